Source: an optimization exercise on an open RTL-to-GDS flow (aim: small area). Production flows keep margins and buffers that such runs may drop.
The RTL was checked by simulation tests, not by an equivalence proof against the original design.
Order is by start time. A run may have started before the one above it ended, and the first run may already hold edits.
Some runs may be left out. An edit can pass the tests and still lose a function that they never use.
No activity file was given, so power comes from the tool's default toggle rates.

File: flow/design.v
module pec_factor (
  input  wire        clk,
  input  wire        rst,           
  input  wire        in_valid,
  output wire        in_ready,
  input  wire [31:0] c0,            
  input  wire [31:0] c1,
  input  wire [31:0] c2,
  input  wire [31:0] c3,
  input  wire [31:0] cu,            
  input  wire [15:0] w0,            
  input  wire [15:0] w1,
  input  wire [15:0] w2,
  input  wire [15:0] w3,
  input  wire [15:0] wu,            
  input  wire [3:0]  k_en,          
  input  wire        under,         
  input  wire [15:0] f_base,        
  output reg         out_valid,
  output wire [15:0] f,             
  output wire        clamp_hi,
  output wire        clamp_lo
);
  localparam [5:0] LAST = 6'd55;
  reg  [5:0]  cnt;
  reg  [18:0] acc;                  
  reg  [36:0] den;                  
  reg  [37:0] r;                    
  reg  [16:0] q;                    
  reg         lo_q;                 
  reg         dlo_q;                
  assign in_ready = (cnt == LAST);
  always @(posedge clk) begin
    if (rst || !in_valid || in_ready)
      cnt <= 6'd0;
    else
      cnt <= cnt + 6'd1;
  end
  wire [4:0] j    = cnt[4:0];
  wire       colv = ~cnt[5];
  wire b0 = colv & k_en[0] & c0[j];
  wire b1 = colv & k_en[1] & c1[j];
  wire b2 = colv & k_en[2] & c2[j];
  wire b3 = colv & k_en[3] & c3[j];
  wire bu = colv & under   & cu[j];
  wire signed [19:0] x = (b0 ? $signed(w0) : 20'sd0) + (b1 ? $signed(w1) : 20'sd0)
                       + (b2 ? $signed(w2) : 20'sd0) + (b3 ? $signed(w3) : 20'sd0)
                       + (bu ? $signed(wu) : 20'sd0);
  wire signed [19:0] a = (cnt == 6'd0) ? 20'sd0 : $signed(acc);
  wire signed [19:0] p = a + x + ((cnt == 6'd28) ? 20'sd1 : 20'sd0);
  always @(posedge clk) acc <= p[19:1];
  wire acc_zero = (acc == 19'd0);
  wire dlo = acc[18] | (acc_zero & (den[36:24] == 13'd0));
  always @(posedge clk) begin
    if (cnt <= 6'd36)
      den <= {p[0], den[36:1]};
    else if (cnt == 6'd37 && dlo)
      den <= 37'h1000000;
    if (cnt == 6'd37) begin
      dlo_q <= dlo;
      lo_q  <= ~acc[18] & ~acc_zero;
    end
  end
  wire [16:0] hi_sum = {1'b0, f_base} + {9'd0, den[36:29]};
  wire [37:0] r_init = {10'd0, hi_sum, den[28:18]};
  wire [4:0]  i      = LAST[4:0] - cnt[4:0];       
  wire        nb     = den[i + 5'd1];
  wire [37:0] rs     = {r[36:0], nb};
  wire [37:0] r_nxt  = r[37] ? rs + den : rs - den;
  always @(posedge clk) begin
    r <= (cnt == 6'd38) ? r_init : r_nxt;
    q <= {q[15:0], ~r_nxt[37]};
  end
  always @(posedge clk) begin
    if (rst)
      out_valid <= 1'b0;
    else
      out_valid <= in_valid && in_ready;
  end
  wire ovf = q[16] & ~lo_q;
  assign clamp_hi = dlo_q | ovf;
  assign clamp_lo = ~clamp_hi & (lo_q | (q[15:8] == 8'd0));
  assign f = ovf ? 16'hFFFF : clamp_lo ? 16'h0100 : q[15:0];
endmodule
File: flow/run.sh
#!/bin/bash
# synth_recipe.tcl (not shown) runs the flow's synth.tcl, then flattens the netlist and writes it again
# the make line also repeats each setting of config.mk as NAME=value (left out here)
make -C /OpenROAD-flow-scripts/flow DESIGN_CONFIG=/design/flow/config.mk WORK_HOME=/design/flow/orfs CLKGATE_MAP_FILE= SYNTH_SCRIPT=/design/flow/synth_recipe.tcl finish
File: flow/config.mk
export PLATFORM = sky130hd
export DESIGN_NAME = pec_factor
export DESIGN_NICKNAME = pec_factor
export VERILOG_FILES = /design/flow/design.v
export SDC_FILE = /design/flow/constraint.sdc
export NUM_CORES = 4
export LEC_CHECK = 0
export CAP_MARGIN = 20
export CORE_MARGIN = 2
export CORE_UTILIZATION = 40
export SLEW_MARGIN = 20
File: flow/constraint.sdc
create_clock -name core_clock -period 160.0 [get_ports {clk}]
set_input_delay 32.0000 -clock core_clock [delete_from_list [all_inputs] [get_ports {clk}]]
set_output_delay 32.0000 -clock core_clock [all_outputs]
set_load 0.01 [all_outputs]
==> results of run 1 <==
[state kept, by name (all words and copies together), names as in the netlist]
signal and flops:
r 38, acc 19, q 17, den 37, dlo_q 1, cnt 6
out_valid 1, lo_q 1
[metrics by stage]
stage | total power, W | cells | hold slack [ns] | utilization (%) | area (sq um)
after floorplan | 0.0002287 | 1296 | 0.3314 | - | 12100
after global placement | 0.0002786 | 1921 | 0.3355 | 51.26 | 15230
after detailed placement | 0.0002805 | 1921 | 0.3374 | 51.26 | 15230
after CTS | 0.0003215 | 1953 | 0.3439 | 53.25 | 15820
after global routing | 0.0003515 | 1954 | 0.3582 | 53.26 | 15830
final | 0.0003212 | 1954 | 0.3418 | 53.26 | 15830
[cells by family (layout without fill, tap and decap cells)]
group           after synthesis  in the layout  share of synthesized area [%]
compound gates              241            241                          12.83
xor+xnor                    102            102                          7.444
fa+ha+maj                   142            142                          19.33
buf+inv                     181            448                          6.141
flops                       120            120                          23.08
mux                          73             73                          12.26
other cells                   0              1                              0
simple gates                437            437                          18.91
[report_power, final]
| group | switching (W) | internal, W | leakage, nW | total (W) |
|---|---|---|---|---|
| Sequential | 0.0000115 | 0.0000499 | 1.11 | 0.0000614 |
| Clock | 0.0000155 | 0.0000233 | 0.291 | 0.0000389 |
| Combinational | 0.000121 | 0.000100 | 5.20 | 0.000221 |
| Total | 0.000148 | 0.000174 | 6.60 | 0.000321 |
[final cells by class]
| cell class | count | area share [%] |
|---|---|---|
| Sequential cell | 120 | 17.68 |
| Inverter | 120 | 2.846 |
| Antenna cell | 1 | 0.01581 |
| Tap cell | 390 | 3.083 |
| Clock buffer | 18 | 2.712 |
| Timing Repair Buffer | 296 | 18.52 |
| Multi-Input combinational cell | 995 | 54.12 |
| Clock inverter | 14 | 1.028 |
[path summary, 6_finish.rpt]
path / from / end / slack (ns) / cells after the start
max reg2reg: cnt[0] / acc[15] / 152.87 / 23
min reg2reg: q[6] / q[7] / 0.34 / 0
max: cu[15] / acc[15] / 122.15 / 23
min: q[6] / q[7] / 0.34 / 0
[layer usage]
| metal | up-vias | routed length (microns) | share of wire [%] | GRT usage (%) |
|---|---|---|---|---|
| li1 | 5038 | - | - | - |
| met1 | 4935 | 14630 | 42 | 27.90 |
| met2 | 303 | 17840 | 51 | 39.05 |
| met3 | 38 | 1566 | 4.5 | 3.278 |
| met4 | 0 | 824 | 2.4 | 7.787 |
| met5 | - | 0 | 0 | 0 |
[layout by cell type (no fill, tap or decap), types with 39 or more instances in the layout]
cell type / instances
clkdlybuf4s50_1: 283
a21oi_1: 89
fa_1: 75
o21ai_0: 42
xnor2_1: 52
nor2_1: 120
dfxtp_1: 79
inv_1: 120
and2_1: 110
nand2_1: 55
mux4_2: 60
edfxtp_1: 39
ha_1: 67
xor2_1: 49
[cells in the mapped netlist, drive strengths merged, types with 44 or more instances]
cell type  count  area [sq um]
a21oi         89         445.4
nand2         55         206.5
fa            75          1501
o21ai         44         220.2
inv          120         450.4
xor2          49         429.2
mux4          60          1351
dfxtp         81          1622
xnor2         53         471.7
nor2         120         450.4
ha            67         838.3
and2         111         696.9
==> metrics.md, run 1 <==
| Metric | Value |
|---|---|
| Fillers | 2728 |
| Clock latency (worst-skew pair) | 0.42 ns |
| DIE HEIGHT | ~180 microns |
| Synth unique cells | 70 |
| Initial Utilization | between 40 and 50% |
| Min-Delay Path Class | reg2reg |
| Vias in the first global route | 10.57k |
| Clk_skew | 0.01105 ns |
| #FFs+latches synth | 120 |
| Critical path launch point type | input pin |
| Multi-input gate area | ~8600 sq um |
| I/O pin count | 284 |
| Max cap viols | 0 |
| Worst Path Required | 160.35 ns |
| CTS Root Cell | clkbuf_16 |
| Area Growth Syn to Fin | 30.78% |
| Inserted Clock Buffers | 17 |
| GPL Wtd Cong | 0.8705 |
| Fin crit period | 37.85 ns |
| Worst path arrival time | 38.20 ns |
| Mapped Nets | 1702 |
| Worst Path Max Fanout | 16 |
| Largest net degree at the start of global routing | 55 |
| Final setup margin | between 100 and 150 ns |
| Async S/R FF share, synth | 0% |
| Clock buffer depth | 2 |
| CTS Hold Bufs | 0 |
| Area occupied by registers | 2798 sq um |
| Pre-CTS setup slack | between 100 and 150 ns |
| Worst vdd ir | 0.00001068 V |
| Core Area | 29720 sq um |
| Post-layout net count | 1956 |
| Seq/Total Area, Yosys | 23.08% |
| DRT Wirelength | 34860 microns |
| Remaining DRCs | 0 |
| # rows | between 60 and 70 |
| Total grt overflow | 0 |
| Crit-path max cell delay | 0.60 ns |
| Die X | between 150 and 200 microns |
| Synth Warn # | 1 |
| Iteration-0 DRC Markers | 555 |
| Worst Setup End Kind | flop |
| Vias/cell | 5.278 |
| Synth Area per Inst | 9.338 sq um |
| Max Clk Rate | 26.42 MHz |
| Final Hold Viols | 0 |
| Worst slew pin tran | just over 1 ns |
| Crit path max-delay cell type | o41ai_1 |
| P_leak | 6.596 nW |
| Clock transition at path regs | 0.06 ns |
| PwrDens | 20.29 nW/um^2 |
| Worst rel slew slack | between 30% and 40% |
| Ratio of cells with drive above 1 in the final layout | 8.381% |
| Antenna violations before repair | 1 |
| RSZ-0062 raised after global routing | no |
| Cts repair resizes | 0 |
| Setup Buffers After CTS | 0 |
| Top_reg_cell synth | dfxtp_1 |
| CP cell instances | clkdlybuf4s50_1 -> mux4_2 -> mux4_2 -> mux2i_1 -> nor3b_1 -> buf_4 -> and2_1 -> fa_1 -> fa_1 -> inv_1 -> fa_1 -> inv_1 -> ha_1 -> inv_1 -> fa_1 -> nor2b_1 -> o21ai_0 -> a21boi_0 -> o41ai_1 -> o211ai_1 -> a31o_2 -> a21oi_1 -> xnor2_1 |
| Delay-heaviest family, CP | adder cells |
| Avg WL per Cell | 17.84 microns |
| Critical path's most frequent cell | fa_1 |
| Final count of negative-setup-slack endpoints | 0 |
| Tcrit/Tclk final | a little under a quarter |
| Post-synth EDFFs | 39 |
| Max Slew Vio Count | 0 |
| H-tree depth | 4 |
| Cell Area, Synth | 12100 sq um |
| IO buf count | 283 |
| Mapped Cells | 1296 |
| Post-DP HPWL | 29010 microns |
| First-pass GRT wire length | roughly 55000 microns |
| Status | timing/DRC/antenna clean |
| Critical path class | in2reg |
| Detailed Routing Iterations Pass 1 | 6 |
| GR Util All Layers | between 20 and 25% |
| Clock sink total | 120 |
| CTS tree | built |
| Buf/Inv on CP | 5 |
| Via Count | 10.31k |
| Setup TNS | 0 ns |
| Die area | 31660 sq um |
| Final ANT Viol Nets | 0 |
==> inputs of run 2 (changes only) <==
--- a/flow/design.v
+++ b/flow/design.v
@@ -23,3 +23,4 @@
 );
-  localparam [5:0] LAST = 6'd55;
+  localparam [5:0]  LAST = 6'd56;
+  localparam [18:0] BIAS = 19'd163840;   
   reg  [5:0]  cnt;
@@ -28,3 +29,2 @@
   reg  [37:0] r;                    
-  reg  [16:0] q;                    
   reg         lo_q;                 
@@ -38,2 +38,5 @@
   end
+  wire mac  = (cnt <= 6'd36);
+  wire dstp = (cnt >= 6'd38) && (cnt <= 6'd55);    
+  wire rnd  = in_ready;                            
   wire [4:0] j    = cnt[4:0];
@@ -45,12 +48,17 @@
   wire bu = colv & under   & cu[j];
-  wire signed [19:0] x = (b0 ? $signed(w0) : 20'sd0) + (b1 ? $signed(w1) : 20'sd0)
-                       + (b2 ? $signed(w2) : 20'sd0) + (b3 ? $signed(w3) : 20'sd0)
-                       + (bu ? $signed(wu) : 20'sd0);
-  wire signed [19:0] a = (cnt == 6'd0) ? 20'sd0 : $signed(acc);
-  wire signed [19:0] p = a + x + ((cnt == 6'd28) ? 20'sd1 : 20'sd0);
-  always @(posedge clk) acc <= p[19:1];
-  wire acc_zero = (acc == 19'd0);
-  wire dlo = acc[18] | (acc_zero & (den[36:24] == 13'd0));
+  wire [15:0] u0 = {b0 ? ~w0[15] : ~rnd, w0[14:0] & {15{b0}}};
+  wire [15:0] u1 = {b1 ? ~w1[15] : ~rnd, w1[14:0] & {15{b1}}};
+  wire [15:0] u2 = {b2 ? ~w2[15] : ~rnd, w2[14:0] & {15{b2}}};
+  wire [15:0] u3 = {b3 ? ~w3[15] : ~rnd, w3[14:0] & {15{b3}}};
+  wire [15:0] uu = {bu ? ~wu[15] : ~rnd, wu[14:0] & {15{bu}}};
+  wire [18:0] a = (cnt == 6'd0) ? BIAS : {acc[18] & ~rnd, acc[17:0]};
+  wire        ci = (cnt == 6'd28) | rnd;
+  wire [19:0] p = a + u0 + u1 + u2 + u3 + uu + ci;
+  wire [37:0] r_nxt;
+  always @(posedge clk) acc <= dstp ? {acc[17:0], ~r_nxt[37]} : p[19:1];
+  wire acc_zero = (acc == BIAS);
+  wire acc_neg  = (acc <  BIAS);
+  wire dlo = acc_neg | (acc_zero & (den[36:24] == 13'd0));
   always @(posedge clk) begin
-    if (cnt <= 6'd36)
+    if (mac)
       den <= {p[0], den[36:1]};
@@ -60,15 +68,19 @@
       dlo_q <= dlo;
-      lo_q  <= ~acc[18] & ~acc_zero;
+      lo_q  <= ~acc_neg & ~acc_zero;
     end
   end
-  wire [16:0] hi_sum = {1'b0, f_base} + {9'd0, den[36:29]};
-  wire [37:0] r_init = {10'd0, hi_sum, den[28:18]};
-  wire [4:0]  i      = LAST[4:0] - cnt[4:0];       
-  wire        nb     = den[i + 5'd1];
-  wire [37:0] rs     = {r[36:0], nb};
-  wire [37:0] r_nxt  = r[37] ? rs + den : rs - den;
-  always @(posedge clk) begin
-    r <= (cnt == 6'd38) ? r_init : r_nxt;
-    q <= {q[15:0], ~r_nxt[37]};
-  end
+  wire        sub = ~r[37];
+  wire [37:0] da  = {1'b0, den} ^ {38{sub}};
+  wire [37:0] rs  = {r[36:0], 1'b0};
+  wire [38:0] cy;
+  assign cy[0] = sub;
+  genvar g;
+  generate
+    for (g = 0; g < 38; g = g + 1) begin : rc
+      assign r_nxt[g]  = rs[g] ^ da[g] ^ cy[g];
+      assign cy[g + 1] = (rs[g] & da[g]) | (cy[g] & (rs[g] ^ da[g]));
+    end
+  endgenerate
+  always @(posedge clk)
+    r <= (cnt == 6'd37) ? {11'd0, f_base, 11'd0} : r_nxt;
   always @(posedge clk) begin
@@ -79,3 +91,4 @@
   end
-  wire ovf = q[16] & ~lo_q;
+  wire [17:0] q   = acc[17:0];                
+  wire        ovf = (q[17] | q[16]) & ~lo_q;
   assign clamp_hi = dlo_q | ovf;
==> flow/flow/run.sh (new file) <==
#!/bin/bash
# Standard ORFS layout with two changes: the port buffers are the smallest
# buffer (buf_1) instead of the resizer's pick, and the clock tree uses
# smaller buffers without dummy loads. Every port still gets its buffer.
set -euo pipefail
export BUFFER_PORTS_ARGS="-buffer_cell sky130_fd_sc_hd__buf_1"
export CTS_ARGS="-sink_clustering_enable -repair_clock_nets -dont_use_dummy_load -buf_list {sky130_fd_sc_hd__clkbuf_4 sky130_fd_sc_hd__clkbuf_8}"
bash standard.sh finish > flow_standard.log 2>&1
==> flow/standard.sh (new file) <==
#!/bin/bash
# synth_recipe.tcl (not shown) runs the flow's synth.tcl, then flattens the netlist and writes it again
# the make line also repeats each setting of config.mk as NAME=value (left out here)
make -C /OpenROAD-flow-scripts/flow DESIGN_CONFIG=/design/flow/config.mk WORK_HOME=/design/flow/orfs CLKGATE_MAP_FILE= SYNTH_SCRIPT=/design/flow/synth_recipe.tcl "${@:-finish}"
removed: flow/run.sh
==> metrics.md, run 2 <==
| Metric | Value |
|---|---|
| DRT Wirelength | 24760 microns (-29%) |
| Clock latency (worst-skew pair) | 0.38 ns (-0.04 ns) |
| Final count of negative-setup-slack endpoints | 0 (unchanged) |
| Setup Buffers After CTS | 0 (unchanged) |
| Setup crit start | c3[29] |
| Async S/R FF share, synth | 0% (unchanged) |
| Most frequent cells after synthesis | inv_1, fa_1, nor2_1 |
| Max cap viols | 0 (unchanged) |
| Cell Area, Synth | 9276 sq um (-23%) |
| I/O pin count | 284 (unchanged) |
| Critical path launch point type | input pin |
| IO buf count | 283 (unchanged) |
| Setup TNS | 0 ns (unchanged) |
| Via Count | 7380 (-28%) |
| Detailed Routing Iterations Pass 1 | 5 (-1) |
| CTS Root Cell | clkbuf_8 |
| Tcrit/Tclk final | 22.93% (-0.72 points) |
| Worst Setup End Kind | flop |
| Cts repair resizes | 0 (unchanged) |
| Clock buffer depth | 2 (unchanged) |
| Vias in the first global route | 7480 (-29%) |
| Critical path class | in2reg |
| Clock transition at path regs | 0.10 ns (+0.04 ns) |
| #FFs+latches synth | 103 (-14%) |
| Multi-input gate area | 6117 sq um (-29%) |
| GPL Wtd Cong | 0.8873 (+1.9%) |
| Synth Area per Inst | 10.12 sq um (+8.3%) |
| Antenna violations before repair | 5 (+4) |
| Mapped Nets | 1305 (-23%) |
| Worst rel slew slack | 37.40% (+4.7 points) |
| Most frequent cell after synthesis | inv_1 |
| Remaining DRCs | 0 (unchanged) |
| Status | timing/DRC/antenna clean |
| CTS tree | built |
| First-pass GRT wire length | 39000 microns (-28%) |
| Synth Warn # | 1 (unchanged) |
| Top cell type's share of synthesized area | 21.80% (+8.4 points) |
| Iteration-0 DRC Markers | 315 (-43%) |
| Synth area leader | fa_1 |
| Initial Utilization | 40.85% (+0.13 points) |
| Clk_skew | 0.02633 ns (+0.01528 ns) |
| # rows | 55 (-13%) |
| Core Area | 22710 sq um (-24%) |
| Area occupied by registers | 2457 sq um (-12%) |
| Vias/cell | 5.051 (-4.3%) |
| Largest regs | r x38, den x37, acc x19 |
| Max Slew Vio Count | 0 (unchanged) |
| Worst slew pin tran | 0.9391 ns (-0.06816 ns) |
| Worst vdd ir | 0.000006886 V (-35%) |
| Top_reg_cell synth | dfxtp_1 |
| Post-layout net count | 1561 (-20%) |
| Worst Path Required | 160.29 ns (-0.06 ns) |
| Area Growth Syn to Fin | 14.42% |
| Max FFs per register | 38 (unchanged) |
| Hold_sp | acc[0] |
| DIE HEIGHT | 156.3 microns (-12%) |
| Hold_ws | 0.4960 ns (+0.1542 ns) |
| Inserted Clock Buffers | 9 (-8) |
| H-tree depth | 3 (-1) |
| Avg WL per Cell | 16.95 microns (-5.0%) |
| Min-Delay Path Class | reg2reg |
| Worst path arrival time | 36.99 ns (-1.21 ns) |
| Most flops, register | r |
| Clock sink total | 103 (-14%) |
| Total grt overflow | 0 (unchanged) |
| Largest net degree at the start of global routing | 56 (+1.8%) |
| Seq/Total Area, Yosys | 26.44% (+3.4 points) |
| Post-synth EDFFs | 39 (unchanged) |
| RSZ-0062 raised after global routing | no |
| Worst Path Max Fanout | 16 (unchanged) |
| Post-DP HPWL | 20480 microns (-29%) |
| Synth unique cells | 58 (-17%) |
| Max Clk Rate | 27.25 MHz (+3.1%) |
| Ratio of cells with drive above 1 in the final layout | 7.771% (-0.61 points) |
| Fin crit period | 36.69 ns (-1.154 ns) |
| Most frequent cells in the layout | buf_1, inv_1, fa_1 |
| PwrDens | 15.11 nW/um^2 (-26%) |
| Die area | 24430 sq um (-23%) |
| Final ANT Viol Nets | 0 (unchanged) |
| CTS Hold Bufs | 0 (unchanged) |
| GR Util All Layers | 20.59% (-1.7 points) |
| Commonest non-fill, non-tap cell in the layout | buf_1 |
| Die X | 156.3 microns (-12%) |
| Synth area leaders | fa_1, dfxtp_1, edfxtp_1, mux4_2, inv_1 |
| Fillers | 2230 (-18%) |
| P_leak | 4.257 nW (-35%) |
| Mapped Cells | 917 (-29%) |
| R2r startpoint | r[37] |
| Final Hold Viols | 0 (unchanged) |
-- run 2: changes by cell type in the layout (fill, tap and decap cells not counted), moves of 29 or more --
cell             before  now
buf_1                 0  283
xnor2_1              52   15
o21ai_0              42   13
clkdlybuf4s50_1     283    0
and2_1              110   43
ha_1                 67   23
a21oi_1              89   39
mux4_2               60   23
-- run 2: cell families (layout without fill, tap and decap cells) --
kind of cell             after synthesis  after routing  share of synthesized area (%)
adder cells (fa/ha/maj)              124            124                          24.90
AO/OA/AOI/OAI                        119            119                          9.239
AND/OR/NAND/NOR                      306            306                          16.51
buffers and inverters                158            412                          7.796
XOR/XNOR                              56             56                          5.287
other                                  0              5                              0
flip-flops                           103            103                          26.44
multiplexers                          51             51                          9.833
-- run 2: through the flow --
stage	util (%)	area, sq um	cells	total power (W)	worst slack, ns
floorplan	-	9276	917	0.0001250	123.51
global placement	46.07	10460	1447	0.0001465	122.83
detailed placement	46.07	10460	1447	0.0001492	122.67
CTS	46.62	10590	1456	0.0001634	123.08
global route	46.74	10610	1461	0.0001816	123.00
finish	46.74	10610	1461	0.0001603	123.31
-- run 2: area by class of cell --
| cell class | instances | area share, % |
|---|---|---|
| Sequential cell | 103 | 23.15 |
| Tap cell | 285 | 3.360 |
| Multi-Input combinational cell | 656 | 57.63 |
| Inverter | 111 | 3.926 |
| Timing Repair Buffer | 292 | 10.64 |
| Antenna cell | 5 | 0.1179 |
| Clock buffer | 9 | 1.167 |
-- run 2: power by group --
part           total [W]  switching (W)  internal [W]
sequential     0.0000505     0.00000778     0.0000428
clock          0.0000133     0.00000825    0.00000507
combinational  0.0000965      0.0000512     0.0000453
-- run 2: routing by layer --
metal,global-route usage (%),routed length (microns)
met5,0,0
met2,34.13,11900
met4,7.689,488
met1,27.99,11250
met3,2.160,1127
-- run 2: final timing paths --
| check | slack, ns | endpoint | depth (start not counted) |
|---|---|---|---|
| worst max-delay path | 123.31 | acc[11] | 20 |
| worst min-delay path | 0.50 | acc[1] | 2 |
| worst max register to register | 143.86 | r[37] | 47 |
| worst min register to register | 0.50 | acc[1] | 2 |
-- run 2: critical path, cell delays in order --
cell,delay (ns)
buf_1,0.07
mux4_1,0.49
a22o_1,0.19
a211oi_1,0.43
a2111oi_4,0.05
buf_4,0.24
nand2_1,0.12
fa_1,0.42
inv_1,0.08
fa_1,0.44
fa_1,0.56
ha_1,0.19
inv_1,0.07
fa_1,0.40
nor2b_1,0.17
o31ai_1,0.12
a31oi_1,0.45
a21boi_0,0.19
xor2_1,0.17
o21ai_0,0.14
==> inputs of run 3 (changes only) <==
--- a/flow/design.v
+++ b/flow/design.v
@@ -23,5 +23,25 @@
 );
-  localparam [5:0]  LAST = 6'd56;
   localparam [18:0] BIAS = 19'd163840;   
-  reg  [5:0]  cnt;
+  reg  [3:0]  lq;
+  reg  [7:0]  hq;
+  reg         ph;
+  wire        clr = rst | ~in_valid | in_ready;
+  always @(posedge clk) begin
+    if (clr) begin
+      lq <= 4'b0001;
+      hq <= 8'b00000001;
+      ph <= 1'b0;
+    end else begin
+      lq <= {lq[2:0], lq[3]};
+      if (lq[3]) hq <= {hq[6:0], hq[7]};
+      if (lq[3] & hq[7]) ph <= 1'b1;
+    end
+  end
+  wire first = ~ph & hq[0] & lq[0];                           
+  wire c28   = ~ph & hq[7] & lq[0];                           
+  wire mac   = ~ph | hq[0] | (hq[1] & lq[0]);                 
+  wire c37   =  ph & hq[1] & lq[1];                           
+  wire dstp  =  ph & ((hq[1] & (lq[2] | lq[3])) | hq[2] | hq[3] | hq[4] | hq[5]);  
+  wire rnd   =  ph & hq[6] & lq[0];                           
+  assign in_ready = rnd;
   reg  [18:0] acc;                  
@@ -31,27 +51,242 @@
   reg         dlo_q;                
-  assign in_ready = (cnt == LAST);
-  always @(posedge clk) begin
-    if (rst || !in_valid || in_ready)
-      cnt <= 6'd0;
-    else
-      cnt <= cnt + 6'd1;
-  end
-  wire mac  = (cnt <= 6'd36);
-  wire dstp = (cnt >= 6'd38) && (cnt <= 6'd55);    
-  wire rnd  = in_ready;                            
-  wire [4:0] j    = cnt[4:0];
-  wire       colv = ~cnt[5];
-  wire b0 = colv & k_en[0] & c0[j];
-  wire b1 = colv & k_en[1] & c1[j];
-  wire b2 = colv & k_en[2] & c2[j];
-  wire b3 = colv & k_en[3] & c3[j];
-  wire bu = colv & under   & cu[j];
-  wire [15:0] u0 = {b0 ? ~w0[15] : ~rnd, w0[14:0] & {15{b0}}};
-  wire [15:0] u1 = {b1 ? ~w1[15] : ~rnd, w1[14:0] & {15{b1}}};
-  wire [15:0] u2 = {b2 ? ~w2[15] : ~rnd, w2[14:0] & {15{b2}}};
-  wire [15:0] u3 = {b3 ? ~w3[15] : ~rnd, w3[14:0] & {15{b3}}};
-  wire [15:0] uu = {bu ? ~wu[15] : ~rnd, wu[14:0] & {15{bu}}};
-  wire [18:0] a = (cnt == 6'd0) ? BIAS : {acc[18] & ~rnd, acc[17:0]};
-  wire        ci = (cnt == 6'd28) | rnd;
-  wire [19:0] p = a + u0 + u1 + u2 + u3 + uu + ci;
+  wire c0_x0 = (hq[0] & c0[0]) | (hq[1] & c0[4]) | (hq[2] & c0[8]) | (hq[3] & c0[12]) | (hq[4] & c0[16]) | (hq[5] & c0[20]) | (hq[6] & c0[24]) | (hq[7] & c0[28]);
+  wire c0_x1 = (hq[0] & c0[1]) | (hq[1] & c0[5]) | (hq[2] & c0[9]) | (hq[3] & c0[13]) | (hq[4] & c0[17]) | (hq[5] & c0[21]) | (hq[6] & c0[25]) | (hq[7] & c0[29]);
+  wire c0_x2 = (hq[0] & c0[2]) | (hq[1] & c0[6]) | (hq[2] & c0[10]) | (hq[3] & c0[14]) | (hq[4] & c0[18]) | (hq[5] & c0[22]) | (hq[6] & c0[26]) | (hq[7] & c0[30]);
+  wire c0_x3 = (hq[0] & c0[3]) | (hq[1] & c0[7]) | (hq[2] & c0[11]) | (hq[3] & c0[15]) | (hq[4] & c0[19]) | (hq[5] & c0[23]) | (hq[6] & c0[27]) | (hq[7] & c0[31]);
+  wire c0_s = (lq[0] & c0_x0) | (lq[1] & c0_x1) | (lq[2] & c0_x2) | (lq[3] & c0_x3);
+  wire c1_x0 = (hq[0] & c1[0]) | (hq[1] & c1[4]) | (hq[2] & c1[8]) | (hq[3] & c1[12]) | (hq[4] & c1[16]) | (hq[5] & c1[20]) | (hq[6] & c1[24]) | (hq[7] & c1[28]);
+  wire c1_x1 = (hq[0] & c1[1]) | (hq[1] & c1[5]) | (hq[2] & c1[9]) | (hq[3] & c1[13]) | (hq[4] & c1[17]) | (hq[5] & c1[21]) | (hq[6] & c1[25]) | (hq[7] & c1[29]);
+  wire c1_x2 = (hq[0] & c1[2]) | (hq[1] & c1[6]) | (hq[2] & c1[10]) | (hq[3] & c1[14]) | (hq[4] & c1[18]) | (hq[5] & c1[22]) | (hq[6] & c1[26]) | (hq[7] & c1[30]);
+  wire c1_x3 = (hq[0] & c1[3]) | (hq[1] & c1[7]) | (hq[2] & c1[11]) | (hq[3] & c1[15]) | (hq[4] & c1[19]) | (hq[5] & c1[23]) | (hq[6] & c1[27]) | (hq[7] & c1[31]);
+  wire c1_s = (lq[0] & c1_x0) | (lq[1] & c1_x1) | (lq[2] & c1_x2) | (lq[3] & c1_x3);
+  wire c2_x0 = (hq[0] & c2[0]) | (hq[1] & c2[4]) | (hq[2] & c2[8]) | (hq[3] & c2[12]) | (hq[4] & c2[16]) | (hq[5] & c2[20]) | (hq[6] & c2[24]) | (hq[7] & c2[28]);
+  wire c2_x1 = (hq[0] & c2[1]) | (hq[1] & c2[5]) | (hq[2] & c2[9]) | (hq[3] & c2[13]) | (hq[4] & c2[17]) | (hq[5] & c2[21]) | (hq[6] & c2[25]) | (hq[7] & c2[29]);
+  wire c2_x2 = (hq[0] & c2[2]) | (hq[1] & c2[6]) | (hq[2] & c2[10]) | (hq[3] & c2[14]) | (hq[4] & c2[18]) | (hq[5] & c2[22]) | (hq[6] & c2[26]) | (hq[7] & c2[30]);
+  wire c2_x3 = (hq[0] & c2[3]) | (hq[1] & c2[7]) | (hq[2] & c2[11]) | (hq[3] & c2[15]) | (hq[4] & c2[19]) | (hq[5] & c2[23]) | (hq[6] & c2[27]) | (hq[7] & c2[31]);
+  wire c2_s = (lq[0] & c2_x0) | (lq[1] & c2_x1) | (lq[2] & c2_x2) | (lq[3] & c2_x3);
+  wire c3_x0 = (hq[0] & c3[0]) | (hq[1] & c3[4]) | (hq[2] & c3[8]) | (hq[3] & c3[12]) | (hq[4] & c3[16]) | (hq[5] & c3[20]) | (hq[6] & c3[24]) | (hq[7] & c3[28]);
+  wire c3_x1 = (hq[0] & c3[1]) | (hq[1] & c3[5]) | (hq[2] & c3[9]) | (hq[3] & c3[13]) | (hq[4] & c3[17]) | (hq[5] & c3[21]) | (hq[6] & c3[25]) | (hq[7] & c3[29]);
+  wire c3_x2 = (hq[0] & c3[2]) | (hq[1] & c3[6]) | (hq[2] & c3[10]) | (hq[3] & c3[14]) | (hq[4] & c3[18]) | (hq[5] & c3[22]) | (hq[6] & c3[26]) | (hq[7] & c3[30]);
+  wire c3_x3 = (hq[0] & c3[3]) | (hq[1] & c3[7]) | (hq[2] & c3[11]) | (hq[3] & c3[15]) | (hq[4] & c3[19]) | (hq[5] & c3[23]) | (hq[6] & c3[27]) | (hq[7] & c3[31]);
+  wire c3_s = (lq[0] & c3_x0) | (lq[1] & c3_x1) | (lq[2] & c3_x2) | (lq[3] & c3_x3);
+  wire cu_x0 = (hq[0] & cu[0]) | (hq[1] & cu[4]) | (hq[2] & cu[8]) | (hq[3] & cu[12]) | (hq[4] & cu[16]) | (hq[5] & cu[20]) | (hq[6] & cu[24]) | (hq[7] & cu[28]);
+  wire cu_x1 = (hq[0] & cu[1]) | (hq[1] & cu[5]) | (hq[2] & cu[9]) | (hq[3] & cu[13]) | (hq[4] & cu[17]) | (hq[5] & cu[21]) | (hq[6] & cu[25]) | (hq[7] & cu[29]);
+  wire cu_x2 = (hq[0] & cu[2]) | (hq[1] & cu[6]) | (hq[2] & cu[10]) | (hq[3] & cu[14]) | (hq[4] & cu[18]) | (hq[5] & cu[22]) | (hq[6] & cu[26]) | (hq[7] & cu[30]);
+  wire cu_x3 = (hq[0] & cu[3]) | (hq[1] & cu[7]) | (hq[2] & cu[11]) | (hq[3] & cu[15]) | (hq[4] & cu[19]) | (hq[5] & cu[23]) | (hq[6] & cu[27]) | (hq[7] & cu[31]);
+  wire cu_s = (lq[0] & cu_x0) | (lq[1] & cu_x1) | (lq[2] & cu_x2) | (lq[3] & cu_x3);
+  wire b0 = ~ph & k_en[0] & c0_s;
+  wire b1 = ~ph & k_en[1] & c1_s;
+  wire b2 = ~ph & k_en[2] & c2_s;
+  wire b3 = ~ph & k_en[3] & c3_s;
+  wire bu = ~ph & under   & cu_s;
+  wire [15:0] u0 = {~((b0 & w0[15]) | rnd), w0[14:0] & {15{b0}}};
+  wire [15:0] u1 = {~((b1 & w1[15]) | rnd), w1[14:0] & {15{b1}}};
+  wire [15:0] u2 = {~((b2 & w2[15]) | rnd), w2[14:0] & {15{b2}}};
+  wire [15:0] u3 = {~((b3 & w3[15]) | rnd), w3[14:0] & {15{b3}}};
+  wire [15:0] uu = {~((bu & wu[15]) | rnd), wu[14:0] & {15{bu}}};
+  wire [18:0] a  = first ? BIAS : {acc[18] & ~rnd, acc[17:0]};
+  wire        ci = c28 | rnd;
+  wire m1 = a[0] ^ u0[0];
+  wire m2 = a[0] & u0[0];
+  wire m3 = a[1] ^ u0[1];
+  wire m4 = a[1] & u0[1];
+  wire m5 = a[2] ^ u0[2];
+  wire m6 = a[2] & u0[2];
+  wire m7 = a[3] ^ u0[3];
+  wire m8 = a[3] & u0[3];
+  wire m9 = a[4] ^ u0[4];
+  wire m10 = a[4] & u0[4];
+  wire m11 = a[5] ^ u0[5];
+  wire m12 = a[5] & u0[5];
+  wire m13 = a[6] ^ u0[6];
+  wire m14 = a[6] & u0[6];
+  wire m15 = a[7] ^ u0[7];
+  wire m16 = a[7] & u0[7];
+  wire m17 = a[8] ^ u0[8];
+  wire m18 = a[8] & u0[8];
+  wire m19 = a[9] ^ u0[9];
+  wire m20 = a[9] & u0[9];
+  wire m21 = a[10] ^ u0[10];
+  wire m22 = a[10] & u0[10];
+  wire m23 = a[11] ^ u0[11];
+  wire m24 = a[11] & u0[11];
+  wire m25 = a[12] ^ u0[12];
+  wire m26 = a[12] & u0[12];
+  wire m27 = a[13] ^ u0[13];
+  wire m28 = a[13] & u0[13];
+  wire m29 = a[14] ^ u0[14];
+  wire m30 = a[14] & u0[14];
+  wire m31 = a[15] ^ u0[15];
+  wire m32 = a[15] & u0[15];
+  wire m33 = m1 ^ u1[0] ^ u2[0];
+  wire m34 = (m1 & u1[0]) | (u2[0] & (m1 ^ u1[0]));
+  wire m35 = u3[0] ^ uu[0];
+  wire m36 = u3[0] & uu[0];
+  wire m37 = m2 ^ m3 ^ u1[1];
+  wire m38 = (m2 & m3) | (u1[1] & (m2 ^ m3));
+  wire m39 = u2[1] ^ u3[1] ^ uu[1];
+  wire m40 = (u2[1] & u3[1]) | (uu[1] & (u2[1] ^ u3[1]));
+  wire m41 = m4 ^ m5 ^ u1[2];
+  wire m42 = (m4 & m5) | (u1[2] & (m4 ^ m5));
+  wire m43 = u2[2] ^ u3[2] ^ uu[2];
+  wire m44 = (u2[2] & u3[2]) | (uu[2] & (u2[2] ^ u3[2]));
+  wire m45 = m6 ^ m7 ^ u1[3];
+  wire m46 = (m6 & m7) | (u1[3] & (m6 ^ m7));
+  wire m47 = u2[3] ^ u3[3] ^ uu[3];
+  wire m48 = (u2[3] & u3[3]) | (uu[3] & (u2[3] ^ u3[3]));
+  wire m49 = m8 ^ m9 ^ u1[4];
+  wire m50 = (m8 & m9) | (u1[4] & (m8 ^ m9));
+  wire m51 = u2[4] ^ u3[4] ^ uu[4];
+  wire m52 = (u2[4] & u3[4]) | (uu[4] & (u2[4] ^ u3[4]));
+  wire m53 = m10 ^ m11 ^ u1[5];
+  wire m54 = (m10 & m11) | (u1[5] & (m10 ^ m11));
+  wire m55 = u2[5] ^ u3[5] ^ uu[5];
+  wire m56 = (u2[5] & u3[5]) | (uu[5] & (u2[5] ^ u3[5]));
+  wire m57 = m12 ^ m13 ^ u1[6];
+  wire m58 = (m12 & m13) | (u1[6] & (m12 ^ m13));
+  wire m59 = u2[6] ^ u3[6] ^ uu[6];
+  wire m60 = (u2[6] & u3[6]) | (uu[6] & (u2[6] ^ u3[6]));
+  wire m61 = m14 ^ m15 ^ u1[7];
+  wire m62 = (m14 & m15) | (u1[7] & (m14 ^ m15));
+  wire m63 = u2[7] ^ u3[7] ^ uu[7];
+  wire m64 = (u2[7] & u3[7]) | (uu[7] & (u2[7] ^ u3[7]));
+  wire m65 = m16 ^ m17 ^ u1[8];
+  wire m66 = (m16 & m17) | (u1[8] & (m16 ^ m17));
+  wire m67 = u2[8] ^ u3[8] ^ uu[8];
+  wire m68 = (u2[8] & u3[8]) | (uu[8] & (u2[8] ^ u3[8]));
+  wire m69 = m18 ^ m19 ^ u1[9];
+  wire m70 = (m18 & m19) | (u1[9] & (m18 ^ m19));
+  wire m71 = u2[9] ^ u3[9] ^ uu[9];
+  wire m72 = (u2[9] & u3[9]) | (uu[9] & (u2[9] ^ u3[9]));
+  wire m73 = m20 ^ m21 ^ u1[10];
+  wire m74 = (m20 & m21) | (u1[10] & (m20 ^ m21));
+  wire m75 = u2[10] ^ u3[10] ^ uu[10];
+  wire m76 = (u2[10] & u3[10]) | (uu[10] & (u2[10] ^ u3[10]));
+  wire m77 = m22 ^ m23 ^ u1[11];
+  wire m78 = (m22 & m23) | (u1[11] & (m22 ^ m23));
+  wire m79 = u2[11] ^ u3[11] ^ uu[11];
+  wire m80 = (u2[11] & u3[11]) | (uu[11] & (u2[11] ^ u3[11]));
+  wire m81 = m24 ^ m25 ^ u1[12];
+  wire m82 = (m24 & m25) | (u1[12] & (m24 ^ m25));
+  wire m83 = u2[12] ^ u3[12] ^ uu[12];
+  wire m84 = (u2[12] & u3[12]) | (uu[12] & (u2[12] ^ u3[12]));
+  wire m85 = m26 ^ m27 ^ u1[13];
+  wire m86 = (m26 & m27) | (u1[13] & (m26 ^ m27));
+  wire m87 = u2[13] ^ u3[13] ^ uu[13];
+  wire m88 = (u2[13] & u3[13]) | (uu[13] & (u2[13] ^ u3[13]));
+  wire m89 = m28 ^ m29 ^ u1[14];
+  wire m90 = (m28 & m29) | (u1[14] & (m28 ^ m29));
+  wire m91 = u2[14] ^ u3[14] ^ uu[14];
+  wire m92 = (u2[14] & u3[14]) | (uu[14] & (u2[14] ^ u3[14]));
+  wire m93 = m30 ^ m31 ^ u1[15];
+  wire m94 = (m30 & m31) | (u1[15] & (m30 ^ m31));
+  wire m95 = u2[15] ^ u3[15] ^ uu[15];
+  wire m96 = (u2[15] & u3[15]) | (uu[15] & (u2[15] ^ u3[15]));
+  wire m97 = m34 ^ m36;
+  wire m98 = m34 & m36;
+  wire m99 = m38 ^ m40 ^ m41;
+  wire m100 = (m38 & m40) | (m41 & (m38 ^ m40));
+  wire m101 = m42 ^ m44 ^ m45;
+  wire m102 = (m42 & m44) | (m45 & (m42 ^ m44));
+  wire m103 = m46 ^ m48 ^ m49;
+  wire m104 = (m46 & m48) | (m49 & (m46 ^ m48));
+  wire m105 = m50 ^ m52 ^ m53;
+  wire m106 = (m50 & m52) | (m53 & (m50 ^ m52));
+  wire m107 = m54 ^ m56 ^ m57;
+  wire m108 = (m54 & m56) | (m57 & (m54 ^ m56));
+  wire m109 = m58 ^ m60 ^ m61;
+  wire m110 = (m58 & m60) | (m61 & (m58 ^ m60));
+  wire m111 = m62 ^ m64 ^ m65;
+  wire m112 = (m62 & m64) | (m65 & (m62 ^ m64));
+  wire m113 = m66 ^ m68 ^ m69;
+  wire m114 = (m66 & m68) | (m69 & (m66 ^ m68));
+  wire m115 = m70 ^ m72 ^ m73;
+  wire m116 = (m70 & m72) | (m73 & (m70 ^ m72));
+  wire m117 = m74 ^ m76 ^ m77;
+  wire m118 = (m74 & m76) | (m77 & (m74 ^ m76));
+  wire m119 = m78 ^ m80 ^ m81;
+  wire m120 = (m78 & m80) | (m81 & (m78 ^ m80));
+  wire m121 = m82 ^ m84 ^ m85;
+  wire m122 = (m82 & m84) | (m85 & (m82 ^ m84));
+  wire m123 = m86 ^ m88 ^ m89;
+  wire m124 = (m86 & m88) | (m89 & (m86 ^ m88));
+  wire m125 = m90 ^ m92 ^ m93;
+  wire m126 = (m90 & m92) | (m93 & (m90 ^ m92));
+  wire m127 = m94 ^ m96 ^ m32;
+  wire m128 = (m94 & m96) | (m32 & (m94 ^ m96));
+  wire m129 = m33 ^ m35;
+  wire m130 = m33 & m35;
+  wire m131 = m97 ^ m37 ^ m39;
+  wire m132 = (m97 & m37) | (m39 & (m97 ^ m37));
+  wire m133 = m98 ^ m99 ^ m43;
+  wire m134 = (m98 & m99) | (m43 & (m98 ^ m99));
+  wire m135 = m100 ^ m101 ^ m47;
+  wire m136 = (m100 & m101) | (m47 & (m100 ^ m101));
+  wire m137 = m102 ^ m103 ^ m51;
+  wire m138 = (m102 & m103) | (m51 & (m102 ^ m103));
+  wire m139 = m104 ^ m105 ^ m55;
+  wire m140 = (m104 & m105) | (m55 & (m104 ^ m105));
+  wire m141 = m106 ^ m107 ^ m59;
+  wire m142 = (m106 & m107) | (m59 & (m106 ^ m107));
+  wire m143 = m108 ^ m109 ^ m63;
+  wire m144 = (m108 & m109) | (m63 & (m108 ^ m109));
+  wire m145 = m110 ^ m111 ^ m67;
+  wire m146 = (m110 & m111) | (m67 & (m110 ^ m111));
+  wire m147 = m112 ^ m113 ^ m71;
+  wire m148 = (m112 & m113) | (m71 & (m112 ^ m113));
+  wire m149 = m114 ^ m115 ^ m75;
+  wire m150 = (m114 & m115) | (m75 & (m114 ^ m115));
+  wire m151 = m116 ^ m117 ^ m79;
+  wire m152 = (m116 & m117) | (m79 & (m116 ^ m117));
+  wire m153 = m118 ^ m119 ^ m83;
+  wire m154 = (m118 & m119) | (m83 & (m118 ^ m119));
+  wire m155 = m120 ^ m121 ^ m87;
+  wire m156 = (m120 & m121) | (m87 & (m120 ^ m121));
+  wire m157 = m122 ^ m123 ^ m91;
+  wire m158 = (m122 & m123) | (m91 & (m122 ^ m123));
+  wire m159 = m124 ^ m125 ^ m95;
+  wire m160 = (m124 & m125) | (m95 & (m124 ^ m125));
+  wire m161 = m126 ^ m127 ^ a[16];
+  wire m162 = (m126 & m127) | (a[16] & (m126 ^ m127));
+  wire m163 = m128 ^ a[17];
+  wire m164 = m128 & a[17];
+  wire m165 = m129 ^ ci;
+  wire m166 = m129 & ci;
+  wire m167 = m130 ^ m131 ^ m166;
+  wire m168 = (m130 & m131) | (m166 & (m130 ^ m131));
+  wire m169 = m132 ^ m133 ^ m168;
+  wire m170 = (m132 & m133) | (m168 & (m132 ^ m133));
+  wire m171 = m134 ^ m135 ^ m170;
+  wire m172 = (m134 & m135) | (m170 & (m134 ^ m135));
+  wire m173 = m136 ^ m137 ^ m172;
+  wire m174 = (m136 & m137) | (m172 & (m136 ^ m137));
+  wire m175 = m138 ^ m139 ^ m174;
+  wire m176 = (m138 & m139) | (m174 & (m138 ^ m139));
+  wire m177 = m140 ^ m141 ^ m176;
+  wire m178 = (m140 & m141) | (m176 & (m140 ^ m141));
+  wire m179 = m142 ^ m143 ^ m178;
+  wire m180 = (m142 & m143) | (m178 & (m142 ^ m143));
+  wire m181 = m144 ^ m145 ^ m180;
+  wire m182 = (m144 & m145) | (m180 & (m144 ^ m145));
+  wire m183 = m146 ^ m147 ^ m182;
+  wire m184 = (m146 & m147) | (m182 & (m146 ^ m147));
+  wire m185 = m148 ^ m149 ^ m184;
+  wire m186 = (m148 & m149) | (m184 & (m148 ^ m149));
+  wire m187 = m150 ^ m151 ^ m186;
+  wire m188 = (m150 & m151) | (m186 & (m150 ^ m151));
+  wire m189 = m152 ^ m153 ^ m188;
+  wire m190 = (m152 & m153) | (m188 & (m152 ^ m153));
+  wire m191 = m154 ^ m155 ^ m190;
+  wire m192 = (m154 & m155) | (m190 & (m154 ^ m155));
+  wire m193 = m156 ^ m157 ^ m192;
+  wire m194 = (m156 & m157) | (m192 & (m156 ^ m157));
+  wire m195 = m158 ^ m159 ^ m194;
+  wire m196 = (m158 & m159) | (m194 & (m158 ^ m159));
+  wire m197 = m160 ^ m161 ^ m196;
+  wire m198 = (m160 & m161) | (m196 & (m160 ^ m161));
+  wire m199 = m162 ^ m163 ^ m198;
+  wire m200 = (m162 & m163) | (m198 & (m162 ^ m163));
+  wire m201 = m164 ^ a[18] ^ m200;
+  wire m202 = (m164 & a[18]) | (m200 & (m164 ^ a[18]));
+  wire [19:0] p = {m202, m201, m199, m197, m195, m193, m191, m189, m187, m185, m183, m181, m179, m177, m175, m173, m171, m169, m167, m165};
   wire [37:0] r_nxt;
@@ -64,5 +299,5 @@
       den <= {p[0], den[36:1]};
-    else if (cnt == 6'd37 && dlo)
+    else if (c37 & dlo)
       den <= 37'h1000000;
-    if (cnt == 6'd37) begin
+    if (c37) begin
       dlo_q <= dlo;
@@ -84,3 +319,3 @@
   always @(posedge clk)
-    r <= (cnt == 6'd37) ? {11'd0, f_base, 11'd0} : r_nxt;
+    r <= c37 ? {11'd0, f_base, 11'd0} : r_nxt;
   always @(posedge clk) begin
==> flow/flow/run.sh (replaced) <==
#!/bin/bash
# Standard ORFS layout with three changes:
#  - synthesis skips the generic ABC pass before full-adder extraction
#    (yosys synth -noabc in the fine step), so the full adders written out in
#    the RTL are found as they are, without inverters between them; the
#    registers are the standard synthesis's;
#  - the port buffers are the smallest buffer (buf_1) instead of the
#    resizer's pick; every port still gets its buffer;
#  - the clock tree uses smaller buffers and no dummy loads.
set -euo pipefail
export BUFFER_PORTS_ARGS="-buffer_cell sky130_fd_sc_hd__buf_1"
export CTS_ARGS="-sink_clustering_enable -repair_clock_nets -dont_use_dummy_load -buf_list {sky130_fd_sc_hd__clkbuf_4 sky130_fd_sc_hd__clkbuf_8}"
bash standard.sh SYNTH_ARGS=-noabc finish > flow_standard.log 2>&1
==> metrics.md, run 3 <==
| Metric | Value |
|---|---|
| IO buf count | 283 (unchanged) |
| Vias/cell | 5.169 (+2.3%) |
| Cts repair resizes | 0 (unchanged) |
| Fin crit period | 42.18 ns (+5.484 ns) |
| Antenna diode count | 0 (-5) |
| Met1 Resource Use GR | 31.29% (+3.3 points) |
| Synth Area per Inst | 11.65 sq um (+15%) |
| Global Route met3 Usage | 5.701% (+3.5 points) |
| Worst vdd ir | 0.000006928 V (+0.60%) |
| Min-Delay Path Class | reg2reg |
| Antenna violations before repair | 0 (-5) |
| Setup TNS | 0 ns (unchanged) |
| PwrDens | 15.23 nW/um^2 (+0.80%) |
| Via Count | 6564 (-11%) |
| Max Slew Vio Count | 0 (unchanged) |
| Final Hold Viols | 0 (unchanged) |
| Most flops, register | r |
| Most frequent cell after synthesis | fa_1 |
| Crit-path max cell delay | 0.74 ns (+0.18 ns) |
| Crit path max-delay cell type | o41a_1 |
| Cell Area, Synth | 8519 sq um (-8.2%) |
| Initial Utilization | 40.66% (-0.19 points) |
| Worst Path Required | 160.26 ns (-0.03 ns) |
| Mapped Cells | 731 (-20%) |
| DP Area | 9843 sq um (-5.9%) |
| Detailed Routing Iterations Pass 1 | 8 (+3) |
| Remaining DRCs | 0 (unchanged) |
| Worst R2R End | acc[0] |
| Util after Layout | 47.56% (+0.83 points) |
| Synth unique cells | 41 (-29%) |
| CTS tree | built |
| Mapped Nets | 1134 (-13%) |
| Grt met2 use | 32.03% (-2.1 points) |
| Most frequent cells after synthesis | fa_1, and2_1, a22oi_1 |
| Buf/Inv on CP | 1 (-3) |
| Inserted Clock Buffers | 9 (unchanged) |
| Largest net degree at the start of global routing | 39 (-30%) |
| Tcrit/Tclk final | 26.36% (+3.4 points) |
| Max Clk Rate | 23.71 MHz (-13%) |
| Largest regs | r x38, den x37, acc x19 |
| Ratio of cells with drive above 1 in the final layout | 7.035% (-0.74 points) |
| Die X | 149.9 microns (-4.1%) |
| Critical path class | in2reg |
| Max cap viols | 0 (unchanged) |
| DIE HEIGHT | 149.9 microns (-4.1%) |
| WHS Endpoint | r[37] |
| Die area | 22480 sq um (-8.0%) |
| CTS Hold Bufs | 0 (unchanged) |
| Post-synth EDFFs | 39 (unchanged) |
| Post-layout net count | 1400 (-10%) |
| Final ANT Viol Nets | 0 (unchanged) |
| Synth area leaders | fa_1, dfxtp_1, edfxtp_1, and2_1, a22oi_1 |
| Final count of negative-setup-slack endpoints | 0 (unchanged) |
| # rows | 53 (-3.6%) |
| RSZ-0062 raised after global routing | no |
| Worst rel slew slack | 29.97% (-7.4 points) |
| Worst slew pin tran | 1.045 ns (+0.1057 ns) |
| Critical path's most frequent cell | fa_1 |
| CTS Root Cell | clkbuf_8 |
| GPL Wtd Cong | 0.8843 (-0.34%) |
| R2r startpoint | r[37] |
| Iteration-0 DRC Markers | 479 (+52%) |
| Clock transition at path regs | 0.11 ns (about the same) |
| Status | timing/DRC/antenna clean |
| Hold_ws | 0.5338 ns (+0.03779 ns) |
| Synth area leader | fa_1 |
| Clock buffer depth | 2 (unchanged) |
| Post-route cell area | 9967 sq um (-6.1%) |
| Max FFs per register | 38 (unchanged) |
| Total grt overflow | 0 (unchanged) |
| Clock sink total | 110 (+6.8%) |
| #FFs+latches synth | 110 (+6.8%) |
| Clock latency (worst-skew pair) | 0.38 ns (about the same) |
| Core Area | 20960 sq um (-7.7%) |
| Setup Buffers After CTS | 0 (unchanged) |
| Post-DP HPWL | 18170 microns (-11%) |
| Commonest non-fill, non-tap cell in the layout | buf_1 |
| DRT Wirelength | 23100 microns (-6.7%) |
| Top cell type's share of synthesized area | 27.26% (+5.5 points) |
| Avg WL per Cell | 18.19 microns (+7.3%) |
| P_leak | 3.797 nW (-11%) |
| GRT busiest layer | met2 |
| Tot Pwr | 0.0001518 W (-5.3%) |
| Most frequent cells in the layout | buf_1, fa_1, and2_1 |
| First-pass GRT wire length | 36960 microns (-5.2%) |
| Vias in the first global route | 6909 (-7.6%) |
| Hold_sp | r[36] |
| Synth Warn # | 1 (unchanged) |
| GR Util All Layers | 21.25% (+0.66 points) |
| Reg2Reg Depth | 42 (-11%) |
| I/O pin count | 284 (unchanged) |
| Top_reg_cell synth | dfxtp_1 |
| Seq/Total Area, Yosys | 30.43% (+4.0 points) |
| H-tree depth | 3 (unchanged) |
| Critical path launch point type | input pin |
| Area Growth Syn to Fin | 16.99% |
| Worst path arrival time | 42.43 ns (+5.44 ns) |
| Worst Path Max Fanout | 16 (unchanged) |
| Clk_skew | 0.02493 ns (-0.001401 ns) |
| Async S/R FF share, synth | 0% (unchanged) |
| Worst Setup End Kind | flop |
| Setup slack, reg-to-reg | 143.84 ns (-0.02 ns) |
| Delay-heaviest family, CP | adder cells |
| Hold Path Cell Cnt | 2 (unchanged) |
[run 3: cell count changes in the layout (fill, tap and decap cells not counted), sizes merged, moves of 30 or more]
cell and delta:
nand3 -36, mux4 -30, nor2 -50, xor2 -41, and2 +69, a21oi -38
a22oi +75, nand2 -87, nor2b +33, mux2 +35, inv -98
[run 3: power by group]
part / switching [W] / internal (W) / total (W)
Clock: 0.00000837 / 0.00000508 / 0.0000134
Combinational: 0.0000380 / 0.0000469 / 0.0000849
Sequential: 0.00000935 / 0.0000440 / 0.0000534
Total: 0.0000557 / 0.0000960 / 0.000152
[run 3: logic make-up after synthesis]
group           Yosys count  synth area share, %
simple gates            229                15.30
fa+ha+maj               139                30.64
compound gates          118                11.12
flops                   110                30.43
buf+inv                  53                2.922
mux                      44                5.684
xor+xnor                 38                3.907
[run 3: worst register-to-register path, delay by kind of cell (launching register included)]
family	cells	cell delay [ns]
adders and majority gates	37	14.50
muxes	1	0.26
DFF	1	0.33
xor gates and xnor gates	2	0.32
buffers and inverters	2	0.67
[run 3: cell type report]
type                       instances  area, sq um
clock buffer                       9        123.9
fill                            2079        10990
inverter                          13        48.80
multi-input combinational        568         5704
sequential                       110         2594
tap                              275        344.1
timing repair buffer             295         1152
[run 3: per-layer routing]
layer	share of wire (%)	vias to the layer above
met5	0	-
met4	0.80	0
met3	7.6	18
met2	45	268
met1	47	3220
li1	-	3058
[run 3: worst max path at each step]
| stage | cells after the start | start | slack, ns | end |
|---|---|---|---|---|
| after global routing | 28 | c0[0] | 117.49 | acc[17] |
| after global placement | 28 | c0[0] | 117.53 | acc[17] |
| after floorplan | 28 | c0[0] | 118.25 | acc[17] |
| after detailed placement | 28 | c0[0] | 117.42 | acc[17] |
| final | 28 | c0[8] | 117.82 | acc[17] |
| after CTS | 28 | c0[0] | 117.81 | acc[17] |
[run 3: per-stage QoR]
stage	setup slack [ns]	std cells
2_1_floorplan	118.25	731
3_3_place_gp	117.53	1261
3_5_place_dp	117.42	1261
4_1_cts	117.81	1270
5_1_grt	117.49	1270
6_report	117.82	1270
==> inputs of run 4 (changes only) <==
==> flow/design.v (replaced) <==
module pec_factor (
  input  wire        clk,
  input  wire        rst,           
  input  wire        in_valid,
  output wire        in_ready,
  input  wire [31:0] c0,            
  input  wire [31:0] c1,
  input  wire [31:0] c2,
  input  wire [31:0] c3,
  input  wire [31:0] cu,            
  input  wire [15:0] w0,            
  input  wire [15:0] w1,
  input  wire [15:0] w2,
  input  wire [15:0] w3,
  input  wire [15:0] wu,            
  input  wire [3:0]  k_en,          
  input  wire        under,         
  input  wire [15:0] f_base,        
  output reg         out_valid,
  output wire [15:0] f,             
  output wire        clamp_hi,
  output wire        clamp_lo
);
  localparam [18:0] BIAS = 19'd163840;   
  reg  [1:0]  lb;
  reg  [2:0]  hb;
  wire [3:0]  lq = 4'b1 << lb;        
  wire [7:0]  hq = 8'b1 << hb;
  reg         ph;
  wire        clr = rst | ~in_valid | in_ready;
  always @(posedge clk) begin
    if (clr) begin
      lb <= 2'd0;
      hb <= 3'd0;
      ph <= 1'b0;
    end else begin
      lb <= lb + 2'd1;
      if (lq[3]) hb <= hb + 3'd1;
      if (lq[3] & hq[7]) ph <= 1'b1;
    end
  end
  wire first = ~ph & hq[0] & lq[0];                           
  wire c28   = ~ph & hq[7] & lq[0];                           
  wire mac   = ~ph | hq[0] | (hq[1] & lq[0]);                 
  wire c37   =  ph & hq[1] & lq[1];                           
  wire dstp  =  ph & ((hq[1] & (lq[2] | lq[3])) | hq[2] | hq[3] | hq[4] | hq[5]);  
  wire rnd   =  ph & hq[6] & lq[0];                           
  assign in_ready = rnd;
  reg  [18:0] acc;                  
  reg  [36:0] den;                  
  reg  [37:0] r;                    
  reg         lo_q;                 
  reg         dlo_q;                
  wire c0_x0 = (hq[0] & c0[0]) | (hq[1] & c0[4]) | (hq[2] & c0[8]) | (hq[3] & c0[12]) | (hq[4] & c0[16]) | (hq[5] & c0[20]) | (hq[6] & c0[24]) | (hq[7] & c0[28]);
  wire c0_x1 = (hq[0] & c0[1]) | (hq[1] & c0[5]) | (hq[2] & c0[9]) | (hq[3] & c0[13]) | (hq[4] & c0[17]) | (hq[5] & c0[21]) | (hq[6] & c0[25]) | (hq[7] & c0[29]);
  wire c0_x2 = (hq[0] & c0[2]) | (hq[1] & c0[6]) | (hq[2] & c0[10]) | (hq[3] & c0[14]) | (hq[4] & c0[18]) | (hq[5] & c0[22]) | (hq[6] & c0[26]) | (hq[7] & c0[30]);
  wire c0_x3 = (hq[0] & c0[3]) | (hq[1] & c0[7]) | (hq[2] & c0[11]) | (hq[3] & c0[15]) | (hq[4] & c0[19]) | (hq[5] & c0[23]) | (hq[6] & c0[27]) | (hq[7] & c0[31]);
  wire c0_s = (lq[0] & c0_x0) | (lq[1] & c0_x1) | (lq[2] & c0_x2) | (lq[3] & c0_x3);
  wire c1_x0 = (hq[0] & c1[0]) | (hq[1] & c1[4]) | (hq[2] & c1[8]) | (hq[3] & c1[12]) | (hq[4] & c1[16]) | (hq[5] & c1[20]) | (hq[6] & c1[24]) | (hq[7] & c1[28]);
  wire c1_x1 = (hq[0] & c1[1]) | (hq[1] & c1[5]) | (hq[2] & c1[9]) | (hq[3] & c1[13]) | (hq[4] & c1[17]) | (hq[5] & c1[21]) | (hq[6] & c1[25]) | (hq[7] & c1[29]);
  wire c1_x2 = (hq[0] & c1[2]) | (hq[1] & c1[6]) | (hq[2] & c1[10]) | (hq[3] & c1[14]) | (hq[4] & c1[18]) | (hq[5] & c1[22]) | (hq[6] & c1[26]) | (hq[7] & c1[30]);
  wire c1_x3 = (hq[0] & c1[3]) | (hq[1] & c1[7]) | (hq[2] & c1[11]) | (hq[3] & c1[15]) | (hq[4] & c1[19]) | (hq[5] & c1[23]) | (hq[6] & c1[27]) | (hq[7] & c1[31]);
  wire c1_s = (lq[0] & c1_x0) | (lq[1] & c1_x1) | (lq[2] & c1_x2) | (lq[3] & c1_x3);
  wire c2_x0 = (hq[0] & c2[0]) | (hq[1] & c2[4]) | (hq[2] & c2[8]) | (hq[3] & c2[12]) | (hq[4] & c2[16]) | (hq[5] & c2[20]) | (hq[6] & c2[24]) | (hq[7] & c2[28]);
  wire c2_x1 = (hq[0] & c2[1]) | (hq[1] & c2[5]) | (hq[2] & c2[9]) | (hq[3] & c2[13]) | (hq[4] & c2[17]) | (hq[5] & c2[21]) | (hq[6] & c2[25]) | (hq[7] & c2[29]);
  wire c2_x2 = (hq[0] & c2[2]) | (hq[1] & c2[6]) | (hq[2] & c2[10]) | (hq[3] & c2[14]) | (hq[4] & c2[18]) | (hq[5] & c2[22]) | (hq[6] & c2[26]) | (hq[7] & c2[30]);
  wire c2_x3 = (hq[0] & c2[3]) | (hq[1] & c2[7]) | (hq[2] & c2[11]) | (hq[3] & c2[15]) | (hq[4] & c2[19]) | (hq[5] & c2[23]) | (hq[6] & c2[27]) | (hq[7] & c2[31]);
  wire c2_s = (lq[0] & c2_x0) | (lq[1] & c2_x1) | (lq[2] & c2_x2) | (lq[3] & c2_x3);
  wire c3_x0 = (hq[0] & c3[0]) | (hq[1] & c3[4]) | (hq[2] & c3[8]) | (hq[3] & c3[12]) | (hq[4] & c3[16]) | (hq[5] & c3[20]) | (hq[6] & c3[24]) | (hq[7] & c3[28]);
  wire c3_x1 = (hq[0] & c3[1]) | (hq[1] & c3[5]) | (hq[2] & c3[9]) | (hq[3] & c3[13]) | (hq[4] & c3[17]) | (hq[5] & c3[21]) | (hq[6] & c3[25]) | (hq[7] & c3[29]);
  wire c3_x2 = (hq[0] & c3[2]) | (hq[1] & c3[6]) | (hq[2] & c3[10]) | (hq[3] & c3[14]) | (hq[4] & c3[18]) | (hq[5] & c3[22]) | (hq[6] & c3[26]) | (hq[7] & c3[30]);
  wire c3_x3 = (hq[0] & c3[3]) | (hq[1] & c3[7]) | (hq[2] & c3[11]) | (hq[3] & c3[15]) | (hq[4] & c3[19]) | (hq[5] & c3[23]) | (hq[6] & c3[27]) | (hq[7] & c3[31]);
  wire c3_s = (lq[0] & c3_x0) | (lq[1] & c3_x1) | (lq[2] & c3_x2) | (lq[3] & c3_x3);
  wire cu_x0 = (hq[0] & cu[0]) | (hq[1] & cu[4]) | (hq[2] & cu[8]) | (hq[3] & cu[12]) | (hq[4] & cu[16]) | (hq[5] & cu[20]) | (hq[6] & cu[24]) | (hq[7] & cu[28]);
  wire cu_x1 = (hq[0] & cu[1]) | (hq[1] & cu[5]) | (hq[2] & cu[9]) | (hq[3] & cu[13]) | (hq[4] & cu[17]) | (hq[5] & cu[21]) | (hq[6] & cu[25]) | (hq[7] & cu[29]);
  wire cu_x2 = (hq[0] & cu[2]) | (hq[1] & cu[6]) | (hq[2] & cu[10]) | (hq[3] & cu[14]) | (hq[4] & cu[18]) | (hq[5] & cu[22]) | (hq[6] & cu[26]) | (hq[7] & cu[30]);
  wire cu_x3 = (hq[0] & cu[3]) | (hq[1] & cu[7]) | (hq[2] & cu[11]) | (hq[3] & cu[15]) | (hq[4] & cu[19]) | (hq[5] & cu[23]) | (hq[6] & cu[27]) | (hq[7] & cu[31]);
  wire cu_s = (lq[0] & cu_x0) | (lq[1] & cu_x1) | (lq[2] & cu_x2) | (lq[3] & cu_x3);
  wire b0 = ~ph & k_en[0] & c0_s;
  wire b1 = ~ph & k_en[1] & c1_s;
  wire b2 = ~ph & k_en[2] & c2_s;
  wire b3 = ~ph & k_en[3] & c3_s;
  wire bu = ~ph & under   & cu_s;
  wire [15:0] u0 = {~((b0 & w0[15]) | rnd), w0[14:0] & {15{b0}}};
  wire [15:0] u1 = {~((b1 & w1[15]) | rnd), w1[14:0] & {15{b1}}};
  wire [15:0] u2 = {~((b2 & w2[15]) | rnd), w2[14:0] & {15{b2}}};
  wire [15:0] u3 = {~((b3 & w3[15]) | rnd), w3[14:0] & {15{b3}}};
  wire [15:0] uu = {~((bu & wu[15]) | rnd), wu[14:0] & {15{bu}}};
  wire [18:0] a  = first ? BIAS : {acc[18] & ~rnd, acc[17:0]};
  wire        ci = c28 | rnd;
  wire m1 = a[0] ^ u0[0] ^ u1[0];
  wire m2 = (a[0] & u0[0]) | (u1[0] & (a[0] ^ u0[0]));
  wire m3 = u2[0] ^ u3[0] ^ uu[0];
  wire m4 = (u2[0] & u3[0]) | (uu[0] & (u2[0] ^ u3[0]));
  wire m5 = ci ^ m1 ^ m3;
  wire m6 = (ci & m1) | (m3 & (ci ^ m1));
  wire m7 = a[1] ^ u0[1] ^ u1[1];
  wire m8 = (a[1] & u0[1]) | (u1[1] & (a[1] ^ u0[1]));
  wire m9 = u2[1] ^ u3[1] ^ uu[1];
  wire m10 = (u2[1] & u3[1]) | (uu[1] & (u2[1] ^ u3[1]));
  wire m11 = m2 ^ m4 ^ m6;
  wire m12 = (m2 & m4) | (m6 & (m2 ^ m4));
  wire m13 = m7 ^ m9 ^ m11;
  wire m14 = (m7 & m9) | (m11 & (m7 ^ m9));
  wire m15 = a[2] ^ u0[2] ^ u1[2];
  wire m16 = (a[2] & u0[2]) | (u1[2] & (a[2] ^ u0[2]));
  wire m17 = u2[2] ^ u3[2] ^ uu[2];
  wire m18 = (u2[2] & u3[2]) | (uu[2] & (u2[2] ^ u3[2]));
  wire m19 = m8 ^ m10 ^ m12;
  wire m20 = (m8 & m10) | (m12 & (m8 ^ m10));
  wire m21 = m14 ^ m15 ^ m17;
  wire m22 = (m14 & m15) | (m17 & (m14 ^ m15));
  wire m23 = m19 ^ m21;
  wire m24 = m19 & m21;
  wire m25 = a[3] ^ u0[3] ^ u1[3];
  wire m26 = (a[3] & u0[3]) | (u1[3] & (a[3] ^ u0[3]));
  wire m27 = u2[3] ^ u3[3] ^ uu[3];
  wire m28 = (u2[3] & u3[3]) | (uu[3] & (u2[3] ^ u3[3]));
  wire m29 = m16 ^ m18 ^ m20;
  wire m30 = (m16 & m18) | (m20 & (m16 ^ m18));
  wire m31 = m22 ^ m24 ^ m25;
  wire m32 = (m22 & m24) | (m25 & (m22 ^ m24));
  wire m33 = m27 ^ m29 ^ m31;
  wire m34 = (m27 & m29) | (m31 & (m27 ^ m29));
  wire m35 = a[4] ^ u0[4] ^ u1[4];
  wire m36 = (a[4] & u0[4]) | (u1[4] & (a[4] ^ u0[4]));
  wire m37 = u2[4] ^ u3[4] ^ uu[4];
  wire m38 = (u2[4] & u3[4]) | (uu[4] & (u2[4] ^ u3[4]));
  wire m39 = m26 ^ m28 ^ m30;
  wire m40 = (m26 & m28) | (m30 & (m26 ^ m28));
  wire m41 = m32 ^ m34 ^ m35;
  wire m42 = (m32 & m34) | (m35 & (m32 ^ m34));
  wire m43 = m37 ^ m39 ^ m41;
  wire m44 = (m37 & m39) | (m41 & (m37 ^ m39));
  wire m45 = a[5] ^ u0[5] ^ u1[5];
  wire m46 = (a[5] & u0[5]) | (u1[5] & (a[5] ^ u0[5]));
  wire m47 = u2[5] ^ u3[5] ^ uu[5];
  wire m48 = (u2[5] & u3[5]) | (uu[5] & (u2[5] ^ u3[5]));
  wire m49 = m36 ^ m38 ^ m40;
  wire m50 = (m36 & m38) | (m40 & (m36 ^ m38));
  wire m51 = m42 ^ m44 ^ m45;
  wire m52 = (m42 & m44) | (m45 & (m42 ^ m44));
  wire m53 = m47 ^ m49 ^ m51;
  wire m54 = (m47 & m49) | (m51 & (m47 ^ m49));
  wire m55 = a[6] ^ u0[6] ^ u1[6];
  wire m56 = (a[6] & u0[6]) | (u1[6] & (a[6] ^ u0[6]));
  wire m57 = u2[6] ^ u3[6] ^ uu[6];
  wire m58 = (u2[6] & u3[6]) | (uu[6] & (u2[6] ^ u3[6]));
  wire m59 = m46 ^ m48 ^ m50;
  wire m60 = (m46 & m48) | (m50 & (m46 ^ m48));
  wire m61 = m52 ^ m54 ^ m55;
  wire m62 = (m52 & m54) | (m55 & (m52 ^ m54));
  wire m63 = m57 ^ m59 ^ m61;
  wire m64 = (m57 & m59) | (m61 & (m57 ^ m59));
  wire m65 = a[7] ^ u0[7] ^ u1[7];
  wire m66 = (a[7] & u0[7]) | (u1[7] & (a[7] ^ u0[7]));
  wire m67 = u2[7] ^ u3[7] ^ uu[7];
  wire m68 = (u2[7] & u3[7]) | (uu[7] & (u2[7] ^ u3[7]));
  wire m69 = m56 ^ m58 ^ m60;
  wire m70 = (m56 & m58) | (m60 & (m56 ^ m58));
  wire m71 = m62 ^ m64 ^ m65;
  wire m72 = (m62 & m64) | (m65 & (m62 ^ m64));
  wire m73 = m67 ^ m69 ^ m71;
  wire m74 = (m67 & m69) | (m71 & (m67 ^ m69));
  wire m75 = a[8] ^ u0[8] ^ u1[8];
  wire m76 = (a[8] & u0[8]) | (u1[8] & (a[8] ^ u0[8]));
  wire m77 = u2[8] ^ u3[8] ^ uu[8];
  wire m78 = (u2[8] & u3[8]) | (uu[8] & (u2[8] ^ u3[8]));
  wire m79 = m66 ^ m68 ^ m70;
  wire m80 = (m66 & m68) | (m70 & (m66 ^ m68));
  wire m81 = m72 ^ m74 ^ m75;
  wire m82 = (m72 & m74) | (m75 & (m72 ^ m74));
  wire m83 = m77 ^ m79 ^ m81;
  wire m84 = (m77 & m79) | (m81 & (m77 ^ m79));
  wire m85 = a[9] ^ u0[9] ^ u1[9];
  wire m86 = (a[9] & u0[9]) | (u1[9] & (a[9] ^ u0[9]));
  wire m87 = u2[9] ^ u3[9] ^ uu[9];
  wire m88 = (u2[9] & u3[9]) | (uu[9] & (u2[9] ^ u3[9]));
  wire m89 = m76 ^ m78 ^ m80;
  wire m90 = (m76 & m78) | (m80 & (m76 ^ m78));
  wire m91 = m82 ^ m84 ^ m85;
  wire m92 = (m82 & m84) | (m85 & (m82 ^ m84));
  wire m93 = m87 ^ m89 ^ m91;
  wire m94 = (m87 & m89) | (m91 & (m87 ^ m89));
  wire m95 = a[10] ^ u0[10] ^ u1[10];
  wire m96 = (a[10] & u0[10]) | (u1[10] & (a[10] ^ u0[10]));
  wire m97 = u2[10] ^ u3[10] ^ uu[10];
  wire m98 = (u2[10] & u3[10]) | (uu[10] & (u2[10] ^ u3[10]));
  wire m99 = m86 ^ m88 ^ m90;
  wire m100 = (m86 & m88) | (m90 & (m86 ^ m88));
  wire m101 = m92 ^ m94 ^ m95;
  wire m102 = (m92 & m94) | (m95 & (m92 ^ m94));
  wire m103 = m97 ^ m99 ^ m101;
  wire m104 = (m97 & m99) | (m101 & (m97 ^ m99));
  wire m105 = a[11] ^ u0[11] ^ u1[11];
  wire m106 = (a[11] & u0[11]) | (u1[11] & (a[11] ^ u0[11]));
  wire m107 = u2[11] ^ u3[11] ^ uu[11];
  wire m108 = (u2[11] & u3[11]) | (uu[11] & (u2[11] ^ u3[11]));
  wire m109 = m96 ^ m98 ^ m100;
  wire m110 = (m96 & m98) | (m100 & (m96 ^ m98));
  wire m111 = m102 ^ m104 ^ m105;
  wire m112 = (m102 & m104) | (m105 & (m102 ^ m104));
  wire m113 = m107 ^ m109 ^ m111;
  wire m114 = (m107 & m109) | (m111 & (m107 ^ m109));
  wire m115 = a[12] ^ u0[12] ^ u1[12];
  wire m116 = (a[12] & u0[12]) | (u1[12] & (a[12] ^ u0[12]));
  wire m117 = u2[12] ^ u3[12] ^ uu[12];
  wire m118 = (u2[12] & u3[12]) | (uu[12] & (u2[12] ^ u3[12]));
  wire m119 = m106 ^ m108 ^ m110;
  wire m120 = (m106 & m108) | (m110 & (m106 ^ m108));
  wire m121 = m112 ^ m114 ^ m115;
  wire m122 = (m112 & m114) | (m115 & (m112 ^ m114));
  wire m123 = m117 ^ m119 ^ m121;
  wire m124 = (m117 & m119) | (m121 & (m117 ^ m119));
  wire m125 = a[13] ^ u0[13] ^ u1[13];
  wire m126 = (a[13] & u0[13]) | (u1[13] & (a[13] ^ u0[13]));
  wire m127 = u2[13] ^ u3[13] ^ uu[13];
  wire m128 = (u2[13] & u3[13]) | (uu[13] & (u2[13] ^ u3[13]));
  wire m129 = m116 ^ m118 ^ m120;
  wire m130 = (m116 & m118) | (m120 & (m116 ^ m118));
  wire m131 = m122 ^ m124 ^ m125;
  wire m132 = (m122 & m124) | (m125 & (m122 ^ m124));
  wire m133 = m127 ^ m129 ^ m131;
  wire m134 = (m127 & m129) | (m131 & (m127 ^ m129));
  wire m135 = a[14] ^ u0[14] ^ u1[14];
  wire m136 = (a[14] & u0[14]) | (u1[14] & (a[14] ^ u0[14]));
  wire m137 = u2[14] ^ u3[14] ^ uu[14];
  wire m138 = (u2[14] & u3[14]) | (uu[14] & (u2[14] ^ u3[14]));
  wire m139 = m126 ^ m128 ^ m130;
  wire m140 = (m126 & m128) | (m130 & (m126 ^ m128));
  wire m141 = m132 ^ m134 ^ m135;
  wire m142 = (m132 & m134) | (m135 & (m132 ^ m134));
  wire m143 = m137 ^ m139 ^ m141;
  wire m144 = (m137 & m139) | (m141 & (m137 ^ m139));
  wire m145 = a[15] ^ u0[15] ^ u1[15];
  wire m146 = (a[15] & u0[15]) | (u1[15] & (a[15] ^ u0[15]));
  wire m147 = u2[15] ^ u3[15] ^ uu[15];
  wire m148 = (u2[15] & u3[15]) | (uu[15] & (u2[15] ^ u3[15]));
  wire m149 = m136 ^ m138 ^ m140;
  wire m150 = (m136 & m138) | (m140 & (m136 ^ m138));
  wire m151 = m142 ^ m144 ^ m145;
  wire m152 = (m142 & m144) | (m145 & (m142 ^ m144));
  wire m153 = m147 ^ m149 ^ m151;
  wire m154 = (m147 & m149) | (m151 & (m147 ^ m149));
  wire m155 = a[16] ^ m146 ^ m148;
  wire m156 = (a[16] & m146) | (m148 & (a[16] ^ m146));
  wire m157 = m150 ^ m152 ^ m154;
  wire m158 = (m150 & m152) | (m154 & (m150 ^ m152));
  wire m159 = m155 ^ m157;
  wire m160 = m155 & m157;
  wire m161 = a[17] ^ m156 ^ m158;
  wire m162 = (a[17] & m156) | (m158 & (a[17] ^ m156));
  wire m163 = m160 ^ m161;
  wire m164 = m160 & m161;
  wire m165 = a[18] ^ m162 ^ m164;
  wire m166 = (a[18] & m162) | (m164 & (a[18] ^ m162));
  wire [19:0] p = {m166, m165, m163, m159, m153, m143, m133, m123, m113, m103, m93, m83, m73, m63, m53, m43, m33, m23, m13, m5};
  wire [37:0] r_nxt;
  always @(posedge clk) acc <= dstp ? {acc[17:0], ~r_nxt[37]} : p[19:1];
  wire acc_zero = (acc == BIAS);
  wire acc_neg  = (acc <  BIAS);
  wire dlo = acc_neg | (acc_zero & (den[36:24] == 13'd0));
  always @(posedge clk) begin
    if (mac)
      den <= {p[0], den[36:1]};
    else if (c37 & dlo)
      den <= 37'h1000000;
    if (c37) begin
      dlo_q <= dlo;
      lo_q  <= ~acc_neg & ~acc_zero;
    end
  end
  wire        sub = ~r[37];
  wire [37:0] da  = {1'b0, den} ^ {38{sub}};
  wire [37:0] rs  = {r[36:0], 1'b0};
  wire [38:0] cy;
  assign cy[0] = sub;
  genvar g;
  generate
    for (g = 0; g < 38; g = g + 1) begin : rc
      assign r_nxt[g]  = rs[g] ^ da[g] ^ cy[g];
      assign cy[g + 1] = (rs[g] & da[g]) | (cy[g] & (rs[g] ^ da[g]));
    end
  endgenerate
  always @(posedge clk)
    r <= c37 ? {11'd0, f_base, 11'd0} : r_nxt;
  always @(posedge clk) begin
    if (rst)
      out_valid <= 1'b0;
    else
      out_valid <= in_valid && in_ready;
  end
  wire [17:0] q   = acc[17:0];                
  wire        ovf = (q[17] | q[16]) & ~lo_q;
  assign clamp_hi = dlo_q | ovf;
  assign clamp_lo = ~clamp_hi & (lo_q | (q[15:8] == 8'd0));
  assign f = ovf ? 16'hFFFF : clamp_lo ? 16'h0100 : q[15:0];
endmodule
--- a/flow/flow/run.sh
+++ b/flow/flow/run.sh
@@ -1,7 +1,10 @@
 #!/bin/bash
-# Standard ORFS layout with three changes:
+# Standard ORFS layout (standard.sh) with these changes:
 #  - synthesis skips the generic ABC pass before full-adder extraction
 #    (yosys synth -noabc in the fine step), so the full adders written out in
-#    the RTL are found as they are, without inverters between them; the
-#    registers are the standard synthesis's;
+#    the RTL are found as they are, without inverters between them;
+#  - the final ABC mapping uses an area-oriented script (flow/abc.script:
+#    dch + amap) instead of the delay-oriented one; the clock period is
+#    160 ns, so delay is no concern. The registers are the standard
+#    synthesis's (ABC maps only the logic between them);
 #  - the port buffers are the smallest buffer (buf_1) instead of the
@@ -10,2 +13,7 @@
 set -euo pipefail
+work=$(pwd)
+rm -rf "$work/orfs_scripts"
+cp -r "$FLOW_HOME/scripts" "$work/orfs_scripts"
+cp "$work/flow/abc.script" "$work/orfs_scripts/abc_speed.script"
+export SCRIPTS_DIR="$work/orfs_scripts"
 export BUFFER_PORTS_ARGS="-buffer_cell sky130_fd_sc_hd__buf_1"
==> flow/flow/abc.script (new file) <==
strash
dc2
dc2
dch -f
amap
==> metrics.md, run 4 <==
| Metric | Value |
|---|---|
| Crit-path max cell delay | 0.70 ns (-0.04 ns) |
| Worst Setup End Kind | flop |
| Largest net degree at the start of global routing | 43 (+10%) |
| Seq/Total Area, Yosys | 31.63% (+1.2 points) |
| #FFs+latches synth | 103 (-6.4%) |
| Synth area leader | fa_1 |
| Die area | 20510 sq um (-8.8%) |
| Core Area | 18890 sq um (-9.8%) |
| Clock buffer depth | 2 (unchanged) |
| Final ANT Viol Nets | 0 (unchanged) |
| Max cap viols | 0 (unchanged) |
| Post-route cell area | 9438 sq um (-5.3%) |
| DRT Wirelength | 24350 microns (+5.4%) |
| Iteration-0 DRC Markers | 446 (-6.9%) |
| Post-synth EDFFs | 39 (unchanged) |
| First-pass GRT wire length | 38410 microns (+3.9%) |
| CTS Hold Bufs | 0 (unchanged) |
| Fillers | 1914 (-7.9%) |
| Initial Utilization | 41.04% (+0.38 points) |
| Clock transition at path regs | 0.09 ns (-0.02 ns) |
| Critical path class | in2reg |
| Ratio of cells with drive above 1 in the final layout | 3.257% (-3.8 points) |
| CTS tree | built |
| Largest regs | r x38, den x37, acc x19 |
| Detailed Routing Iterations Pass 1 | 6 (-2) |
| Post-layout net count | 1432 (+2.3%) |
| Synth Warn # | 1 (unchanged) |
| Setup TNS | 0 ns (unchanged) |
| Antenna violations before repair | 1 (+1) |
| Setup slack, reg-to-reg | 140.77 ns (-3.07 ns) |
| GPL Wtd Cong | 0.8815 (-0.32%) |
| RSZ-0062 raised after global routing | no |
| Most frequent cell after synthesis | fa_1 |
| Worst rel slew slack | 41.31% (+11 points) |
| Most frequent cells in the layout | buf_1, fa_1, nor2_1 |
| Critical path's most frequent cell | fa_1 |
| Mapped Cells | 736 (+0.68%) |
| Max FFs per register | 38 (unchanged) |
| Synth area leaders | fa_1, dfxtp_1, edfxtp_1, nor2b_1, nor2_1 |
| Most flops, register | r |
| Clock latency (worst-skew pair) | 0.39 ns (about the same) |
| Final count of negative-setup-slack endpoints | 0 (unchanged) |
| I/O pin count | 284 (unchanged) |
| Cts repair resizes | 0 (unchanged) |
| Area Growth Syn to Fin | 21.72% |
| Status | timing/DRC/antenna clean |
| Cell Area, Synth | 7754 sq um (-9.0%) |
| Synth unique cells | 29 (-29%) |
| Worst slew pin tran | 0.8777 ns (-0.1670 ns) |
| H-tree depth | 3 (unchanged) |
| DIE HEIGHT | 143.2 microns (-4.5%) |
| Delay-heaviest family, CP | adder cells |
| Vias in the first global route | 7351 (+6.4%) |
| Clock sink total | 103 (-6.4%) |
| Critical path launch point type | input pin |
| Vias/cell | 5.346 (+3.4%) |
| Top cell type's share of synthesized area | 29.95% (+2.7 points) |
| CTS Root Cell | clkbuf_8 |
| Remaining DRCs | 0 (unchanged) |
| Via Count | 6977 (+6.3%) |
| Global Route met3 Usage | 5.198% (-0.50 points) |
| Max Clk Rate | 20.28 MHz (-14%) |
| Clk_skew | 0.03630 ns (+0.01137 ns) |
| PwrDens | 15.42 nW/um^2 (+1.3%) |
| Avg WL per Cell | 18.66 microns (+2.6%) |
| DP Area | 9311 sq um (-5.4%) |
| # rows | 50 (-5.7%) |
| Fin crit period | 49.31 ns (+7.133 ns) |
| Synth Area per Inst | 10.53 sq um (-9.6%) |
| Worst Path Max Fanout | 16 (unchanged) |
| Buf/Inv on CP | 1 (unchanged) |
| Crit path max-delay cell type | nand3b_1 |
| Worst path arrival time | 49.62 ns (+7.19 ns) |
| IO buf count | 283 (unchanged) |
| GR Util All Layers | 24.59% (+3.3 points) |
| P_leak | 3.458 nW (-8.9%) |
| Worst Path Required | 160.31 ns (+0.05 ns) |
| Inserted Clock Buffers | 9 (unchanged) |
| Grt met2 use | 41.88% (+9.8 points) |
| Min-Delay Path Class | reg2reg |
| Die X | 143.2 microns (-4.5%) |
| Post-DP HPWL | 19110 microns (+5.2%) |
| Most frequent cells after synthesis | fa_1, nor2_1, nor2b_1 |
| Total grt overflow | 0 (unchanged) |
| Async S/R FF share, synth | 0% (unchanged) |
| Commonest non-fill, non-tap cell in the layout | buf_1 |
| Met1 Resource Use GR | 30.52% (-0.76 points) |
| Mapped Nets | 1122 (-1.1%) |
| Tcrit/Tclk final | 30.82% (+4.5 points) |
| Max Slew Vio Count | 0 (unchanged) |
| Setup Buffers After CTS | 0 (unchanged) |
| GRT busiest layer | met2 |
| Top_reg_cell synth | dfxtp_1 |
| Worst vdd ir | 0.000007368 V (+6.3%) |
| Final Hold Viols | 0 (unchanged) |
-- run 4: cell types whose count changed after synthesis, sizes merged, moves of 17 or more --
cell / before / now
nor2b: 38 / 101
nor2: 50 / 110
xnor2: 38 / 0
a41oi: 21 / 1
ha: 23 / 6
buf: 25 / 0
o22a: 0 / 23
and2: 112 / 0
mux2: 35 / 0
a22oi: 80 / 37
o22ai: 0 / 35
clkinv: 0 / 73
-- run 4: final timing paths --
check	depth (start not counted)	endpoint	start
worst min-delay path	1	lb[0]	lb[0]
worst max-delay path	45	acc[17]	c1[6]
worst min register to register	1	lb[0]	lb[0]
worst max register to register	47	acc[17]	hb[1]
-- run 4: kinds of logic after synthesis --
| kind of cell | Yosys count | share of synthesized area (%) |
|---|---|---|
| simple gates | 259 | 16.85 |
| fa+ha+maj | 122 | 30.92 |
| buf+inv | 73 | 3.534 |
| compound gates | 179 | 17.07 |
| flops | 103 | 31.63 |
-- run 4: worst register-to-register path: cells and delay by family, from the launching register on --
kind | cells | cell delay (ns)
buffers and inverters | 1 | 0.61
DFF | 1 | 0.47
AOI/OAI and AO/OA | 5 | 1.42
and+or+nand+nor | 5 | 1.19
adders and majority gates | 36 | 15.49
-- run 4: where the power goes --
group / leakage, nW / total (W) / internal (W) / switching, W
Sequential: 0.964 / 0.0000502 / 0.0000423 / 0.00000796
Combinational: 2.43 / 0.0000819 / 0.0000423 / 0.0000396
Clock: 0.0647 / 0.0000134 / 0.00000508 / 0.00000833
-- run 4: layout make-up --
type	count	area, sq um	share of cell area (%)
sequential	103	2452	25.98
inverter	73	274.0	2.903
timing repair buffer	299	1182	12.53
clock buffer	9	123.9	1.312
tap	260	325.3	3.447
antenna	1	2.502	0.02651
multi-input combinational	560	5077	53.80
-- run 4: metal layers --
metal | wire length [microns] | share of wire (%)
met3 | 1487 | 6.1
met5 | 0 | 0
met1 | 9880 | 41
met4 | 952 | 3.9
met2 | 12030 | 49
-- run 4: stage by stage --
stage	hold WS, ns	util, %	std cells	total power [W]	worst slack [ns]
finish	0.4696	49.95	1305	0.0001455	110.69
global placement	0.4420	49.27	1295	0.0001319	110.44
floorplan	0.4339	-	736	0.0001117	111.31
detailed placement	0.4560	49.28	1295	0.0001335	110.28
CTS	0.4727	49.94	1304	0.0001480	110.69
global route	0.5086	49.95	1305	0.0001631	110.05
==> inputs of run 5 (changes only) <==
--- a/flow/config.mk
+++ b/flow/config.mk
@@ -10,2 +10,3 @@
 export CORE_UTILIZATION = 40
+export GPL_TIMING_DRIVEN = 0
 export SLEW_MARGIN = 20
==> metrics.md, run 5 <==
| Metric | Value |
|---|---|
| Clock latency (worst-skew pair) | 0.39 ns (about the same) |
| Max cap viols | 0 (unchanged) |
| Mapped Cells | 736 (unchanged) |
| Clock buffer depth | 2 (unchanged) |
| Worst Setup End Kind | flop |
| GR Util All Layers | 24.19% (-0.39 points) |
| GPL Wtd Cong | 0.9166 (+4.0%) |
| Number of instances in the placed design | 1295 (unchanged) |
| Clock transition at path regs | 0.08 ns (about the same) |
| Remaining DRCs | 0 (unchanged) |
| Cts repair resizes | 0 (unchanged) |
| Max Clk Rate | 20.22 MHz (-0.27%) |
| Post-DP HPWL | 19500 microns (+2.1%) |
| Delay-heaviest family, CP | adder cells |
| Tcrit/Tclk final | 30.90% (+0.085 points) |
| Min-Delay Path Class | reg2reg |
| Routed length on met1 | 9761 microns (-1.2%) |
| CTS Root Cell | clkbuf_8 |
| Synth Warn # | 1 (unchanged) |
| Final ANT Viol Nets | 0 (unchanged) |
| Avg WL per Cell | 18.49 microns (-0.92%) |
| PwrDens | 15.26 nW/um^2 (-1.0%) |
| Synth area leader | fa_1 |
| DRT Wirelength | 24130 microns (-0.92%) |
| Critical path depth | 45 (unchanged) |
| Worst Path Max Fanout | 16 (unchanged) |
| Final count of negative-setup-slack endpoints | 0 (unchanged) |
| First-pass GRT wire length | 37750 microns (-1.7%) |
| Fillers | 1859 (-2.9%) |
| Detailed Routing Iterations Pass 1 | 8 (+2) |
| Clock sink total | 103 (unchanged) |
| Commonest non-fill, non-tap cell in the layout | buf_1 |
| Worst Path Required | 160.24 ns (-0.07 ns) |
| Top_reg_cell synth | dfxtp_1 |
| Setup Buffers After CTS | 0 (unchanged) |
| Crit path max-delay cell type | nand3b_1 |
| Met2 Wirelength | 12200 microns (+1.4%) |
| Post-route cell area | 9495 sq um (+0.61%) |
| IO buf count | 283 (unchanged) |
| RSZ-0062 raised after global routing | no |
| Status | timing/DRC/antenna clean |
| Setup slack, reg-to-reg | 140.61 ns (-0.16 ns) |
| R2r startpoint | hb[0] |
| Buf/Inv on CP | 1 (unchanged) |
| DIE HEIGHT | 143.2 microns (unchanged) |
| Synth area leaders | fa_1, dfxtp_1, edfxtp_1, nor2b_1, nor2_1 |
| CTS tree | built |
| Iteration-0 DRC Markers | 471 (+5.6%) |
| Most frequent cells after synthesis | fa_1, nor2_1, nor2b_1 |
| Max FFs per register | 38 (unchanged) |
| Crit path to | acc[17] |
| Most flops, register | r |
| Setup TNS | 0 ns (unchanged) |
| Clk_skew | 0.02446 ns (-0.01184 ns) |
| Met3 wire length | 1406 microns (-5.4%) |
| Critical path's most frequent cell | fa_1 |
| Vias/cell | 5.343 (about the same) |
| Highest Signal Layer | met4 |
| Final Hold Viols | 0 (unchanged) |
| Worst path arrival time | 49.68 ns (+0.06 ns) |
| Critical path launch point type | input pin |
| Synth unique cells | 29 (unchanged) |
| #FFs+latches synth | 103 (unchanged) |
| Most frequent cells in the layout | buf_1, fa_1, nor2_1 |
| Post-synth EDFFs | 39 (unchanged) |
| Die area | 20510 sq um (unchanged) |
| Inserted Clock Buffers | 9 (unchanged) |
| Max Slew Vio Count | 0 (unchanged) |
| Setup crit start | c1[6] |
| # rows | 50 (unchanged) |
| Area Growth Syn to Fin | 22.46% |
| Worst vdd ir | 0.000005841 V (-21%) |
| Synth Area per Inst | 10.53 sq um (unchanged) |
| Post-route insts no fill | 1305 (unchanged) |
| Core Area | 18890 sq um (unchanged) |
| Worst rel slew slack | 39.04% (-2.3 points) |
| Seq/Total Area, Yosys | 31.63% (unchanged) |
| Total grt overflow | 0 (unchanged) |
| Async S/R FF share, synth | 0% (unchanged) |
| Vias in the first global route | 7197 (-2.1%) |
| CTS Hold Bufs | 0 (unchanged) |
| Largest regs | r x38, den x37, acc x19 |
| P_leak | 3.484 nW (+0.75%) |
| I/O pin count | 284 (unchanged) |
| DP Area | 9364 sq um (+0.56%) |
| Via Count | 6973 (-0.057%) |
| Ratio of cells with drive above 1 in the final layout | 3.640% (+0.38 points) |
| Die X | 143.2 microns (unchanged) |
| Antenna violations before repair | 0 (-1) |
| Fin crit period | 49.45 ns (+0.1360 ns) |
| Cell Area, Synth | 7754 sq um (unchanged) |
| Mapped Nets | 1122 (unchanged) |
| Most frequent cell after synthesis | fa_1 |
| H-tree depth | 3 (unchanged) |
| Critical path class | in2reg |
| Largest net degree at the start of global routing | 40 (-7.0%) |
| Reg2Reg Depth | 46 (-2.1%) |
| Initial Utilization | 41.04% (unchanged) |
| Worst R2R End | acc[17] |
| Top cell type's share of synthesized area | 29.95% (unchanged) |
| Crit-path max cell delay | 0.65 ns (-0.05 ns) |
| Worst slew pin tran | 0.9095 ns (+0.03177 ns) |
| Post-layout net count | 1432 (unchanged) |
[run 5: metrics by stage]
step | power [W] | setup WS, ns | utilization [%] | hold slack, ns
after floorplan | 0.0001117 | 111.31 | - | 0.4339
after global placement | 0.0001311 | 110.14 | 48.38 | 0.4445
after detailed placement | 0.0001331 | 110.03 | 49.56 | 0.4530
after CTS | 0.0001478 | 110.48 | 50.22 | 0.4724
after global routing | 0.0001624 | 109.76 | 50.25 | 0.5057
final | 0.0001449 | 110.55 | 50.26 | 0.4744
[run 5: cell families after synthesis]
logic type / share of synthesized area (%)
adder cells (fa/ha/maj): 30.92
AO/OA/AOI/OAI: 17.07
AND/OR/NAND/NOR: 16.85
buffers and inverters: 3.534
flip-flops: 31.63
[run 5: how the worst min path moves through the flow]
stage / from / depth (start not counted) / slack, ns / end
after floorplan: lb[0] / 1 / 0.43 / lb[0]
after global placement: lb[0] / 1 / 0.44 / lb[0]
after detailed placement: lb[0] / 1 / 0.45 / lb[0]
after CTS: lb[0] / 1 / 0.47 / lb[0]
after global routing: lb[0] / 1 / 0.51 / lb[0]
final: lb[0] / 1 / 0.47 / lb[0]
[run 5: final cells by class]
class	instances	area [sq um]	area share, %
timing repair buffer	299	1232	12.98
antenna	1	2.502	0.02635
clock buffer	9	123.9	1.305
sequential	103	2454	25.84
tap	260	325.3	3.426
inverter	73	275.3	2.899
multi-input combinational	560	5082	53.52
[run 5: metal layers]
layer  global-route usage, %  up-vias
li1                        -     3250
met1                   30.28     3387
met2                   42.38      289
met3                   4.192       47
met4                   8.204        0
met5                       0        -
[run 5: power by group]
part	leakage [nW]	internal, W	switching, W
registers	0.964	0.0000423	0.00000918
logic	2.46	0.0000419	0.0000380
clock network	0.0647	0.00000507	0.00000840
total	3.48	0.0000893	0.0000556
==> inputs of run 6 (changes only) <==
--- a/flow/config.mk
+++ b/flow/config.mk
@@ -7,6 +7,5 @@
 export LEC_CHECK = 0
-export CAP_MARGIN = 20
+export CAP_MARGIN = 0
 export CORE_MARGIN = 2
 export CORE_UTILIZATION = 40
-export GPL_TIMING_DRIVEN = 0
-export SLEW_MARGIN = 20
+export SLEW_MARGIN = 0
==> metrics.md, run 6 <==
| Metric | Value |
|---|---|
| Status | timing/DRC/antenna clean |
| Critical path class | in2reg |
| CTS Root Cell | clkbuf_8 |
| Worst Path Max Fanout | 16 (unchanged) |
| Clock latency (worst-skew pair) | 0.38 ns (about the same) |
| I/O pin count | 284 (unchanged) |
| Total grt overflow | 0 (unchanged) |
| Post-DP HPWL | 19070 microns (-2.2%) |
| Top cell type's share of synthesized area | 29.95% (unchanged) |
| H-tree depth | 3 (unchanged) |
| Worst Path Required | 160.30 ns (+0.06 ns) |
| Max FFs per register | 38 (unchanged) |
| Core Area | 18890 sq um (unchanged) |
| Pre-CTS setup slack | 110.33 ns (+0.3000 ns) |
| Sequential Power Share | 34.6% (-0.9 points) |
| Vias/cell | 5.353 (+0.18%) |
| Inserted Clock Buffers | 9 (unchanged) |
| Post-synth EDFFs | 39 (unchanged) |
| Cell Area, Synth | 7754 sq um (unchanged) |
| Setup Buffers After CTS | 0 (unchanged) |
| Ratio of cells with drive above 1 in the final layout | 3.161% (-0.48 points) |
| Tot Pwr | 0.0001450 W (about the same) |
| Iteration-0 DRC Markers | 523 (+11%) |
| Die area | 20510 sq um (unchanged) |
| Largest regs | r x38, den x37, acc x19 |
| Final ANT Viol Nets | 0 (unchanged) |
| R2r startpoint | hb[1] |
| Most frequent cells in the layout | buf_1, fa_1, nor2_1 |
| Psw | 0.00005556 W (about the same) |
| Critical path launch point type | input pin |
| Clock transition at path regs | 0.08 ns (about the same) |
| Most frequent cells after synthesis | fa_1, nor2_1, nor2b_1 |
| P_leak | 3.458 nW (-0.74%) |
| Clock sink total | 103 (unchanged) |
| Avg WL per Cell | 18.56 microns (+0.37%) |
| Setup crit start | c0[7] |
| PwrDens | 15.36 nW/um^2 (+0.68%) |
| Combinational power share | 56.3% (+1.1 points) |
| Sw frac | 38.32% (about the same) |
| #FFs+latches synth | 103 (unchanged) |
| Worst slew pin tran | 1.245 ns (+0.3351 ns) |
| Crit path max-delay cell type | nand3b_1 |
| First-pass GRT wire length | 37980 microns (+0.62%) |
| Top_reg_cell synth | dfxtp_1 |
| Max Slew Vio Count | 0 (unchanged) |
| Clock buffer depth | 2 (unchanged) |
| Synth Area per Inst | 10.53 sq um (unchanged) |
| Pint | 0.00008943 W (+0.11%) |
| Util after Layout | 49.95% (-0.30 points) |
| Most frequent cell after synthesis | fa_1 |
| Setup slack, reg-to-reg | 140.82 ns (+0.21 ns) |
| Detailed Routing Iterations Pass 1 | 8 (unchanged) |
| Tcrit/Tclk final | 30.76% (-0.15 points) |
| Fin crit period | 49.22 ns (-0.2320 ns) |
| Final setup margin | 110.79 ns (+0.2320 ns) |
| Final Hold Viols | 0 (unchanged) |
| Crit path to | acc[17] |
| Synth Warn # | 1 (unchanged) |
| Final count of negative-setup-slack endpoints | 0 (unchanged) |
| Crit-path max cell delay | 0.58 ns (-0.07 ns) |
| IO buf count | 283 (unchanged) |
| Mapped Nets | 1122 (unchanged) |
| Commonest non-fill, non-tap cell in the layout | buf_1 |
| Largest net degree at the start of global routing | 43 (+7.5%) |
| CTS Hold Bufs | 0 (unchanged) |
| Critical path's most frequent cell | fa_1 |
| Worst R2R End | acc[17] |
| Die X | 143.2 microns (unchanged) |
| CTS tree | built |
| # rows | 50 (unchanged) |
| Fillers | 1863 (+0.22%) |
| Most flops, register | r |
| Worst path arrival time | 49.51 ns (-0.17 ns) |
| Area Growth Syn to Fin | 21.72% |
| Synth area leaders | fa_1, dfxtp_1, edfxtp_1, nor2b_1, nor2_1 |
| Cts repair resizes | 0 (unchanged) |
| Min-Delay Path Class | reg2reg |
| GPL Wtd Cong | 0.8815 (-3.8%) |
| Clock power frac | 9.1% (-0.2 points) |
| Remaining DRCs | 0 (unchanged) |
| GR Util All Layers | 24.26% (+0.066 points) |
| Initial Utilization | 41.04% (unchanged) |
| DRT Wirelength | 24230 microns (+0.45%) |
| Reg2Reg Depth | 47 (+2.2%) |
| Worst vdd ir | 0.000007338 V (+26%) |
| Max Clk Rate | 20.32 MHz (+0.47%) |
| Seq/Total Area, Yosys | 31.63% (unchanged) |
| Clk_skew | 0.02625 ns (+0.001791 ns) |
| Mapped Cells | 736 (unchanged) |
| Synth area leader | fa_1 |
| Via Count | 6991 (+0.26%) |
| Worst Setup End Kind | flop |
| Async S/R FF share, synth | 0% (unchanged) |
| Antenna violations before repair | 2 (+2) |
| Vias in the first global route | 7290 (+1.3%) |
| RSZ-0062 raised after global routing | no |
| DIE HEIGHT | 143.2 microns (unchanged) |
| Setup TNS | 0 ns (unchanged) |
| Max cap viols | 0 (unchanged) |
| Synth unique cells | 29 (unchanged) |
| Post-layout net count | 1432 (unchanged) |
| Worst rel slew slack | 16.73% (-22 points) |
-- run 6: worst min path at each step --
| stage | from | endpoint | slack [ns] | cells past startpoint |
|---|---|---|---|---|
| final | lb[0] | lb[0] | 0.47 | 1 |
| after global routing | lb[0] | lb[0] | 0.50 | 1 |
| after CTS | lb[0] | lb[0] | 0.47 | 1 |
| after detailed placement | lb[0] | lb[0] | 0.46 | 1 |
| after global placement | lb[0] | lb[0] | 0.44 | 1 |
| after floorplan | lb[0] | lb[0] | 0.43 | 1 |
-- run 6: logic make-up (layout without fill, tap and decap cells) --
group                    after synthesis  in the layout  share of synthesized area (%)
AND/OR/NAND/NOR                      259            259                          16.85
AO/OA/AOI/OAI                        179            179                          17.07
adder cells (fa/ha/maj)              122            122                          30.92
flip-flops                           103            103                          31.63
buffers and inverters                 73            381                          3.534
other                                  0              2                              0
-- run 6: cell type report --
cell class	instances	area [sq um]	area share (%)
Tap cell	260	325.3	3.447
Clock buffer	9	123.9	1.312
Timing Repair Buffer	299	1182	12.53
Sequential cell	103	2452	25.98
Inverter	73	274.0	2.903
Multi-Input combinational cell	560	5075	53.77
Antenna cell	2	5.005	0.05303
-- run 6: power groups by stage --
| stage | Clock, W | Sequential (W) | Combinational (W) |
|---|---|---|---|
| CTS | 0.0000138 | 0.0000504 | 0.0000831 |
| floorplan | 0 | 0.0000497 | 0.0000620 |
| detailed placement | 0 | 0.0000508 | 0.0000822 |
| finish | 0.0000132 | 0.0000502 | 0.0000816 |
| global placement | 0 | 0.0000505 | 0.0000813 |
| global route | 0.0000147 | 0.0000521 | 0.0000959 |
-- run 6: stage by stage --
stage	cells	cell area (sq um)	hold slack, ns
final	1306	9438	0.4722
after global routing	1306	9438	0.5033
after CTS	1304	9433	0.4742
after detailed placement	1295	9309	0.4582
after global placement	1295	9309	0.4420
after floorplan	736	7754	0.4339
-- run 6: critical path: cells and delay by family --
family                   cells  cell delay [ns]
AO/OA/AOI/OAI                3             0.85
adder cells (fa/ha/maj)     36            15.48
buffers and inverters        1             0.08
AND/OR/NAND/NOR              4             1.07
-- run 6: per-layer routing --
layer	up-vias	routed length [microns]	GRT usage [%]	share of wire (%)
met1	3382	9882	30.74	41
met5	-	0	0	0
met2	306	12150	41.83	50
met4	0	777	8.720	3.2
met3	54	1426	4.192	5.9
li1	3249	-	-	-

-- port drivers added, routing unchanged --
No port has a modelled driver above. Below, the same layouts with a new extraction and two added sets of constraints.
Step 1 assumes that a clkbuf_16 drives the clock port and a buf_2 every other input.
Step 2 times the ports against the registers' clock, not the clock port: input delays grow and output delays shrink by t, the midpoint of the rising clock arrivals with the driver on.
a / b / c = no drivers / after step 1 / after step 2; a / b = the first two.
run	t (ns)	slack for setup (ns)	hold WS [ns]	worst setup path after step 2	cell pins on the clock port's net
run 1	0.467	122.152 / 122.176 / 121.709	0.342 / 0.342 / 0.342	input to register	1
run 2	0.405	123.306 / 123.318 / 122.913	0.496 / 0.496 / 0.496	input to register	1
run 3	0.408	117.822 / 117.832 / 117.424	0.534 / 0.534 / 0.534	input to register	1
run 4	0.404	110.689 / 110.696 / 110.292	0.470 / 0.470 / 0.470	input to register	1
run 5	0.410	110.553 / 110.560 / 110.150	0.474 / 0.474 / 0.474	input to register	1
run 6	0.399	110.785 / 110.793 / 110.394	0.472 / 0.472 / 0.472	input to register	1
After both steps every run listed still meets setup and hold. The setup slack of run 1, which loses most, moves by +0.024 ns with the drivers and by -0.443 ns with both steps.
